What follows belongs to an exercise in optimizing a design on an open flow for small area, a short achievable clock period and few clock cycles per item; a production flow would make more cautious choices.
Only simulation tests tie the RTL to the original design; equivalence was not proved.
Runs are listed by start time; runs that overlapped did not see each other's results, and the first one shown may already differ from the original design.
Not every run is shown, and edits may drop behaviour that the tests do not exercise.
Power is estimated from default activity; no workload was simulated.

==> design/flow/design.v <==
module keccak_round (
    input  wire [1599:0] s_in,
    input  wire [4:0]    round,
    output wire [1599:0] s_out
);
    function automatic integer rho_off(input integer x, input integer y);
        case (x + 5 * y)
            0:  rho_off = 0;   1:  rho_off = 1;   2:  rho_off = 62;  3:  rho_off = 28;  4:  rho_off = 27;
            5:  rho_off = 36;  6:  rho_off = 44;  7:  rho_off = 6;   8:  rho_off = 55;  9:  rho_off = 20;
            10: rho_off = 3;   11: rho_off = 10;  12: rho_off = 43;  13: rho_off = 25;  14: rho_off = 39;
            15: rho_off = 41;  16: rho_off = 45;  17: rho_off = 15;  18: rho_off = 21;  19: rho_off = 8;
            20: rho_off = 18;  21: rho_off = 2;   22: rho_off = 61;  23: rho_off = 56;  24: rho_off = 14;
            default: rho_off = 0;
        endcase
    endfunction
    reg [63:0] rc;
    always @* begin
        case (round)
            5'd0: rc = 64'h0000000000000001;
            5'd1: rc = 64'h0000000000008082;
            5'd2: rc = 64'h800000000000808a;
            5'd3: rc = 64'h8000000080008000;
            5'd4: rc = 64'h000000000000808b;
            5'd5: rc = 64'h0000000080000001;
            5'd6: rc = 64'h8000000080008081;
            5'd7: rc = 64'h8000000000008009;
            5'd8: rc = 64'h000000000000008a;
            5'd9: rc = 64'h0000000000000088;
            5'd10: rc = 64'h0000000080008009;
            5'd11: rc = 64'h000000008000000a;
            5'd12: rc = 64'h000000008000808b;
            5'd13: rc = 64'h800000000000008b;
            5'd14: rc = 64'h8000000000008089;
            5'd15: rc = 64'h8000000000008003;
            5'd16: rc = 64'h8000000000008002;
            5'd17: rc = 64'h8000000000000080;
            5'd18: rc = 64'h000000000000800a;
            5'd19: rc = 64'h800000008000000a;
            5'd20: rc = 64'h8000000080008081;
            5'd21: rc = 64'h8000000000008080;
            5'd22: rc = 64'h0000000080000001;
            5'd23: rc = 64'h8000000080008008;
            default: rc = 64'h0;
        endcase
    end
    wire [63:0] a [0:24];
    wire [63:0] c [0:4];
    wire [63:0] d [0:4];
    wire [63:0] b [0:24];
    wire [63:0] o [0:24];
    genvar x, y;
    generate
        for (x = 0; x < 25; x = x + 1) begin : g_in
            assign a[x] = s_in[64*x +: 64];
        end
        for (x = 0; x < 5; x = x + 1) begin : g_c
            assign c[x] = a[x] ^ a[x+5] ^ a[x+10] ^ a[x+15] ^ a[x+20];
        end
        for (x = 0; x < 5; x = x + 1) begin : g_d
            assign d[x] = c[(x+4)%5] ^ {c[(x+1)%5][62:0], c[(x+1)%5][63]};
        end
        for (x = 0; x < 5; x = x + 1) begin : g_rpx
            for (y = 0; y < 5; y = y + 1) begin : g_rpy
                if (rho_off(x, y) == 0) begin : g_r0
                    assign b[y + 5*((2*x+3*y)%5)] = a[x+5*y] ^ d[x];
                end else begin : g_rn
                    wire [63:0] t = a[x+5*y] ^ d[x];
                    assign b[y + 5*((2*x+3*y)%5)] = {t[63-rho_off(x, y):0], t[63:64-rho_off(x, y)]};
                end
            end
        end
        for (x = 0; x < 5; x = x + 1) begin : g_chx
            for (y = 0; y < 5; y = y + 1) begin : g_chy
                if (x == 0 && y == 0) begin : g_iota
                    assign o[0] = b[0] ^ (~b[1] & b[2]) ^ rc;
                end else begin : g_chi
                    assign o[x+5*y] = b[x+5*y] ^ (~b[(x+1)%5+5*y] & b[(x+2)%5+5*y]);
                end
            end
        end
        for (x = 0; x < 25; x = x + 1) begin : g_out
            assign s_out[64*x +: 64] = o[x];
        end
    endgenerate
endmodule
module shake_chain (
    input  wire         clk,
    input  wire         rst,
    input  wire         in_valid,
    output wire         in_ready,
    input  wire [63:0]  in_data,
    input  wire [3:0]   in_nbytes,   
    input  wire         in_last,
    input  wire         in_org,      
    output wire         out_valid,
    input  wire         out_ready,
    output wire [255:0] out_hash,
    output wire [31:0]  out_n
);
    localparam [1:0] S_ABSORB = 2'd0,
                     S_PERM   = 2'd1,
                     S_OUT    = 2'd2;
    reg  [1:0]    state;
    reg  [1599:0] st;         
    reg  [4:0]    lane;       
    reg           first;      
    reg           is_org;     
    reg           last_perm;  
    reg           pad_only;   
    reg  [4:0]    round;
    reg  [255:0]  head;       
    reg  [31:0]   num;        
    wire in_fire = (state == S_ABSORB) && in_valid;
    wire          beat_org  = first ? in_org : is_org;
    wire [1599:0] base      = first ? (in_org ? 1600'd0 : {1344'd0, head}) : st;
    wire [4:0]    beat_lane = first ? (in_org ? 5'd0 : 5'd4) : lane;
    reg [63:0] data_m;
    integer i;
    always @* begin
        for (i = 0; i < 8; i = i + 1)
            data_m[8*i +: 8] = (!in_last || (i < in_nbytes)) ? in_data[8*i +: 8] : 8'h00;
    end
    wire       pad_next_lane = in_last && (in_nbytes == 4'd8);
    wire       pad_new_block = pad_next_lane && (beat_lane == 5'd16);
    wire [4:0] pad_lane      = pad_next_lane ? beat_lane + 5'd1 : beat_lane;
    wire [5:0] pad_shift     = pad_next_lane ? 6'd0 : {in_nbytes[2:0], 3'b000};
    reg [1599:0] absorbed;
    integer l;
    always @* begin
        absorbed = base;
        for (l = 0; l < 17; l = l + 1) begin
            if (beat_lane == l)
                absorbed[64*l +: 64] = absorbed[64*l +: 64] ^ data_m;
            if (in_last && !pad_new_block && pad_lane == l)
                absorbed[64*l +: 64] = absorbed[64*l +: 64] ^ (64'h1F << pad_shift);
        end
        if (in_last && !pad_new_block)
            absorbed[64*16 +: 64] = absorbed[64*16 +: 64] ^ 64'h8000_0000_0000_0000;
    end
    wire [1599:0] rnd_out;
    keccak_round u_round (
        .s_in  (st),
        .round (round),
        .s_out (rnd_out)
    );
    always @(posedge clk) begin
        if (rst) begin
            state    <= S_ABSORB;
            lane     <= 5'd0;
            first    <= 1'b1;
            is_org   <= 1'b0;
            last_perm <= 1'b0;
            pad_only <= 1'b0;
            round    <= 5'd0;
            head     <= 256'd0;
            num      <= 32'd0;
        end else begin
            case (state)
                S_ABSORB: begin
                    if (in_fire) begin
                        st     <= absorbed;
                        first  <= in_last;
                        is_org <= beat_org;
                        if (in_last) begin
                            state    <= S_PERM;
                            round    <= 5'd0;
                            last_perm <= !pad_new_block;
                            pad_only <= pad_new_block;
                            lane     <= 5'd0;
                        end else if (beat_lane == 5'd16) begin
                            state <= S_PERM;
                            round <= 5'd0;
                            last_perm <= 1'b0;
                            lane  <= 5'd0;
                        end else begin
                            lane <= beat_lane + 5'd1;
                        end
                    end
                end
                S_PERM: begin
                    round <= round + 5'd1;
                    if (round == 5'd23) begin
                        if (last_perm) begin
                            state <= S_OUT;
                            head  <= rnd_out[255:0];
                            num   <= is_org ? 32'd0 : num + 32'd1;
                            st    <= rnd_out;
                        end else if (pad_only) begin
                            st <= rnd_out ^ {{8*64{1'b0}}, 64'h8000_0000_0000_0000,
                                             {15*64{1'b0}}, 64'h0000_0000_0000_001F};
                            pad_only <= 1'b0;
                            last_perm <= 1'b1;
                            round    <= 5'd0;
                        end else begin
                            state <= S_ABSORB;
                            st    <= rnd_out;
                        end
                    end else begin
                        st <= rnd_out;
                    end
                end
                S_OUT: begin
                    if (out_ready) state <= S_ABSORB;
                end
                default: state <= S_ABSORB;
            endcase
        end
    end
    assign in_ready  = (state == S_ABSORB);
    assign out_valid = (state == S_OUT);
    assign out_hash  = head;
    assign out_n     = num;
endmodule
==> design/flow/constraint.sdc <==
create_clock -name core_clock -period 6.0 [get_ports {clk}]
set_input_delay 1.2000 -clock core_clock [delete_from_list [all_inputs] [get_ports {clk}]]
set_output_delay 1.2000 -clock core_clock [all_outputs]
set_load 0.01 [all_outputs]
==> design/flow/run.sh <==
#!/bin/bash
# synth_recipe.tcl (not shown) runs the flow's synth.tcl, then flattens the netlist and writes it again
# the make line also repeats each setting of config.mk as NAME=value (left out here)
make -C /OpenROAD-flow-scripts/flow DESIGN_CONFIG=/design/flow/config.mk WORK_HOME=/design/flow/orfs CLKGATE_MAP_FILE= SYNTH_SCRIPT=/design/flow/synth_recipe.tcl finish
==> design/flow/config.mk <==
export PLATFORM = sky130hd
export DESIGN_NAME = shake_chain
export DESIGN_NICKNAME = shake_chain
export VERILOG_FILES = /design/flow/design.v
export SDC_FILE = /design/flow/constraint.sdc
export NUM_CORES = 4
export LEC_CHECK = 0
export CAP_MARGIN = 40
export CORE_MARGIN = 2
export CORE_UTILIZATION = 25
export PLACE_DENSITY = 0.35
export SLEW_MARGIN = 40
==> flow_summary.toml, run 1 <==
[synthesis]
ys_seq_elements = 1911
synthArstFlopShare = 0
synth.avg_cell_area_um2 = 9.46
ys.flop_type = "edfxtp_1"
synth_largest_area_cell = "edfxtp_1"
yosysWarnings = 2
yosysTopAreaCellShare = 0.312
synthesis.area_mm2 = 0.154
ys_top_cells_by_area = "edfxtp_1, xnor2_1, xor2_1, nor2_1, xnor3_1"
synth.most_common_cell = "xnor2_1"
synth_cell_types = 82
synth_common_cells = "xnor2_1, nor2_1, nand2_1, edfxtp_1, xor2_1"
synth-edff-count = 1600
synthCells = 16291
synth_nets = 16379
seq_area_frac_synth = 0.352

[global_route]
gr-usage-met1 = 0.521
grtUsageMet2 = 0.593
grt_first_pass_wirelength_um = 1630000
grt_max_degree = 191
grt-ovfl-total = 0
track_usage = 0.418
grt_busiest_layer = "met2"
antenna_found_initial = 159
gr-usage-met3 = 0.140
grt_pass1_vias = 122935

[clock_network]
cts_tree = "built"
cts_setup_buffers = 0
clock_latency_ps = 1070
clockBufferDepth = 4
cts-buffers-inserted = 298
path_clk_slew_ps = 60
cts-resized-gates = 0
h-tree-depth = 5
hold_buffers = 0
cts.sinks = 1911
clockRootBuffer = "clkbuf_16"

[critical_path]
arrival_ps = 6040
startpoint = "first$_SDFFE_PP1P_"
r2r_cells = 13
cpMaxStageDelayCell = "a221o_2"
r2r-end = "st[411]$_DFFE_PP_"
r2r_slack_ps = 690
crit_top_cell = "buf_4"
r2r-start = "first$_SDFFE_PP1P_"
crit_chain = "nand2b_1, inv_1, ha_1, and3_1, ha_4, o2111ai_1, a221o_2, buf_4, a211oi_2, buf_4, xnor2_1, nand2_1, o21ai_1"
startpoint_type = "flop"
crit_buf_inv = 3
path_class = "flop to flop"
crit_fanout = 21
end_kind = "flop"
critPathRequiredTime_ps = 6730
cp_top_family = "compound AO/OA/AOI/OAI gates"
slowest_delay_ps = 820

[floorplanning]
die_h_um = 789
io_pins = 364
rows = 288
dieArea_mm2 = 0.622
core_area_mm2 = 0.614
start_util = 0.251
die-width_um = 789

[timing]
max_freq_mhz = 188
rsz0062_at_grt = "false"
hold_viol = 0
fin_setup_tns_ps = 0
relSlewSlack = 0.279
setup_viol = 0
period_share = 0.885
skew_ps = 79.3
layout_min_cycle_time_ps = 5310
drv_slew = 0
worst_pin_slew_ps = 1080
holdWs_ps = 476

[placed_design]
gp_congestion = 1.08
dp_hpwl_um = 1140000
dpl_cell_area_mm2 = 0.189
io_buffers = 363

[finish]
final_net_count = 17542
drive_gt1_frac = 0.173
syn_to_final_growth_pct = 29.4
final_cell_area_mm2 = 0.199
fin_util = 0.325
fill_cells = 62977

[routing]
routed_wl_um = 1340000
wl_per_cell_um = 51.9
viasPerCell = 5.23
first_pass_iters = 6
ant_nets = 0
drtIter0Drc = 19577
vias = 135550
drc_errors = 0

[worst_hold_path]
hold_path_end = "head[1]$_SDFFE_PP0P_"
holdPathStages = 2
hp-class = "flop to flop"
hp-start = "head[1]$_SDFFE_PP0P_"

[status]
outcome = "timing/DRC/antenna clean"

[run]
maxCapViolCount = 0
-- tightest hold or removal path, stage by stage, from the launching register on --
cell and delay, ps:
dfxtp_1 320, nand2_1 60, a21oi_1 50
-- stage by stage --
| step | setup WS [ps] | instances |
|---|---|---|
| 2_1_floorplan | -62350 | 16291 |
| 3_3_place_gp | 581 | 25212 |
| 4_1_cts | 763 | 25802 |
| 3_5_place_dp | 575 | 25265 |
| 5_1_grt | 684 | 25820 |
| 6_report | 689 | 25897 |
-- cells by family after synthesis --
logic type,share of synthesized area
xor+xnor,0.380
simple gates,0.154
flops,0.352
compound gates,0.0716
buf+inv,0.0205
mux,0.0199
fa+ha+maj,0.00114
-- layout by cell type (no fill, tap or decap), drive strengths merged, types with 6 or more instances in the layout --
master         instances
clkbuf               445
clkdlybuf4s50        361
a211oi               287
dfxtp                311
a21oi                599
o211ai                21
clkinv                75
nor3                  78
xnor2               4386
nand2               1649
buf                 1306
nand3                 77
or3                   91
xor2                1459
nand4                  9
mux2i                304
and2                  29
xnor3                326
nand3b                 6
a2111oi               19
a22oi                196
a22o                  60
and3                  47
inv                   28
o21ai                484
nand2b               250
edfxtp              1600
ha                    14
diode                 86
bufinv                 7
nor4                   6
nor2b                804
nor2                2277
o2111ai               15
-- registers in the layout, summed over array words and instances, names as in the netlist --
signal	count
st	1600
head	256
num	32
u_round.rc	7
lane	5
round	5
state	2
first	1
is_org	1
last_perm	1
pad_only	1
-- area by class of cell --
| type | instances | area, um^2 | share of cell area |
|---|---|---|---|
| clock buffer | 445 | 8560 | 0.0429 |
| multi-input combinational | 13557 | 110000 | 0.551 |
| tap | 8120 | 10200 | 0.0510 |
| sequential | 1911 | 54300 | 0.272 |
| timing repair buffer | 1667 | 15400 | 0.0771 |
| clock inverter | 92 | 875 | 0.00439 |
| antenna | 86 | 215 | 0.00108 |
| inverter | 19 | 78.8 | 0.000395 |
-- worst max-delay path by stage --
stage                     cells past startpoint            endpoint
after floorplan                               4  st[1088]$_DFFE_PP_
after global placement                       10   st[857]$_DFFE_PP_
after detailed placement                     11   st[411]$_DFFE_PP_
after CTS                                    13   st[411]$_DFFE_PP_
after global routing                         13   st[408]$_DFFE_PP_
final                                        13   st[411]$_DFFE_PP_
-- per-layer routing --
layer / share of wire / vias to the layer above
li1: - / 56005
met1: 0.40 / 70638
met2: 0.41 / 7133
met3: 0.10 / 1712
met4: 0.094 / 62
met5: 0.00031 / -
Testbench counts, summed over its fixed seeds: cycles 24,173, bytes 74,081.
Power of run 1 is left out: the tool's default activity adds up to more than one toggle a clock period on the data nets, which glitch-free logic cannot reach.
==> run 2: changes to the inputs <==
==> design/flow/design.v (replaced) <==
module keccak_round (
    input  wire [1599:0] s_in,
    input  wire [4:0]    round,
    output wire [1599:0] s_out
);
    function automatic integer rho_off(input integer x, input integer y);
        case (x + 5 * y)
            0:  rho_off = 0;   1:  rho_off = 1;   2:  rho_off = 62;  3:  rho_off = 28;  4:  rho_off = 27;
            5:  rho_off = 36;  6:  rho_off = 44;  7:  rho_off = 6;   8:  rho_off = 55;  9:  rho_off = 20;
            10: rho_off = 3;   11: rho_off = 10;  12: rho_off = 43;  13: rho_off = 25;  14: rho_off = 39;
            15: rho_off = 41;  16: rho_off = 45;  17: rho_off = 15;  18: rho_off = 21;  19: rho_off = 8;
            20: rho_off = 18;  21: rho_off = 2;   22: rho_off = 61;  23: rho_off = 56;  24: rho_off = 14;
            default: rho_off = 0;
        endcase
    endfunction
    reg [63:0] rc;
    always @* begin
        case (round)
            5'd0: rc = 64'h0000000000000001;
            5'd1: rc = 64'h0000000000008082;
            5'd2: rc = 64'h800000000000808a;
            5'd3: rc = 64'h8000000080008000;
            5'd4: rc = 64'h000000000000808b;
            5'd5: rc = 64'h0000000080000001;
            5'd6: rc = 64'h8000000080008081;
            5'd7: rc = 64'h8000000000008009;
            5'd8: rc = 64'h000000000000008a;
            5'd9: rc = 64'h0000000000000088;
            5'd10: rc = 64'h0000000080008009;
            5'd11: rc = 64'h000000008000000a;
            5'd12: rc = 64'h000000008000808b;
            5'd13: rc = 64'h800000000000008b;
            5'd14: rc = 64'h8000000000008089;
            5'd15: rc = 64'h8000000000008003;
            5'd16: rc = 64'h8000000000008002;
            5'd17: rc = 64'h8000000000000080;
            5'd18: rc = 64'h000000000000800a;
            5'd19: rc = 64'h800000008000000a;
            5'd20: rc = 64'h8000000080008081;
            5'd21: rc = 64'h8000000000008080;
            5'd22: rc = 64'h0000000080000001;
            5'd23: rc = 64'h8000000080008008;
            default: rc = 64'h0;
        endcase
    end
    wire [63:0] a [0:24];
    wire [63:0] c [0:4];
    wire [63:0] d [0:4];
    wire [63:0] b [0:24];
    wire [63:0] o [0:24];
    genvar x, y;
    generate
        for (x = 0; x < 25; x = x + 1) begin : g_in
            assign a[x] = s_in[64*x +: 64];
        end
        for (x = 0; x < 5; x = x + 1) begin : g_c
            assign c[x] = a[x] ^ a[x+5] ^ a[x+10] ^ a[x+15] ^ a[x+20];
        end
        for (x = 0; x < 5; x = x + 1) begin : g_d
            assign d[x] = c[(x+4)%5] ^ {c[(x+1)%5][62:0], c[(x+1)%5][63]};
        end
        for (x = 0; x < 5; x = x + 1) begin : g_rpx
            for (y = 0; y < 5; y = y + 1) begin : g_rpy
                if (rho_off(x, y) == 0) begin : g_r0
                    assign b[y + 5*((2*x+3*y)%5)] = a[x+5*y] ^ d[x];
                end else begin : g_rn
                    wire [63:0] t = a[x+5*y] ^ d[x];
                    assign b[y + 5*((2*x+3*y)%5)] = {t[63-rho_off(x, y):0], t[63:64-rho_off(x, y)]};
                end
            end
        end
        for (x = 0; x < 5; x = x + 1) begin : g_chx
            for (y = 0; y < 5; y = y + 1) begin : g_chy
                if (x == 0 && y == 0) begin : g_iota
                    assign o[0] = b[0] ^ (~b[1] & b[2]) ^ rc;
                end else begin : g_chi
                    assign o[x+5*y] = b[x+5*y] ^ (~b[(x+1)%5+5*y] & b[(x+2)%5+5*y]);
                end
            end
        end
        for (x = 0; x < 25; x = x + 1) begin : g_out
            assign s_out[64*x +: 64] = o[x];
        end
    endgenerate
endmodule
module shake_chain (
    input  wire         clk,
    input  wire         rst,
    input  wire         in_valid,
    output wire         in_ready,
    input  wire [63:0]  in_data,
    input  wire [3:0]   in_nbytes,   
    input  wire         in_last,
    input  wire         in_org,      
    output wire         out_valid,
    input  wire         out_ready,
    output wire [255:0] out_hash,
    output wire [31:0]  out_n
);
    reg  [1087:0] bbuf;
    reg  [4:0]    wcnt;       
    reg           full;       
    reg           wfirst;     
    reg           fill;       
    reg           padp;       
    reg           b_org;      
    reg           b_first;    
    reg           b_final;    
    wire consume;
    wire       wr_open  = !full || consume;
    assign     in_ready = wr_open && !fill;
    wire       in_fire  = in_valid && in_ready;
    wire       wr_fill  = wr_open && fill;
    wire       we       = in_fire || wr_fill;
    wire       first_b  = in_fire && wfirst;
    wire [4:0] wbase    = full ? 5'd0 : wcnt;
    wire [4:0] wpos     = (first_b && !in_org) ? 5'd4 : wbase;
    wire       w_end    = (wpos == 5'd16);
    wire       full8    = (in_nbytes == 4'd8);
    wire       fin_w    = wr_fill || (in_last && !full8);
    reg [63:0] data_p;
    integer i;
    always @* begin
        for (i = 0; i < 8; i = i + 1)
            data_p[8*i +: 8] = (!in_last || (i < in_nbytes)) ? in_data[8*i +: 8] :
                               ((i == in_nbytes) ? 8'h1F : 8'h00);
    end
    wire [63:0] wsrc0 = fill ? {59'd0, {5{padp}}} : data_p;
    wire [63:0] wsrc  = {wsrc0[63] ^ (w_end && fin_w), wsrc0[62:0]};
    always @(posedge clk) begin
        if (we)
            bbuf <= {wsrc, bbuf[1087:64]};
    end
    always @(posedge clk) begin
        if (rst) begin
            wcnt    <= 5'd0;
            full    <= 1'b0;
            wfirst  <= 1'b1;
            fill    <= 1'b0;
            padp    <= 1'b0;
            b_org   <= 1'b0;
            b_first <= 1'b0;
            b_final <= 1'b0;
        end else begin
            if (we) begin
                wcnt <= wpos + 5'd1;
                full <= w_end;
                if (wpos == 5'd0 || first_b)
                    b_first <= first_b;
                if (first_b)
                    b_org <= in_org;
                if (w_end)
                    b_final <= fin_w;
            end else if (consume) begin
                wcnt <= 5'd0;
                full <= 1'b0;
            end
            if (in_fire) begin
                wfirst <= in_last;
                if (in_last) begin
                    fill <= !w_end || full8;
                    padp <= full8;
                end
            end else if (wr_fill) begin
                padp <= 1'b0;
                if (w_end) fill <= 1'b0;
            end
        end
    end
    reg  [1599:0] st;
    reg  [4:0]    rnd;
    reg           busy;       
    reg           cur_final;  
    reg           cur_org;    
    reg           outv;
    reg           hzero;      
    reg  [31:0]   num;
    wire r_last  = (rnd == 5'd23);
    wire nxt_pkt = full && b_first && !b_org;
    wire c_run   = busy && r_last && (cur_final ? nxt_pkt : full);
    wire c_idle  = !busy && full && (!b_org || !outv);
    assign consume = c_run || c_idle;
    wire stall   = (r_last && !cur_final && !full) || (outv && !out_ready);
    wire hold    = busy ? stall : !c_idle;
    wire hold03  = hold || (c_idle && !b_org && !hzero);
    wire kp03    = busy;
    wire kp_rest = busy && !(r_last && cur_final);
    wire mv03    = consume && !(b_first && !b_org);
    wire mv_mid  = consume;
    wire [1599:0] rnd_out;
    keccak_round u_round (
        .s_in  (st),
        .round (rnd),
        .s_out (rnd_out)
    );
    always @(posedge clk) begin
        if (!hold03)
            st[255:0] <= (rnd_out[255:0] & {256{kp03}}) ^ (bbuf[255:0] & {256{mv03}});
        if (!hold) begin
            st[1087:256]  <= (rnd_out[1087:256] & {832{kp_rest}}) ^ (bbuf[1087:256] & {832{mv_mid}});
            st[1599:1088] <= rnd_out[1599:1088] & {512{kp_rest}};
        end
    end
    always @(posedge clk) begin
        if (rst) begin
            rnd       <= 5'd0;
            busy      <= 1'b0;
            cur_final <= 1'b0;
            cur_org   <= 1'b0;
            outv      <= 1'b0;
            hzero     <= 1'b1;
            num       <= 32'd0;
        end else begin
            if (outv && out_ready) outv <= 1'b0;
            if (consume) begin
                cur_final <= b_final;
                if (b_first) cur_org <= b_org;
            end
            if (busy) begin
                if (!stall) begin
                    rnd <= r_last ? 5'd0 : rnd + 5'd1;
                    if (r_last && cur_final) begin
                        outv  <= 1'b1;
                        hzero <= 1'b0;
                        num   <= cur_org ? 32'd0 : num + 32'd1;
                        busy  <= c_run;
                    end
                end
            end else if (c_idle) begin
                busy <= 1'b1;
                rnd  <= 5'd0;
            end
        end
    end
    assign out_valid = outv;
    assign out_hash  = st[255:0];
    assign out_n     = num;
endmodule
==> flow_summary.toml, run 2 <==
[synthesis]
synth_nets = 13696
synth-edff-count = 2688
yosysTopAreaCellShare = 0.445
synth_largest_area_cell = "edfxtp_1"
synth_cell_types = 70
ys_seq_elements = 2749
ys_top_cells_by_area = "edfxtp_1, xnor3_1, xnor2_1, xnor2_4, nand2b_1"
synthCells = 13612
synth.most_common_cell = "xnor2_1"
synthArstFlopShare = 0
synth.avg_cell_area_um2 = 13.3
seq_area_frac_synth = 0.451
synth_common_cells = "xnor2_1, edfxtp_1, nor2_1, nand2_1, xnor3_1"
synthesis.area_mm2 = 0.182
yosysWarnings = 2
ys.flop_type = "edfxtp_1"

[finish]
final_net_count = 14417
fin_util = 0.297
drive_gt1_frac = 0.136
final_common_cell = "xnor2_1"
seqCellArea_mm2 = 0.0819
largest-register = "st"
fill_cells = 73529
layout_common_cells = "xnor2_1, edfxtp_1, nor2_1, nand2_1, xnor3_1"
top_regs = "st: 1600 flops, bbuf: 1088 flops, num: 32 flops"
post_layout_nonfiller_instances = 24339
multi_input_area_mm2 = 0.0999
largest_reg_flops = 1600
syn_to_final_growth_pct = 18.5

[power_and_ir_drop]
p_comb_frac = 0.012
powerDensity_mw_per_mm2 = 214
clock_power_share = 0.503
p_int_mw = 34.9
ir_drop_v = 0.000234
swShare = 0.243
switching_power_mw = 11.2
finalPower_mw = 46.1
p_leak_nw = 79.9
seqPwrFrac = 0.485

[clock_network]
cts-resized-gates = 0
clockRootBuffer = "clkbuf_16"
h-tree-depth = 5
cts_setup_buffers = 0
cts.sinks = 2749
path_clk_slew_ps = 70
cts_tree = "built"
clockBufferDepth = 4
hold_buffers = 0
cts-buffers-inserted = 376
clock_latency_ps = 1130

[critical_path]
r2r-start = "full$_SDFFE_PP0P_"
startpoint = "full$_SDFFE_PP0P_"
crit_fanout = 12
arrival_ps = 3310
end_kind = "primary output"
path_class = "flop to primary output"
startpoint_type = "flop"
critPathRequiredTime_ps = 4800

[worst_hold_path]
hp-class = "flop to flop"
hp-start = "bbuf[934]$_DFFE_PP_"

[floorplanning]
die_h_um = 856
dieArea_mm2 = 0.733
start_util = 0.250
rows = 313
die-width_um = 856
io_pins = 364
core_area_mm2 = 0.725

[routing]
drc_errors = 0
wl_per_cell_um = 47.3
vias = 113601
viasPerCell = 4.67
ant_nets = 0
drtIter0Drc = 16642
routed_wl_um = 1150000
first_pass_iters = 5

[global_route]
grt_first_pass_wirelength_um = 1390000
grt_pass1_vias = 105403
grt_max_degree = 126
grt-ovfl-total = 0
track_usage = 0.305
antenna_found_initial = 170

[placed_design]
gp_congestion = 1.03
placedCellCount = 23558
dp_hpwl_um = 986000
io_buffers = 363

[timing]
layout_min_cycle_time_ps = 4510
drv_slew = 0
skew_ps = 100
max_freq_mhz = 222
period_share = 0.751
hold_viol = 0
rsz0062_at_grt = "false"
worst_pin_slew_ps = 1090
holdWs_ps = 401
relSlewSlack = 0.271
fin_setup_tns_ps = 0
setup_viol = 0

[status]
outcome = "timing/DRC/antenna clean"

[run]
maxCapViolCount = 0
-- run 2: cell type report --
class | count | share of cell area
antenna | 86 | 0.00100
clock buffer | 461 | 0.0453
clock inverter | 230 | 0.0107
inverter | 12 | 0.000227
multi-input combinational | 10269 | 0.465
sequential | 2749 | 0.381
tap | 9607 | 0.0559
timing repair buffer | 925 | 0.0413
-- run 2: cell families (layout without fill, tap and decap cells) --
family                   Yosys count  after routing  synth area share
other                              0             86                 0
AO/OA/AOI/OAI                    169            169           0.00598
AND/OR/NAND/NOR                 4492           4492             0.113
flip-flops                      2749           2749             0.451
buffers and inverters            594           1628            0.0176
adder cells (fa/ha/maj)           10             10          0.000689
XOR/XNOR                        5592           5592             0.411
multiplexers                       6              6          0.000338
-- run 2: power by group through the flow --
stage | clock network (mW) | registers (mW) | logic, mW
after detailed placement | 0 | 22.7 | 0.573
after floorplan | 0 | 22.8 | 0.242
final | 23.2 | 22.3 | 0.569
after CTS | 23.6 | 22.3 | 0.574
after global placement | 0 | 22.7 | 0.565
after global routing | 24.2 | 22.4 | 0.597
-- run 2: final timing paths --
check	end	slack [ps]	depth (start not counted)
setup / recovery	in_ready	1490	6
hold / removal	bbuf[870]$_DFFE_PP_	400	0
setup reg to reg	bbuf[45]$_DFFE_PP_	1930	11
hold reg to reg	bbuf[870]$_DFFE_PP_	400	0
-- run 2: metal layers --
metal,routed length [um],global-route usage
met1,495000,0.413
met2,478000,0.441
met3,97000,0.0788
met4,80700,0.172
met5,556,0
-- run 2: stage by stage --
stage,cell area (um^2),setup slack (ps)
after floorplan,182000,-12590
after CTS,215000,1390
final,215000,1490
after global placement,200000,1090
after detailed placement,203000,1630
after global routing,215000,1230
-- run 2: critical path, cell delays in order, from the launching register on --
cell and delay [ps]:
dfxtp_1 660, nand2b_1 200, nor2_1 250, a41oi_1 80, buf_4 230, a21oi_1 190, clkdlybuf4s50_1 580
Testbench counts for the RTL of run 2, summed over its fixed seeds: cycles 14,936, bytes 74,081.
==> run 3: changes to the inputs <==
--- a/design/flow/design.v
+++ b/design/flow/design.v
@@ -1,3 +1,19 @@
+module keccak_theta_d (
+    input  wire [1599:0] s_in,
+    output wire [319:0]  d_out
+);
+    wire [63:0] c [0:4];
+    genvar x;
+    generate
+        for (x = 0; x < 5; x = x + 1) begin : g_c
+            assign c[x] = s_in[64*x +: 64] ^ s_in[64*(x+5) +: 64] ^ s_in[64*(x+10) +: 64] ^
+                          s_in[64*(x+15) +: 64] ^ s_in[64*(x+20) +: 64];
+        end
+        for (x = 0; x < 5; x = x + 1) begin : g_d
+            assign d_out[64*x +: 64] = c[(x+4)%5] ^ {c[(x+1)%5][62:0], c[(x+1)%5][63]};
+        end
+    endgenerate
+endmodule
 module keccak_round (
     input  wire [1599:0] s_in,
     input  wire [4:0]    round,
@@ -44,20 +60,18 @@
         endcase
     end
     wire [63:0] a [0:24];
-    wire [63:0] c [0:4];
     wire [63:0] d [0:4];
     wire [63:0] b [0:24];
     wire [63:0] o [0:24];
+    wire [319:0] d_all;
+    keccak_theta_d u_theta (.s_in(s_in), .d_out(d_all));
     genvar x, y;
     generate
         for (x = 0; x < 25; x = x + 1) begin : g_in
             assign a[x] = s_in[64*x +: 64];
         end
-        for (x = 0; x < 5; x = x + 1) begin : g_c
-            assign c[x] = a[x] ^ a[x+5] ^ a[x+10] ^ a[x+15] ^ a[x+20];
-        end
         for (x = 0; x < 5; x = x + 1) begin : g_d
-            assign d[x] = c[(x+4)%5] ^ {c[(x+1)%5][62:0], c[(x+1)%5][63]};
+            assign d[x] = d_all[64*x +: 64];
         end
         for (x = 0; x < 5; x = x + 1) begin : g_rpx
             for (y = 0; y < 5; y = y + 1) begin : g_rpy
@@ -106,15 +120,14 @@
     reg           b_org;      
     reg           b_first;    
     reg           b_final;    
+    reg           rdy;        
     wire consume;
-    wire       wr_open  = !full || consume;
-    assign     in_ready = wr_open && !fill;
-    wire       in_fire  = in_valid && in_ready;
-    wire       wr_fill  = wr_open && fill;
+    assign     in_ready = rdy;
+    wire       in_fire  = in_valid && rdy;
+    wire       wr_fill  = fill && !full;
     wire       we       = in_fire || wr_fill;
     wire       first_b  = in_fire && wfirst;
-    wire [4:0] wbase    = full ? 5'd0 : wcnt;
-    wire [4:0] wpos     = (first_b && !in_org) ? 5'd4 : wbase;
+    wire [4:0] wpos     = (first_b && !in_org) ? 5'd4 : wcnt;
     wire       w_end    = (wpos == 5'd16);
     wire       full8    = (in_nbytes == 4'd8);
     wire       fin_w    = wr_fill || (in_last && !full8);
@@ -131,6 +144,20 @@
         if (we)
             bbuf <= {wsrc, bbuf[1087:64]};
     end
+    reg full_n, fill_n;
+    always @* begin
+        full_n = full;
+        fill_n = fill;
+        if (we)
+            full_n = w_end;
+        else if (consume)
+            full_n = 1'b0;
+        if (in_fire) begin
+            if (in_last) fill_n = !w_end || full8;
+        end else if (wr_fill) begin
+            if (w_end) fill_n = 1'b0;
+        end
+    end
     always @(posedge clk) begin
         if (rst) begin
             wcnt    <= 5'd0;
@@ -141,10 +168,13 @@
             b_org   <= 1'b0;
             b_first <= 1'b0;
             b_final <= 1'b0;
+            rdy     <= 1'b1;
         end else begin
+            full <= full_n;
+            fill <= fill_n;
+            rdy  <= !full_n && !fill_n;
             if (we) begin
                 wcnt <= wpos + 5'd1;
-                full <= w_end;
                 if (wpos == 5'd0 || first_b)
                     b_first <= first_b;
                 if (first_b)
@@ -153,17 +183,12 @@
                     b_final <= fin_w;
             end else if (consume) begin
                 wcnt <= 5'd0;
-                full <= 1'b0;
             end
             if (in_fire) begin
                 wfirst <= in_last;
-                if (in_last) begin
-                    fill <= !w_end || full8;
-                    padp <= full8;
-                end
+                if (in_last) padp <= full8;
             end else if (wr_fill) begin
                 padp <= 1'b0;
-                if (w_end) fill <= 1'b0;
             end
         end
     end
--- a/design/flow/config.mk
+++ b/design/flow/config.mk
@@ -10,3 +10,4 @@
 export CORE_UTILIZATION = 25
 export PLACE_DENSITY = 0.35
 export SLEW_MARGIN = 40
+export SYNTH_HIERARCHICAL = 1
==> flow_summary.toml, run 3 <==
[placed_design]
dp_hpwl_um = 978000
io_buffers = 363
dp_slack_ps = 1590
gp_congestion = 1.06

[clock_network]
h-tree-depth = 5
path_clk_slew_ps = 60
cts-resized-gates = 0
clockRootBuffer = "clkbuf_16"
hold_buffers = 0
clock_latency_ps = 1100
cts.sinks = 2743
cts_setup_buffers = 0
cts_tree = "built"
clockBufferDepth = 4
cts-buffers-inserted = 373

[global_route]
grt_pass1_vias = 106394
grt_max_degree = 130
antenna_found_initial = 166
track_usage = 0.325
grt-ovfl-total = 0
grt_first_pass_wirelength_um = 1370000

[synthesis]
synthesis.area_mm2 = 0.167
synth_cell_types = 66
yosysTopAreaCellShare = 0.483
seq_area_frac_synth = 0.490
synth.avg_cell_area_um2 = 12.0
synth_nets = 14037
ys_top_cells_by_area = "edfxtp_1, xnor2_1, xor2_1, nor2b_1, nand2_1"
ys_seq_elements = 2743
synth.most_common_cell = "xnor2_1"
synthArstFlopShare = 0
ys.flop_type = "edfxtp_1"
synthCells = 13951
synth-edff-count = 2688
synth_common_cells = "xnor2_1, edfxtp_1, nand2_1, nor2b_1, xor2_1"
synth_largest_area_cell = "edfxtp_1"
yosysWarnings = 9

[floorplanning]
start_util = 0.251
die-width_um = 821
dieArea_mm2 = 0.674
core_area_mm2 = 0.666
die_h_um = 821
rows = 300
io_pins = 364

[routing]
drtIter0Drc = 15118
first_pass_iters = 5
routed_wl_um = 1130000
ant_nets = 0
viasPerCell = 4.68
drc_errors = 0
vias = 112172
wl_per_cell_um = 47.0

[finish]
final_net_count = 14823
largest_reg_flops = 1600
drive_gt1_frac = 0.198
syn_to_final_growth_pct = 24.8
multi_input_area_mm2 = 0.0918
fill_cells = 67435
final_common_cell = "edfxtp_1"
layout_common_cells = "edfxtp_1, xnor2_1, nand2_1, nor2b_1, xor2_1"
top_regs = "st: 1600 flops, bbuf: 1088 flops, num: 32 flops"
seqCellArea_mm2 = 0.0818
largest-register = "st"

[critical_path]
crit_fanout = 3
end_kind = "primary output"
crit_chain = "clkdlybuf4s50_1"
r2r_slack_ps = 1870
crit_buf_inv = 1
startpoint_type = "flop"
arrival_ps = 2950
cp_top_family = "buffers and inverters"
critPathRequiredTime_ps = 4800
path_class = "flop to primary output"
cpMaxStageDelayCell = "clkdlybuf4s50_1"
slowest_delay_ps = 1080

[status]
outcome = "timing/DRC/antenna clean"

[timing]
worst_pin_slew_ps = 1070
drv_slew = 0
hold_viol = 0
setup_viol = 0
relSlewSlack = 0.282
rsz0062_at_grt = "false"
layout_min_cycle_time_ps = 4150
fin_setup_tns_ps = 0
max_freq_mhz = 241
skew_ps = 79.2
setup_slack_ps = 1850
period_share = 0.692

[power_and_ir_drop]
p_leak_nw = 68.9
powerDensity_mw_per_mm2 = 220
ir_drop_v = 0.000227

[run]
maxCapViolCount = 0

[worst_hold_path]
hp-class = "flop to flop"
[run 3: cell types whose count changed after synthesis, moves of 537 or more]
cell and delta:
nor2_1 -1530, nor2b_1 +1366, xnor3_1 -1040, nand2b_1 -957, xor2_1 +614, xnor2_1 +537
[run 3: final timing paths]
path / start / endpoint / depth (start not counted)
setup / recovery: st[201]$_DFFE_PN_ / out_hash[201] / 1
setup reg to reg: rnd[4]$_SDFFE_PP0P_ / st[275]$_DFFE_PP_ / 8
hold reg to reg: bbuf[436]$_DFFE_PP_ / bbuf[372]$_DFFE_PP_ / 0
hold / removal: bbuf[436]$_DFFE_PP_ / bbuf[372]$_DFFE_PP_ / 0
[run 3: metrics by stage]
stage | cells | hold slack, ps | power (mW) | area (um^2) | util
global placement | 23251 | 429 | 23.8 | 190000 | 0.286
finish | 23991 | 383 | 45.8 | 208000 | 0.313
detailed placement | 23268 | 431 | 23.8 | 196000 | 0.295
CTS | 23925 | 370 | 46.2 | 208000 | 0.312
global route | 23934 | 381 | 46.9 | 208000 | 0.312
floorplan | 13951 | 426 | 23.5 | 167000 | -
[run 3: routing by layer]
metal  vias to the layer above  global-route usage  part of all wire
met5                         -                   0           0.00055
met1                     59240               0.422              0.42
met3                      1195              0.0841             0.081
met4                        86               0.199             0.076
li1                      46832                   -                 -
met2                      4819               0.485              0.43
[run 3: logic make-up (layout without fill, tap and decap cells)]
logic type | after synthesis | in the layout | synth area share
AOI/OAI and AO/OA | 138 | 138 | 0.00563
xor gates and xnor gates | 5594 | 5594 | 0.334
adders and majority gates | 12 | 12 | 0.000899
buffers and inverters | 948 | 2016 | 0.0317
DFF | 2743 | 2743 | 0.490
muxes | 5 | 5 | 0.000330
other | 0 | 63 | 0
and+or+nand+nor | 4511 | 4511 | 0.137
[run 3: Yosys stat by module, one instance, submodules excluded]
module	copies in the design	flip-flops and latches	area [um^2]	cells inside
keccak_round	1	0	40100	5186
keccak_theta_d	1	0	18000	1280
shake_chain	1	2743	109000	7485
[run 3: report_power, final]
| group | leakage (nW) | switching, mW | total [mW] | internal (mW) |
|---|---|---|---|---|
| Clock | 5.62 | 10.1 | 22.4 | 12.3 |
| Sequential | 25.7 | 0.577 | 22.6 | 22.0 |
| Combinational | 37.6 | 0.586 | 0.750 | 0.164 |
[run 3: final cells by class]
class | count | area share
Clock buffer | 457 | 0.0470
Antenna cell | 63 | 0.000757
Multi-Input combinational cell | 10260 | 0.441
Inverter | 19 | 0.000378
Clock inverter | 200 | 0.00832
Tap cell | 8909 | 0.0535
Sequential cell | 2743 | 0.393
Timing Repair Buffer | 1340 | 0.0564
Testbench counts for the RTL of run 3, summed over its fixed seeds: cycles 14,936, bytes 74,081.
==> run 4: changes to the inputs <==
--- a/design/flow/config.mk
+++ b/design/flow/config.mk
@@ -9,5 +9,6 @@
 export CORE_MARGIN = 2
 export CORE_UTILIZATION = 25
 export PLACE_DENSITY = 0.35
+export SETUP_SLACK_MARGIN = 2.6
 export SLEW_MARGIN = 40
 export SYNTH_HIERARCHICAL = 1
==> flow_summary.toml, run 4 <==
[timing]
setup_viol = 0
fin_setup_tns_ps = 0
rsz0062_at_grt = "true"
skew_ps = 83.8
relSlewSlack = 0.307
hold_viol = 0
drv_slew = 0
max_freq_mhz = 284
layout_min_cycle_time_ps = 3520
worst_pin_slew_ps = 1030
period_share = 0.586

[synthesis]
synth_largest_area_cell = "edfxtp_1"
synthSimpleGateAreaFrac = 0.137
ys.flop_type = "edfxtp_1"
synth_cell_types = 66
ys_top_cells_by_area = "edfxtp_1, xnor2_1, xor2_1, nor2b_1, nand2_1"
synthMuxAreaShare = 0.000330
synthesis.area_mm2 = 0.167
synth.most_common_cell = "xnor2_1"
synth.avg_cell_area_um2 = 12.0
synthArstFlopShare = 0
synth_common_cells = "xnor2_1, edfxtp_1, nand2_1, nor2b_1, xor2_1"
ys_seq_elements = 2743
synthAdderAreaFrac = 0.000899
synthCells = 13951
synth_compound_gate_area_share = 0.00563
yosysWarnings = 9
synth_comb_area_leader = "XOR/XNOR gates"
synth_nets = 14037
yosysTopAreaCellShare = 0.483
synth-edff-count = 2688
synth_xor_area_frac = 0.334
seq_area_frac_synth = 0.490

[floorplanning]
rows = 300
die_h_um = 821
dieArea_mm2 = 0.674
core_area_mm2 = 0.666
die-width_um = 821
start_util = 0.251
io_pins = 364

[clock_network]
cts.sinks = 2743
hold_buffers = 0
clockRootBuffer = "clkbuf_16"
h-tree-depth = 5
cts_tree = "built"
clockBufferDepth = 4
cts-buffers-inserted = 373
path_clk_slew_ps = 60
clock_latency_ps = 1110

[power_and_ir_drop]
ir_drop_v = 0.000227
p_leak_nw = 71.9
powerDensity_mw_per_mm2 = 213

[critical_path]
end_kind = "flop"
cp_top_family = "XOR/XNOR gates"
cpMaxStageDelayCell = "xnor2_1"
critPathRequiredTime_ps = 6820
crit_chain = "xnor2_1, xnor2_4, xnor2_4, xnor2_4, buf_12, buf_4, xnor2_1, nand2_1, xor2_1"
arrival_ps = 4330
path_class = "flop to flop"
slowest_delay_ps = 800
crit_fanout = 5
crit_top_cell = "xnor2_4"
startpoint_type = "flop"
crit_buf_inv = 2

[finish]
largest_reg_flops = 1600
fin_util = 0.323
final_net_count = 15213
layout_common_cells = "edfxtp_1, xnor2_1, nand2_1, nor2b_1, xor2_1"
fill_cells = 67047
syn_to_final_growth_pct = 28.7
final_common_cell = "edfxtp_1"
top_regs = "st: 1600 flops, bbuf: 1088 flops, num: 32 flops"
multi_input_area_mm2 = 0.0946
drive_gt1_frac = 0.227
seqCellArea_mm2 = 0.0818
largest-register = "st"

[global_route]
track_usage = 0.326
antenna_found_initial = 167
grt-ovfl-total = 0
grt_max_degree = 130
grtUsageMet2 = 0.487
grt_busiest_layer = "met2"
grt_pass1_vias = 107893
grt_first_pass_wirelength_um = 1370000
gr-usage-met3 = 0.0835
gr-usage-met1 = 0.423

[routing]
vias = 114009
ant_nets = 0
first_pass_iters = 10
viasPerCell = 4.67
drc_errors = 0
wl_per_cell_um = 46.4
routed_wl_um = 1130000
drtIter0Drc = 15135

[placed_design]
gp_congestion = 1.06
io_buffers = 363
dp_hpwl_um = 978000

[status]
outcome = "timing/DRC/antenna clean"

[worst_hold_path]
hp-class = "flop to flop"

[run]
maxCapViolCount = 0
[run 4: cell counts after synthesis]
Identical to the previous run, type by type.
[run 4: worst paths after layout]
path,from,endpoint,slack (ps),cells after the start
hold / removal,bbuf[436]$_DFFE_PP_,bbuf[372]$_DFFE_PP_,390,0
hold reg to reg,bbuf[436]$_DFFE_PP_,bbuf[372]$_DFFE_PP_,390,0
setup reg to reg,st[1326]$_DFFE_PP_,st[90]$_DFFE_PN_,2480,9
setup / recovery,st[1326]$_DFFE_PP_,st[90]$_DFFE_PN_,2480,9
[run 4: area by class of cell]
cell class                      instances  area share
Sequential cell                      2743       0.381
Clock inverter                        200     0.00806
Tap cell                             8909      0.0519
Multi-Input combinational cell      10260       0.440
Timing Repair Buffer                 1730      0.0722
Clock buffer                          457      0.0455
Antenna cell                           86     0.00100
Inverter                               19    0.000367
[run 4: through the flow]
stage                     hold WS (ps)  cells  setup slack [ps]  instance area (um^2)  power (mW)
after floorplan                    426  13951            -16310                167000        23.5
after CTS                          370  24269              2460                213000        46.2
final                              388  24404              2480                215000        45.8
after global placement             429  23251              1160                190000        23.8
after global routing               381  24324              2520                215000        46.9
after detailed placement           431  23268              1590                196000        23.8
[run 4: Yosys stat by module (local to each module, per instance)]
module	flip-flops and latches	cell area [um^2]	cells
keccak_round	0	40100	5186
keccak_theta_d	0	18000	1280
shake_chain	2743	109000	7485
[run 4: cell families (layout without fill, tap and decap cells)]
family | Yosys count | count (layout)
flops | 2743 | 2743
mux | 5 | 5
xor+xnor | 5594 | 5594
buf+inv | 948 | 2406
other cells | 0 | 86
compound gates | 138 | 138
simple gates | 4511 | 4511
fa+ha+maj | 12 | 12
[run 4: repair_timing]
action                      CTS  global route
pin swaps                    42            21
setup buffers               343            43
resized for setup           296           138
cloned                        1             3
setup endpoints to repair  2401           729
[run 4: layer usage]
metal	wire length [um]	share of wire
met1	471000	0.42
met5	486	0.00043
met2	484000	0.43
met3	92000	0.081
met4	85300	0.075
[run 4: power breakdown]
group,switching (mW),internal (mW)
registers,0.576,22.0
logic,0.586,0.165
clock network,10.1,12.3
total,11.3,34.5
==> run 5: changes to the inputs <==
--- a/design/flow/design.v
+++ b/design/flow/design.v
@@ -125,12 +125,11 @@
     assign     in_ready = rdy;
     wire       in_fire  = in_valid && rdy;
     wire       wr_fill  = fill && !full;
-    wire       we       = in_fire || wr_fill;
     wire       first_b  = in_fire && wfirst;
     wire [4:0] wpos     = (first_b && !in_org) ? 5'd4 : wcnt;
     wire       w_end    = (wpos == 5'd16);
     wire       full8    = (in_nbytes == 4'd8);
-    wire       fin_w    = wr_fill || (in_last && !full8);
+    wire       end_beat = in_fire && w_end && in_last && !full8;
     reg [63:0] data_p;
     integer i;
     always @* begin
@@ -138,24 +137,34 @@
             data_p[8*i +: 8] = (!in_last || (i < in_nbytes)) ? in_data[8*i +: 8] :
                                ((i == in_nbytes) ? 8'h1F : 8'h00);
     end
-    wire [63:0] wsrc0 = fill ? {59'd0, {5{padp}}} : data_p;
-    wire [63:0] wsrc  = {wsrc0[63] ^ (w_end && fin_w), wsrc0[62:0]};
-    always @(posedge clk) begin
-        if (we)
-            bbuf <= {wsrc, bbuf[1087:64]};
-    end
+    wire [63:0] src = fill ? 64'd0 : data_p;
+    genvar gl;
+    generate
+        for (gl = 0; gl < 17; gl = gl + 1) begin : g_lane
+            wire en = in_fire ? (wpos == gl) : (wr_fill && wcnt <= gl);
+            wire [63:0] d;
+            if (gl == 16) begin : g_top
+                assign d = src | {(end_beat || wr_fill), 58'd0, {5{wr_fill && padp && wcnt == 5'd16}}};
+            end else begin : g_low
+                assign d = src | {59'd0, {5{wr_fill && padp && wcnt == gl}}};
+            end
+            always @(posedge clk) begin
+                if (en) bbuf[64*gl +: 64] <= d;
+            end
+        end
+    endgenerate
     reg full_n, fill_n;
     always @* begin
         full_n = full;
         fill_n = fill;
-        if (we)
+        if (in_fire) begin
             full_n = w_end;
-        else if (consume)
-            full_n = 1'b0;
-        if (in_fire) begin
             if (in_last) fill_n = !w_end || full8;
         end else if (wr_fill) begin
-            if (w_end) fill_n = 1'b0;
+            full_n = 1'b1;
+            fill_n = 1'b0;
+        end else if (consume) begin
+            full_n = 1'b0;
         end
     end
     always @(posedge clk) begin
@@ -173,22 +182,21 @@
             full <= full_n;
             fill <= fill_n;
             rdy  <= !full_n && !fill_n;
-            if (we) begin
-                wcnt <= wpos + 5'd1;
-                if (wpos == 5'd0 || first_b)
-                    b_first <= first_b;
-                if (first_b)
-                    b_org <= in_org;
-                if (w_end)
-                    b_final <= fin_w;
-            end else if (consume) begin
-                wcnt <= 5'd0;
-            end
             if (in_fire) begin
+                wcnt   <= w_end ? 5'd0 : wpos + 5'd1;
                 wfirst <= in_last;
+                if (first_b) begin
+                    b_first <= 1'b1;
+                    b_org   <= in_org;
+                end else if (wpos == 5'd0) begin
+                    b_first <= 1'b0;
+                end
+                if (w_end) b_final <= in_last && !full8;
                 if (in_last) padp <= full8;
             end else if (wr_fill) begin
-                padp <= 1'b0;
+                wcnt    <= 5'd0;
+                b_final <= 1'b1;
+                if (wcnt == 5'd0) b_first <= 1'b0;
             end
         end
     end
==> design/flow/flow/run.sh (new file) <==
#!/bin/bash
# The standard layout (standard.sh: the standard flow's synthesis and ORFS flow), with
# two changes to how it sizes cells:
#  - the ports are buffered with plain buffers (buf_2) instead of the
#    delay-type buffer buffer_ports picks by default;
#  - timing repair may swap a cell for one of another footprint.
set -euo pipefail
export BUFFER_PORTS_ARGS="-buffer_cell sky130_fd_sc_hd__buf_2"
bash standard.sh MATCH_CELL_FOOTPRINT=0 finish > standard_flow.log 2>&1
==> design/flow/standard.sh (new file) <==
#!/bin/bash
# synth_recipe.tcl (not shown) runs the flow's synth.tcl, then flattens the netlist and writes it again
# the make line also repeats each setting of config.mk as NAME=value (left out here)
make -C /OpenROAD-flow-scripts/flow DESIGN_CONFIG=/design/flow/config.mk WORK_HOME=/design/flow/orfs CLKGATE_MAP_FILE= SYNTH_SCRIPT=/design/flow/synth_recipe.tcl "${@:-finish}"
--- a/design/flow/config.mk
+++ b/design/flow/config.mk
@@ -9,6 +9,6 @@
 export CORE_MARGIN = 2
 export CORE_UTILIZATION = 25
 export PLACE_DENSITY = 0.35
-export SETUP_SLACK_MARGIN = 2.6
+export SETUP_SLACK_MARGIN = 3.0
 export SLEW_MARGIN = 40
 export SYNTH_HIERARCHICAL = 1
removed: design/flow/run.sh
==> flow_summary.toml, run 5 <==
[floorplanning]
rows = 300
die_h_um = 823
start_util = 0.251
core_area_mm2 = 0.668
die-width_um = 823
dieArea_mm2 = 0.677
io_pins = 364

[timing]
worst_pin_slew_ps = 1110
relSlewSlack = 0.261
layout_min_cycle_time_ps = 3190
setup_viol = 0
skew_ps = 106
rsz0062_at_grt = "true"
max_freq_mhz = 313
drv_slew = 0
setup_slack_ps = 2810
period_share = 0.532
hold_viol = 0
fin_setup_tns_ps = 0

[synthesis]
synthesis.area_mm2 = 0.168
synth.avg_cell_area_um2 = 11.8
yosysTopAreaCellShare = 0.482
synth_nets = 14241
synth_largest_area_cell = "edfxtp_1"
synth-edff-count = 2688
ys.flop_type = "edfxtp_1"
ys_top_cells_by_area = "edfxtp_1, xnor2_1, xor2_1, nor2b_1, nand2_1"
synth_cell_types = 65
synth_common_cells = "xnor2_1, edfxtp_1, nand2_1, nor2b_1, xor2_1"
ys_seq_elements = 2743
seq_area_frac_synth = 0.488
yosysWarnings = 9
synthArstFlopShare = 0
synthCells = 14152
synth.most_common_cell = "xnor2_1"

[global_route]
track_usage = 0.347
antenna_found_initial = 146
grt_first_pass_wirelength_um = 1460000
grt_max_degree = 144
grt_pass1_vias = 113075
grt-ovfl-total = 0

[critical_path]
crit_fanout = 5
path_class = "flop to flop"
arrival_ps = 4060
r2r-end = "st[1093]$_DFFE_PN_"
r2r_cells = 9
crit_path_end = "st[1093]$_DFFE_PN_"
startpoint_type = "flop"
startpoint = "st[461]$_DFFE_PN_"
end_kind = "flop"
r2r-start = "st[461]$_DFFE_PN_"
critPathRequiredTime_ps = 6870
r2r_slack_ps = 2810

[finish]
layout_common_cells = "edfxtp_1, nand2_1, xnor2_1, buf_4, nor2b_1"
largest_reg_flops = 1600
drive_gt1_frac = 0.386
final_cell_area_mm2 = 0.252
syn_to_final_growth_pct = 50.3
final_common_cell = "edfxtp_1"
top_regs = "st: 1600 flops, bbuf: 1088 flops, num: 32 flops"
largest-register = "st"
final_net_count = 17202

[routing]
wl_per_cell_um = 45.9
vias = 126359
drtIter0Drc = 17676
routed_wl_um = 1210000
viasPerCell = 4.78
first_pass_iters = 7
drc_errors = 0
ant_nets = 0

[clock_network]
cts.sinks = 2743
clockRootBuffer = "clkbuf_16"
path_clk_slew_ps = 60
clockBufferDepth = 4
cts_tree = "built"
h-tree-depth = 5
clock_latency_ps = 1110
cts-buffers-inserted = 378

[status]
outcome = "timing/DRC/antenna clean"

[placed_design]
gp_congestion = 1.08
dp_hpwl_um = 1000000
dpl_cell_area_mm2 = 0.196
dp_slack_ps = 1670
io_buffers = 363

[run]
maxCapViolCount = 0

[worst_hold_path]
hp-class = "flop to flop"
run 5: cell count changes after synthesis, moves of 16 or more:
cell	delta
buf_6	+16
nand3_1	-257
clkbuf_1	+26
and2_1	-507
o21ai_0	+23
buf_2	+28
buf_1	-18
nand2_1	+359
and3_1	+503
nor2_1	+18
run 5: cell type report:
type | instances | area, um^2
fill | 64499 | 416000
multi-input combinational | 10425 | 108000
sequential | 2743 | 81800
timing repair buffer | 3550 | 39100
tap | 8909 | 11100
clock buffer | 474 | 9930
clock inverter | 207 | 1810
antenna | 113 | 283
inverter | 15 | 60.1
run 5: through the flow:
stage | utilization | hold slack (ps) | std cells
finish | 0.377 | 475 | 26436
global route | 0.377 | 505 | 26336
CTS | 0.357 | 406 | 25618
detailed placement | 0.294 | 470 | 23437
global placement | 0.284 | 454 | 23420
floorplan | - | 444 | 14152
run 5: cell families (layout without fill, tap and decap cells):
logic type	count (synthesis)	after routing	share of synthesized area
xor gates and xnor gates	5594	5594	0.333
and+or+nand+nor	4650	4651	0.138
DFF	2743	2743	0.488
buffers and inverters	985	4246	0.0331
AOI/OAI and AO/OA	161	161	0.00628
adders and majority gates	15	15	0.00112
muxes	4	4	0.000269
other	0	113	0
run 5: timing repair:
action | CTS | global route
setup endpoints to repair | 4440 | 1777
gates resized for setup | 2029 | 1224
hold buffers | 0 | 0
setup buffers | 1490 | 688
cloned | 10 | 17
pin swaps | 699 | 602
run 5: how the worst min path moves through the flow:
stage	slack [ps]	to	cells past startpoint	startpoint
3_3_place_gp	450	hzero$_SDFFE_PP1P_	2	hzero$_SDFFE_PP1P_
3_5_place_dp	470	hzero$_SDFFE_PP1P_	2	hzero$_SDFFE_PP1P_
2_1_floorplan	440	hzero$_SDFFE_PP1P_	2	hzero$_SDFFE_PP1P_
5_1_grt	500	outv$_SDFF_PP0_	3	out_ready
4_1_cts	410	outv$_SDFF_PP0_	3	out_ready
6_report	470	hzero$_SDFFE_PP1P_	2	hzero$_SDFFE_PP1P_
run 5: modules after synthesis (local to each module, per instance):
module | cells inside | flip-flops and latches | copies in the design
keccak_theta_d | 1280 | 0 | 1
shake_chain | 7686 | 2743 | 1
keccak_round | 5186 | 0 | 1
run 5: routing by layer:
layer  wire [um]  GRT usage  share of wire  vias up
met2      485000      0.483           0.40     6008
met5         490          0        0.00040        -
met1      510000      0.476           0.42    66735
li1            -          -              -    52201
met4       98600      0.216          0.081       66
met3      119000     0.0907          0.098     1349
run 5: critical path: stages (launching register included):
cell and delay (ps):
edfxtp_1 550, xnor3_2 560, xnor2_4 310, xnor2_2 110, buf_6 170, buf_12 140
xnor2_4 310, nor2b_1 110, xnor2_1 330, and3_1 390
Testbench counts for the RTL of run 5, summed over its fixed seeds: cycles 14,858, bytes 74,081.
Power of run 5 is left out: the tool's default activity adds up to more than one toggle a clock period on the data nets, which glitch-free logic cannot reach.
==> run 6: changes to the inputs <==
==> design/flow/run.sh (new file) <==
#!/bin/bash
# synth_recipe.tcl (not shown) runs the flow's synth.tcl, then flattens the netlist and writes it again
# the make line also repeats each setting of config.mk as NAME=value (left out here)
make -C /OpenROAD-flow-scripts/flow DESIGN_CONFIG=/design/flow/config.mk WORK_HOME=/design/flow/orfs CLKGATE_MAP_FILE= SYNTH_SCRIPT=/design/flow/synth_recipe.tcl finish
==> design/flow/config.mk (replaced) <==
export PLATFORM = sky130hd
export DESIGN_NAME = shake_chain
export DESIGN_NICKNAME = shake_chain
export VERILOG_FILES = /design/flow/design.v
export SDC_FILE = /design/flow/constraint.sdc
export NUM_CORES = 4
export LEC_CHECK = 0
export CAP_MARGIN = 15
export CORE_MARGIN = 2
export CORE_UTILIZATION = 35
export CTS_BUF_LIST = sky130_fd_sc_hd__clkbuf_8
export PLACE_DENSITY = 0.5
export SETUP_SLACK_MARGIN = 2.6
export SLEW_MARGIN = 15
export SYNTH_HIERARCHICAL = 1
removed: design/flow/flow/run.sh
removed: design/flow/standard.sh
==> flow_summary.toml, run 6 <==
[global_route]
antenna_found_initial = 180
gr-usage-met3 = 0.161
grt-ovfl-total = 0
grtUsageMet2 = 0.645
gr-usage-met1 = 0.590
grt_busiest_layer = "met2"
grt_max_degree = 152
track_usage = 0.468
grt_pass1_vias = 110973
grt_first_pass_wirelength_um = 1400000

[clock_network]
clock_latency_ps = 1360
cts-buffers-inserted = 558
clockBufferDepth = 4
clockRootBuffer = "clkbuf_8"
path_clk_slew_ps = 60
h-tree-depth = 6
cts.sinks = 2743
cts_tree = "built"

[synthesis]
synth_xor_area_frac = 0.333
synth_comb_area_leader = "XOR/XNOR gates"
synth-edff-count = 2688
synth.avg_cell_area_um2 = 11.8
synth.most_common_cell = "xnor2_1"
synth_largest_area_cell = "edfxtp_1"
synth_compound_gate_area_share = 0.00628
ys.flop_type = "edfxtp_1"
synthAdderAreaFrac = 0.00112
synthSimpleGateAreaFrac = 0.138
ys_top_cells_by_area = "edfxtp_1, xnor2_1, xor2_1, nor2b_1, nand2_1"
synth_cell_types = 65
synth_nets = 14241
seq_area_frac_synth = 0.488
ys_seq_elements = 2743
synth_common_cells = "xnor2_1, edfxtp_1, nand2_1, nor2b_1, xor2_1"
yosysTopAreaCellShare = 0.482
synthMuxAreaShare = 0.000269
synthesis.area_mm2 = 0.168
synthArstFlopShare = 0
synthCells = 14152
yosysWarnings = 9

[critical_path]
path_class = "flop to flop"
critPathRequiredTime_ps = 7050
cpMaxStageDelayCell = "xnor2_1"
crit_path_end = "st[472]$_DFFE_PN_"
r2r_slack_ps = 2390
crit_cells = 8
crit_buf_inv = 0
slowest_delay_ps = 820
crit_chain = "xnor3_1, xnor2_2, xnor2_4, xnor2_1, nor2b_1, xnor2_1, nand2_1, xor2_1"
crit_top_cell = "xnor2_1"
r2r-end = "st[472]$_DFFE_PN_"
crit_fanout = 5
arrival_ps = 4660
startpoint_type = "flop"
end_kind = "flop"
startpoint = "st[363]$_DFFE_PN_"
r2r_cells = 8
r2r-start = "st[363]$_DFFE_PN_"
cp_top_family = "XOR/XNOR gates"

[finish]
fill_cells = 44786
largest-register = "st"
final_net_count = 15617
largest_reg_flops = 1600
seqCellArea_mm2 = 0.0818
top_regs = "st: 1600 flops, bbuf: 1088 flops, num: 32 flops"
multi_input_area_mm2 = 0.0948
layout_common_cells = "edfxtp_1, xnor2_1, nand2_1, nor2b_1, xor2_1"
syn_to_final_growth_pct = 26.1
final_common_cell = "edfxtp_1"
drive_gt1_frac = 0.237

[routing]
wl_per_cell_um = 51.5
vias = 123504
routed_wl_um = 1160000
first_pass_iters = 7
drtIter0Drc = 19903
viasPerCell = 5.49
ant_nets = 0
drc_errors = 0

[timing]
period_share = 0.601
worst_pin_slew_ps = 1300
layout_min_cycle_time_ps = 3610
setup_viol = 0
drv_slew = 0
fin_setup_tns_ps = 0
hold_viol = 0
skew_ps = 92.4
max_freq_mhz = 277
relSlewSlack = 0.130
rsz0062_at_grt = "true"

[floorplanning]
dieArea_mm2 = 0.484
io_pins = 364
die-width_um = 696
die_h_um = 696
core_area_mm2 = 0.478
rows = 254
start_util = 0.351

[run]
maxCapViolCount = 0

[placed_design]
io_buffers = 363
gp_congestion = 1.08
dp_hpwl_um = 959000

[worst_hold_path]
holdPathStages = 2
hp-start = "hzero$_SDFFE_PP1P_"
hp-class = "flop to flop"

[status]
outcome = "timing/DRC/antenna clean"
[run 6: cell counts after synthesis]
Identical to the previous run, type by type.
[run 6: what timing repair did]
item	in CTS	in global routing
cloned	4	0
pin swaps	31	49
endpoints found under the hold margin	0	0
setup buffers	390	68
endpoints found under the setup margin	3126	487
hold buffers	0	0
resized for setup	1270	242
[run 6: Yosys stat by module (local to each module, per instance)]
module | cells inside | flip-flops and latches
keccak_round | 5186 | 0
keccak_theta_d | 1280 | 0
shake_chain | 7686 | 2743
[run 6: logic make-up (layout without fill, tap and decap cells)]
kind of cell               Yosys count  count (layout)
muxes                                4               4
AOI/OAI and AO/OA                  161             162
adders and majority gates           15              15
xor gates and xnor gates          5594            5594
and+or+nand+nor                   4650            4652
buffers and inverters              985            2779
DFF                               2743            2743
other                                0             140
[run 6: tightest hold or removal path: cells and delay by family (launching register included)]
kind	cells	cell delay (ps)
AOI/OAI and AO/OA	1	70
DFF	1	310
and+or+nand+nor	1	50
[run 6: how the worst min path moves through the flow]
stage,endpoint,slack [ps]
after global routing,hzero$_SDFFE_PP1P_,510
after global placement,hzero$_SDFFE_PP1P_,470
final,hzero$_SDFFE_PP1P_,470
after floorplan,hzero$_SDFFE_PP1P_,440
after CTS,hzero$_SDFFE_PP1P_,480
after detailed placement,hzero$_SDFFE_PP1P_,460
[run 6: through the flow]
stage	setup slack, ps	instances	instance area (um^2)	utilization	hold WS (ps)
4_1_cts	2090	22278	208000	0.435	476
3_3_place_gp	1110	20899	188000	0.394	466
2_1_floorplan	-16270	14152	168000	-	444
3_5_place_dp	1140	20903	188000	0.394	465
5_1_grt	2420	22357	211000	0.442	511
6_report	2390	22489	211000	0.442	470
[run 6: cell type report]
cell class,instances,area share
Clock buffer,567,0.0369
Inverter,15,0.000284
Tap cell,6400,0.0379
Multi-Input combinational cell,10427,0.449
Timing Repair Buffer,1783,0.0773
Sequential cell,2743,0.387
Clock inverter,414,0.0101
Antenna cell,140,0.00166
[run 6: per-layer routing]
| layer | vias up | routed length, um |
|---|---|---|
| met4 | 50 | 115000 |
| met2 | 7935 | 464000 |
| met5 | - | 377 |
| li1 | 49026 | - |
| met3 | 1837 | 136000 |
| met1 | 64656 | 442000 |
Power of run 6 is left out for the same reason.
==> run 7: changes to the inputs <==
--- a/design/flow/design.v
+++ b/design/flow/design.v
@@ -17,7 +17,12 @@
 module keccak_round (
     input  wire [1599:0] s_in,
     input  wire [4:0]    round,
-    output wire [1599:0] s_out
+    input  wire [1087:0] m,         
+    input  wire          kp03,      
+    input  wire          kp_rest,   
+    input  wire          mv03,      
+    input  wire          mv_mid,    
+    output wire [1599:0] s_out      
 );
     function automatic integer rho_off(input integer x, input integer y);
         case (x + 5 * y)
@@ -85,10 +90,27 @@
         end
         for (x = 0; x < 5; x = x + 1) begin : g_chx
             for (y = 0; y < 5; y = y + 1) begin : g_chy
-                if (x == 0 && y == 0) begin : g_iota
-                    assign o[0] = b[0] ^ (~b[1] & b[2]) ^ rc;
-                end else begin : g_chi
-                    assign o[x+5*y] = b[x+5*y] ^ (~b[(x+1)%5+5*y] & b[(x+2)%5+5*y]);
+                localparam integer L = x + 5 * y;
+                wire kp = (L < 4) ? kp03 : kp_rest;
+                wire [63:0] g;
+                kc_and3b u_g (.an(b[(x+1)%5+5*y]), .b(b[(x+2)%5+5*y]), .c({64{kp}}), .y(g));
+                if (L < 17) begin : g_abs
+                    wire mv = (L < 4) ? mv03 : mv_mid;
+                    wire [63:0] mm_n;    
+                    wire [63:0] p_n;     
+                    wire [63:0] q;
+                    if (L == 0) begin : g_rc
+                        assign mm_n = ~((m[63:0] & {64{mv}}) ^ (rc & {64{kp}}));
+                    end else begin : g_norc
+                        assign mm_n = ~(m[64*L +: 64] & {64{mv}});
+                    end
+                    kc_nand2 u_p (.a(b[L]), .b({64{kp}}), .y(p_n));
+                    kc_xor2  u_q (.a(p_n), .b(mm_n), .y(q));
+                    kc_xor2  u_o (.a(q), .b(g), .y(o[L]));
+                end else begin : g_cap
+                    wire [63:0] p_n;
+                    kc_nand2 u_p (.a(b[L]), .b({64{kp}}), .y(p_n));
+                    kc_xnor2 u_o (.a(p_n), .b(g), .y(o[L]));
                 end
             end
         end
@@ -96,6 +118,18 @@
             assign s_out[64*x +: 64] = o[x];
         end
     endgenerate
+endmodule
+module kc_and3b (input wire [63:0] an, input wire [63:0] b, input wire [63:0] c, output wire [63:0] y);
+    assign y = ~an & b & c;
+endmodule
+module kc_nand2 (input wire [63:0] a, input wire [63:0] b, output wire [63:0] y);
+    assign y = ~(a & b);
+endmodule
+module kc_xor2 (input wire [63:0] a, input wire [63:0] b, output wire [63:0] y);
+    assign y = a ^ b;
+endmodule
+module kc_xnor2 (input wire [63:0] a, input wire [63:0] b, output wire [63:0] y);
+    assign y = ~(a ^ b);
 endmodule
 module shake_chain (
     input  wire         clk,
@@ -220,19 +254,22 @@
     wire kp_rest = busy && !(r_last && cur_final);
     wire mv03    = consume && !(b_first && !b_org);
     wire mv_mid  = consume;
-    wire [1599:0] rnd_out;
+    wire [1599:0] nxt;
     keccak_round u_round (
-        .s_in  (st),
-        .round (rnd),
-        .s_out (rnd_out)
+        .s_in    (st),
+        .round   (rnd),
+        .m       (bbuf),
+        .kp03    (kp03),
+        .kp_rest (kp_rest),
+        .mv03    (mv03),
+        .mv_mid  (mv_mid),
+        .s_out   (nxt)
     );
     always @(posedge clk) begin
         if (!hold03)
-            st[255:0] <= (rnd_out[255:0] & {256{kp03}}) ^ (bbuf[255:0] & {256{mv03}});
-        if (!hold) begin
-            st[1087:256]  <= (rnd_out[1087:256] & {832{kp_rest}}) ^ (bbuf[1087:256] & {832{mv_mid}});
-            st[1599:1088] <= rnd_out[1599:1088] & {512{kp_rest}};
-        end
+            st[255:0] <= nxt[255:0];
+        if (!hold)
+            st[1599:256] <= nxt[1599:256];
     end
     always @(posedge clk) begin
         if (rst) begin
==> design/flow/flow/run.sh (new file) <==
#!/bin/bash
# The standard layout (standard.sh: the standard flow's synthesis and ORFS flow), with
# two changes to how it sizes cells:
#  - the ports are buffered with plain buffers (buf_2) instead of the
#    delay-type buffer buffer_ports picks by default;
#  - timing repair may swap a cell for one of another footprint.
set -euo pipefail
export BUFFER_PORTS_ARGS="-buffer_cell sky130_fd_sc_hd__buf_2"
bash standard.sh MATCH_CELL_FOOTPRINT=0 finish > standard_flow.log 2>&1
==> design/flow/standard.sh (new file) <==
#!/bin/bash
# synth_recipe.tcl (not shown) runs the flow's synth.tcl, then flattens the netlist and writes it again
# the make line also repeats each setting of config.mk as NAME=value (left out here)
make -C /OpenROAD-flow-scripts/flow DESIGN_CONFIG=/design/flow/config.mk WORK_HOME=/design/flow/orfs CLKGATE_MAP_FILE= SYNTH_SCRIPT=/design/flow/synth_recipe.tcl "${@:-finish}"
==> design/flow/config.mk (replaced) <==
export PLATFORM = sky130hd
export DESIGN_NAME = shake_chain
export DESIGN_NICKNAME = shake_chain
export VERILOG_FILES = /design/flow/design.v
export SDC_FILE = /design/flow/constraint.sdc
export NUM_CORES = 4
export LEC_CHECK = 0
export CAP_MARGIN = 40
export CORE_MARGIN = 2
export CORE_UTILIZATION = 25
export PLACE_DENSITY = 0.35
export SETUP_SLACK_MARGIN = 2.75
export SLEW_MARGIN = 40
export SYNTH_HIERARCHICAL = 1
removed: design/flow/run.sh
==> flow_summary.toml, run 7 <==
[floorplanning]
die_h_um = 825
rows = 301
die-width_um = 825
start_util = 0.251
core_area_mm2 = 0.672
dieArea_mm2 = 0.681
io_pins = 364

[critical_path]
end_kind = "flop"
r2r-end = "st[425]$_DFFE_PN_"
r2r-start = "st[187]$_DFFE_PN_"
critPathRequiredTime_ps = 6870
startpoint_type = "flop"
crit_chain = "xnor3_1, xnor2_2, xnor2_1, buf_4, xor2_1, and3b_1, xor2_1"
crit_fanout = 5
crit_top_cell = "xor2_1"
arrival_ps = 4310
r2r_cells = 7
r2r_slack_ps = 2560
slowest_delay_ps = 620
cpMaxStageDelayCell = "edfxtp_1"
path_class = "flop to flop"

[clock_network]
path_clk_slew_ps = 60
cts-buffers-inserted = 372
h-tree-depth = 5
clock_latency_ps = 1100
cts_tree = "built"
cts.sinks = 2743
clockRootBuffer = "clkbuf_16"
clockBufferDepth = 4
hold_buffers = 0

[timing]
worst_pin_slew_ps = 1010
period_share = 0.574
hold_viol = 0
drv_slew = 0
max_freq_mhz = 291
skew_ps = 68.7
relSlewSlack = 0.327
setup_viol = 0
rsz0062_at_grt = "true"
layout_min_cycle_time_ps = 3440
fin_setup_tns_ps = 0

[global_route]
grt_pass1_vias = 108658
track_usage = 0.318
grt_max_degree = 155
grt_first_pass_wirelength_um = 1360000
grt-ovfl-total = 0
antenna_found_initial = 269

[finish]
final_net_count = 15188
top_regs = "st: 1600 flops, bbuf: 1088 flops, num: 32 flops"
syn_to_final_growth_pct = 30.2
final_common_cell = "xor2_1"
largest-register = "st"
fill_cells = 67014
drive_gt1_frac = 0.237
largest_reg_flops = 1600
multi_input_area_mm2 = 0.0997
seqCellArea_mm2 = 0.0818
layout_common_cells = "xor2_1, nand2_1, edfxtp_1, and3b_1, buf_4"

[worst_hold_path]
holdPathStages = 2
hold_path_end = "hzero$_SDFFE_PP1P_"
hp-start = "hzero$_SDFFE_PP1P_"
hp-class = "flop to flop"

[status]
outcome = "timing/DRC/antenna clean"

[synthesis]
ys.flop_type = "edfxtp_1"
synth.avg_cell_area_um2 = 12.1
ys_top_cells_by_area = "edfxtp_1, xor2_1, and3b_1, nand2_1, xnor2_1"
synth_cell_types = 67
ys_seq_elements = 2743
synth_nets = 14023
yosysWarnings = 9
synthesis.area_mm2 = 0.169
synth_largest_area_cell = "edfxtp_1"
synth_common_cells = "xor2_1, nand2_1, edfxtp_1, and3b_1, xnor2_1"
seq_area_frac_synth = 0.485
synth.most_common_cell = "xor2_1"
synth-edff-count = 2688
synthCells = 13934
yosysTopAreaCellShare = 0.478
synthArstFlopShare = 0

[placed_design]
io_buffers = 363
dp_hpwl_um = 919000
gp_congestion = 1.02

[routing]
ant_nets = 0
first_pass_iters = 6
drtIter0Drc = 16297
viasPerCell = 4.85
drc_errors = 0
routed_wl_um = 1120000
wl_per_cell_um = 45.7
vias = 118802

[run]
maxCapViolCount = 0
## run 7: cell count changes in the layout (fill, tap and decap cells not counted), moves of 512 or more
cell / before / now
clkbuf_8: 567 / 3
xnor2_1: 2485 / 775
nor2b_1: 1592 / 9
and3b_1: 0 / 1600
xnor2_2: 1077 / 306
and3_1: 515 / 3
xor2_2: 15 / 589
xor2_1: 1252 / 2971
## run 7: final cells by class
| class | count | area share |
|---|---|---|
| Sequential cell | 2743 | 0.373 |
| Timing Repair inverter | 1 | 0.0000399 |
| Inverter | 19 | 0.000461 |
| Timing Repair Buffer | 1531 | 0.0684 |
| Multi-Input combinational cell | 10431 | 0.454 |
| Clock inverter | 186 | 0.00657 |
| Tap cell | 8938 | 0.0509 |
| Clock buffer | 483 | 0.0449 |
| Antenna cell | 179 | 0.00204 |
## run 7: per-stage QoR
stage | hold WS (ps) | cell area, um^2 | utilization | setup WS, ps | std cells
2_1_floorplan | 437 | 169000 | - | -17640 | 13934
3_3_place_gp | 462 | 188000 | 0.280 | 1160 | 23221
3_5_place_dp | 467 | 195000 | 0.290 | 1530 | 23276
4_1_cts | 475 | 216000 | 0.321 | 2570 | 24227
5_1_grt | 494 | 219000 | 0.326 | 2590 | 24334
6_report | 468 | 220000 | 0.327 | 2560 | 24511
## run 7: worst max-delay path by stage
| stage | slack (ps) | startpoint | cells past startpoint | end |
|---|---|---|---|---|
| floorplan | -17640 | busy$_SDFF_PP0_ | 5 | st[1000]$_DFFE_PN_ |
| global placement | 1160 | st[96]$_DFFE_PN_ | 6 | st[11]$_DFFE_PN_ |
| detailed placement | 1530 | rnd[2]$_SDFFE_PP0N_ | 8 | st[268]$_DFFE_PN_ |
| CTS | 2570 | st[574]$_DFFE_PN_ | 9 | st[268]$_DFFE_PN_ |
| global route | 2590 | st[254]$_DFFE_PN_ | 10 | st[268]$_DFFE_PN_ |
| finish | 2560 | st[187]$_DFFE_PN_ | 7 | st[425]$_DFFE_PN_ |
## run 7: routing by layer
metal,GRT usage,share of wire,vias up,wire length [um]
li1,-,-,48487,-
met1,0.405,0.40,62897,448000
met2,0.470,0.42,5951,475000
met3,0.0978,0.098,1379,110000
met4,0.197,0.076,88,84800
met5,0,0.00093,-,1040
## run 7: repair_timing
action,in CTS,in global routing
resized for setup,622,181
endpoints found under the setup margin,2528,929
pin swaps,114,57
gates cloned,11,7
setup buffers,271,97
## run 7: logic make-up after synthesis
group | share of synthesized area
buffers and inverters | 0.0232
flip-flops | 0.485
XOR/XNOR | 0.331
adder cells (fa/ha/maj) | 0.00111
AO/OA/AOI/OAI | 0.00578
AND/OR/NAND/NOR | 0.154
multiplexers | 0.000386
## run 7: critical path: cells and delay by family, from the launching register on
family,cells,cell delay [ps]
XOR/XNOR,5,1980
buffers and inverters,1,240
flip-flops,1,620
AND/OR/NAND/NOR,1,410
## run 7: Yosys stat by module, one instance, submodules excluded
module          copies in the design  flops+latches  cells
kc_xnor2                           8              0     64
kc_and3b                          25              0     64
keccak_round                       1              0   3200
kc_nand2                          25              0     64
shake_chain                        1           2743   3566
keccak_theta_d                     1              0   1280
kc_xor2                           34              0     64
Testbench counts for the RTL of run 7, summed over its fixed seeds: cycles 14,858, bytes 74,081.
Power of run 7 is left out for the same reason.
==> run 8: changes to the inputs <==
--- a/design/flow/design.v
+++ b/design/flow/design.v
@@ -145,25 +145,33 @@
     output wire [255:0] out_hash,
     output wire [31:0]  out_n
 );
-    reg  [1087:0] bbuf;
+    reg  [1023:0] bbuf;
     reg  [4:0]    wcnt;       
     reg           full;       
+    reg           l16f;       
+    reg           l16pad;     
     reg           wfirst;     
     reg           fill;       
     reg           padp;       
     reg           b_org;      
     reg           b_first;    
-    reg           b_final;    
     reg           rdy;        
-    wire consume;
+    reg  [1599:0] st;
+    reg  [4:0]    rnd;
+    reg           busy;       
+    reg           cur_final;  
+    reg           cur_org;    
+    reg           outv;
+    reg           hzero;      
+    reg  [31:0]   num;
     assign     in_ready = rdy;
     wire       in_fire  = in_valid && rdy;
     wire       wr_fill  = fill && !full;
     wire       first_b  = in_fire && wfirst;
-    wire [4:0] wpos     = (first_b && !in_org) ? 5'd4 : wcnt;
-    wire       w_end    = (wpos == 5'd16);
+    wire [4:0] wcur     = (first_b && !in_org) ? 5'd4 : wcnt;
     wire       full8    = (in_nbytes == 4'd8);
-    wire       end_beat = in_fire && w_end && in_last && !full8;
+    wire       fire16   = in_fire && full;     
+    wire       fire_lo  = in_fire && !full;    
     reg [63:0] data_p;
     integer i;
     always @* begin
@@ -174,91 +182,114 @@
     wire [63:0] src = fill ? 64'd0 : data_p;
     genvar gl;
     generate
-        for (gl = 0; gl < 17; gl = gl + 1) begin : g_lane
-            wire en = in_fire ? (wpos == gl) : (wr_fill && wcnt <= gl);
-            wire [63:0] d;
-            if (gl == 16) begin : g_top
-                assign d = src | {(end_beat || wr_fill), 58'd0, {5{wr_fill && padp && wcnt == 5'd16}}};
-            end else begin : g_low
-                assign d = src | {59'd0, {5{wr_fill && padp && wcnt == gl}}};
-            end
+        for (gl = 0; gl < 16; gl = gl + 1) begin : g_lane
+            wire en = fire_lo ? (wcur == gl) : (wr_fill && wcnt <= gl);
+            wire [63:0] d = src | {59'd0, {5{wr_fill && padp && wcnt == gl}}};
             always @(posedge clk) begin
                 if (en) bbuf[64*gl +: 64] <= d;
             end
         end
     endgenerate
-    reg full_n, fill_n;
+    wire        end16 = in_last && !full8;
+    wire [63:0] m16   = l16f ? {1'b1, 58'd0, {5{l16pad}}} : (data_p | {end16, 63'd0});
+    wire r_last   = (rnd == 5'd23);
+    wire opp_run  = busy && r_last && full && (cur_final ? (b_first && !b_org) : 1'b1);
+    wire opp_idle = !busy && full && (!b_org || !outv);
+    wire ready16  = l16f || fire16;
+    wire c_run    = opp_run && ready16;
+    wire c_idle   = opp_idle && ready16;
+    wire consume  = c_run || c_idle;
+    wire stall   = (r_last && !cur_final && !c_run) || (outv && !out_ready);
+    wire hold    = busy ? stall : !c_idle;
+    wire hold03  = hold || (c_idle && !b_org && !hzero);
+    wire kp03    = busy;
+    wire kp_rest = busy && !(r_last && cur_final);
+    wire mv03    = consume && !(b_first && !b_org);
+    wire mv_mid  = consume;
+    wire fin     = busy && !stall && r_last && cur_final;
+    reg [4:0] wcnt_n, rnd_n;
+    reg full_n, l16f_n, l16pad_n, wfirst_n, fill_n, padp_n, b_org_n, b_first_n;
+    reg busy_n, cur_final_n, cur_org_n, outv_n, opp_n;
     always @* begin
-        full_n = full;
-        fill_n = fill;
-        if (in_fire) begin
-            full_n = w_end;
-            if (in_last) fill_n = !w_end || full8;
-        end else if (wr_fill) begin
-            full_n = 1'b1;
-            fill_n = 1'b0;
-        end else if (consume) begin
+        wcnt_n    = wcnt;
+        full_n    = full;
+        l16f_n    = l16f;
+        l16pad_n  = l16pad;
+        wfirst_n  = wfirst;
+        fill_n    = fill;
+        padp_n    = padp;
+        b_org_n   = b_org;
+        b_first_n = b_first;
+        if (consume) begin
             full_n = 1'b0;
+            wcnt_n = 5'd0;
+        end
+        if (in_fire) begin
+            wfirst_n = in_last;
+            if (in_last) begin
+                fill_n = !fire16 || full8;
+                padp_n = full8;
+            end
         end
+        if (fire_lo) begin
+            wcnt_n = wcur + 5'd1;
+            full_n = (wcur == 5'd15) && !in_last;
+            l16f_n = 1'b0;
+            if (first_b) begin
+                b_first_n = 1'b1;
+                b_org_n   = in_org;
+            end else if (wcur == 5'd0) begin
+                b_first_n = 1'b0;
+            end
+        end
+        if (wr_fill) begin
+            wcnt_n   = 5'd0;
+            full_n   = 1'b1;
+            fill_n   = 1'b0;
+            l16f_n   = 1'b1;
+            l16pad_n = padp && (wcnt == 5'd16);
+            if (wcnt == 5'd0) b_first_n = 1'b0;
+        end
+        busy_n      = busy ? (fin ? c_run : 1'b1) : c_idle;
+        rnd_n       = busy ? (stall ? rnd : (r_last ? 5'd0 : rnd + 5'd1)) :
+                             (c_idle ? 5'd0 : rnd);
+        cur_final_n = consume ? (l16f || end16) : cur_final;
+        cur_org_n   = (consume && b_first) ? b_org : cur_org;
+        outv_n      = fin || (outv && !out_ready);
+        opp_n       = full_n &&
+                      ((busy_n && rnd_n == 5'd23 && (cur_final_n ? (b_first_n && !b_org_n) : 1'b1)) ||
+                       (!busy_n && (!b_org_n || !outv_n)));
     end
     always @(posedge clk) begin
         if (rst) begin
             wcnt    <= 5'd0;
             full    <= 1'b0;
+            l16f    <= 1'b0;
+            l16pad  <= 1'b0;
             wfirst  <= 1'b1;
             fill    <= 1'b0;
             padp    <= 1'b0;
             b_org   <= 1'b0;
             b_first <= 1'b0;
-            b_final <= 1'b0;
             rdy     <= 1'b1;
         end else begin
-            full <= full_n;
-            fill <= fill_n;
-            rdy  <= !full_n && !fill_n;
-            if (in_fire) begin
-                wcnt   <= w_end ? 5'd0 : wpos + 5'd1;
-                wfirst <= in_last;
-                if (first_b) begin
-                    b_first <= 1'b1;
-                    b_org   <= in_org;
-                end else if (wpos == 5'd0) begin
-                    b_first <= 1'b0;
-                end
-                if (w_end) b_final <= in_last && !full8;
-                if (in_last) padp <= full8;
-            end else if (wr_fill) begin
-                wcnt    <= 5'd0;
-                b_final <= 1'b1;
-                if (wcnt == 5'd0) b_first <= 1'b0;
-            end
+            wcnt    <= wcnt_n;
+            full    <= full_n;
+            l16f    <= l16f_n;
+            l16pad  <= l16pad_n;
+            wfirst  <= wfirst_n;
+            fill    <= fill_n;
+            padp    <= padp_n;
+            b_org   <= b_org_n;
+            b_first <= b_first_n;
+            rdy     <= (!full_n && !fill_n) || (full_n && !l16f_n && opp_n);
         end
     end
-    reg  [1599:0] st;
-    reg  [4:0]    rnd;
-    reg           busy;       
-    reg           cur_final;  
-    reg           cur_org;    
-    reg           outv;
-    reg           hzero;      
-    reg  [31:0]   num;
-    wire r_last  = (rnd == 5'd23);
-    wire nxt_pkt = full && b_first && !b_org;
-    wire c_run   = busy && r_last && (cur_final ? nxt_pkt : full);
-    wire c_idle  = !busy && full && (!b_org || !outv);
-    assign consume = c_run || c_idle;
-    wire stall   = (r_last && !cur_final && !full) || (outv && !out_ready);
-    wire hold    = busy ? stall : !c_idle;
-    wire hold03  = hold || (c_idle && !b_org && !hzero);
-    wire kp03    = busy;
-    wire kp_rest = busy && !(r_last && cur_final);
-    wire mv03    = consume && !(b_first && !b_org);
-    wire mv_mid  = consume;
     wire [1599:0] nxt;
     keccak_round u_round (
         .s_in    (st),
         .round   (rnd),
-        .m       (bbuf),
+        .m       ({m16, bbuf}),
         .kp03    (kp03),
         .kp_rest (kp_rest),
         .mv03    (mv03),
@@ -281,24 +312,14 @@
             hzero     <= 1'b1;
             num       <= 32'd0;
         end else begin
-            if (outv && out_ready) outv <= 1'b0;
-            if (consume) begin
-                cur_final <= b_final;
-                if (b_first) cur_org <= b_org;
-            end
-            if (busy) begin
-                if (!stall) begin
-                    rnd <= r_last ? 5'd0 : rnd + 5'd1;
-                    if (r_last && cur_final) begin
-                        outv  <= 1'b1;
-                        hzero <= 1'b0;
-                        num   <= cur_org ? 32'd0 : num + 32'd1;
-                        busy  <= c_run;
-                    end
-                end
-            end else if (c_idle) begin
-                busy <= 1'b1;
-                rnd  <= 5'd0;
+            rnd       <= rnd_n;
+            busy      <= busy_n;
+            cur_final <= cur_final_n;
+            cur_org   <= cur_org_n;
+            outv      <= outv_n;
+            if (fin) begin
+                hzero <= 1'b0;
+                num   <= cur_org ? 32'd0 : num + 32'd1;
             end
         end
     end
--- a/design/flow/config.mk
+++ b/design/flow/config.mk
@@ -9,6 +9,6 @@
 export CORE_MARGIN = 2
 export CORE_UTILIZATION = 25
 export PLACE_DENSITY = 0.35
-export SETUP_SLACK_MARGIN = 2.75
+export SETUP_SLACK_MARGIN = 2.5
 export SLEW_MARGIN = 40
 export SYNTH_HIERARCHICAL = 1
==> flow_summary.toml, run 8 <==
[status]
outcome = "timing/DRC/antenna clean"

[critical_path]
arrival_ps = 4510
r2r_cells = 7
r2r-start = "st[319]$_DFFE_PN_"
path_class = "flop to flop"
end_kind = "flop"
startpoint_type = "flop"
crit_cells = 7
crit_fanout = 5
r2r_slack_ps = 2310
critPathRequiredTime_ps = 6830
crit_buf_inv = 1
crit_top_cell = "xor2_1"
crit_path_end = "st[995]$_DFFE_PN_"
cp_top_family = "XOR/XNOR gates"
crit_chain = "xnor3_1, xnor2_2, xor2_1, buf_4, xor2_2, and3b_1, xor2_1"
r2r-end = "st[995]$_DFFE_PN_"
startpoint = "st[319]$_DFFE_PN_"
cpMaxStageDelayCell = "edfxtp_1"
slowest_delay_ps = 680

[routing]
ant_nets = 0
wl_per_cell_um = 46.1
vias = 118171
viasPerCell = 4.84
routed_wl_um = 1120000
drc_errors = 0
drtIter0Drc = 17565
first_pass_iters = 6

[finish]
layout_common_cells = "xor2_1, nand2_1, edfxtp_1, and3b_1, xnor2_1"
largest_reg_flops = 1600
top_regs = "st: 1600 flops, bbuf: 1024 flops, num: 32 flops"
fill_cells = 67384
final_common_cell = "xor2_1"
drive_gt1_frac = 0.216
syn_to_final_growth_pct = 26.8
final_net_count = 15061
largest-register = "st"

[clock_network]
clockRootBuffer = "clkbuf_16"
clock_latency_ps = 1080
hold_buffers = 0
cts.sinks = 2680
h-tree-depth = 5
cts-buffers-inserted = 368
path_clk_slew_ps = 60
cts_tree = "built"
clockBufferDepth = 4

[synthesis]
synthCells = 13996
synthArstFlopShare = 0
ys.flop_type = "edfxtp_1"
yosysTopAreaCellShare = 0.471
synth_largest_area_cell = "edfxtp_1"
synth_cell_types = 75
synthesis.area_mm2 = 0.167
synth.most_common_cell = "xor2_1"
ys_seq_elements = 2680
yosysWarnings = 9
synth-edff-count = 2624
synth_common_cells = "xor2_1, nand2_1, edfxtp_1, and3b_1, xnor2_1"
synth_nets = 14085
ys_top_cells_by_area = "edfxtp_1, xor2_1, and3b_1, nand2_1, xnor2_1"
synth.avg_cell_area_um2 = 12.0
seq_area_frac_synth = 0.477

[floorplanning]
start_util = 0.251
io_pins = 364
core_area_mm2 = 0.667
rows = 300
dieArea_mm2 = 0.676
die-width_um = 822
die_h_um = 822

[run]
maxCapViolCount = 0

[timing]
skew_ps = 85.8
rsz0062_at_grt = "true"
layout_min_cycle_time_ps = 3690
relSlewSlack = 0.282
max_freq_mhz = 271
hold_viol = 0
fin_setup_tns_ps = 0
drv_slew = 0
period_share = 0.614
setup_viol = 0
worst_pin_slew_ps = 1070

[global_route]
grt_max_degree = 147
grt-ovfl-total = 0
track_usage = 0.321
antenna_found_initial = 244
grt_pass1_vias = 107621
grt_first_pass_wirelength_um = 1360000

[placed_design]
dp_hpwl_um = 936000
gp_congestion = 1.04
io_buffers = 363

[worst_hold_path]
hp-class = "flop to flop"
==> run 8: repair_timing <==
action,4_1_cts,5_1_grt
setup endpoints to repair,1448,738
resized for setup,93,47
gates cloned,2,5
setup buffers,36,13
pin swaps,12,8
==> run 8: per-module statistics from Yosys (local to each module, per instance) <==
module / cells inside / copies in the design
keccak_theta_d: 1280 / 1
kc_nand2: 64 / 25
kc_xnor2: 64 / 8
keccak_round: 3203 / 1
shake_chain: 3625 / 1
kc_xor2: 64 / 34
kc_and3b: 64 / 25
==> run 8: tightest hold or removal path, stage by stage, from the launching register on <==
cell     delay, ps
dfxtp_1        320
nand2_1         60
nand2_1         40
==> run 8: how the worst min path moves through the flow <==
| stage | startpoint | endpoint | slack [ps] | depth (start not counted) |
|---|---|---|---|---|
| 6_report | hzero$_SDFFE_PP1P_ | hzero$_SDFFE_PP1P_ | 460 | 2 |
| 5_1_grt | hzero$_SDFFE_PP1P_ | hzero$_SDFFE_PP1P_ | 490 | 2 |
| 4_1_cts | in_org | b_org$_SDFF_PP0_ | 400 | 3 |
| 3_5_place_dp | hzero$_SDFFE_PP1P_ | hzero$_SDFFE_PP1P_ | 450 | 2 |
| 3_3_place_gp | hzero$_SDFFE_PP1P_ | hzero$_SDFFE_PP1P_ | 450 | 2 |
| 2_1_floorplan | hzero$_SDFFE_PP1P_ | hzero$_SDFFE_PP1P_ | 420 | 2 |
==> run 8: through the flow <==
step                cells  area [um^2]  hold slack, ps   util  worst slack [ps]
finish              24408       212000             460  0.318              2310
global route        24177       212000             495  0.317              2470
CTS                 24147       211000             403  0.316              2390
detailed placement  23452       198000             451  0.296              1450
global placement    23373       189000             451  0.283              1430
floorplan           13996       167000             422      -            -41010
==> run 8: logic make-up (layout without fill, tap and decap cells) <==
family / after synthesis / count (layout) / synth area share
AOI/OAI and AO/OA: 146 / 146 / 0.00600
xor gates and xnor gates: 5592 / 5592 / 0.333
adders and majority gates: 15 / 15 / 0.00112
buffers and inverters: 760 / 2023 / 0.0233
DFF: 2680 / 2680 / 0.477
muxes: 6 / 6 / 0.000396
other: 0 / 240 / 0
and+or+nand+nor: 4797 / 4797 / 0.159
==> run 8: cell type report <==
type                    instances  area [um^2]  share of cell area
multi-input cells           10556        96900               0.457
flip-flops and latches       2680        79900               0.377
repair buffers               1348        12000              0.0563
well taps                    8909        11100              0.0525
clock buffers                 466         9730              0.0458
clock inverters               191         1870             0.00882
diodes                        240          601             0.00283
inverters                      17         80.1            0.000377
repair inverters                1         8.76           0.0000413
==> run 8: layer usage <==
metal / vias up / track usage / share of wire
met3: 1278 / 0.0668 / 0.080
met1: 62717 / 0.415 / 0.41
met2: 5718 / 0.491 / 0.44
met5: - / 0 / 0.00047
met4: 76 / 0.202 / 0.077
li1: 48382 / - / -
Testbench counts for the RTL of run 8, summed over its fixed seeds: cycles 14,856, bytes 74,081.
Power of run 8 is not shown: the default activity estimate is doubtful for this run.
==> run 9: changes to the inputs <==
--- a/design/flow/config.mk
+++ b/design/flow/config.mk
@@ -8,7 +8,7 @@
 export CAP_MARGIN = 40
 export CORE_MARGIN = 2
 export CORE_UTILIZATION = 25
-export PLACE_DENSITY = 0.35
+export PLACE_DENSITY = 0.55
 export SETUP_SLACK_MARGIN = 2.5
 export SLEW_MARGIN = 40
 export SYNTH_HIERARCHICAL = 1
==> flow_summary.toml, run 9 <==
[status]
outcome = "timing/DRC/antenna clean"

[timing]
drv_slew = 0
worst_pin_slew_ps = 1170
max_freq_mhz = 273
setup_viol = 0
skew_ps = 115
period_share = 0.611
hold_viol = 0
rsz0062_at_grt = "false"
layout_min_cycle_time_ps = 3670
relSlewSlack = 0.219
fin_setup_tns_ps = 0

[synthesis]
synth_nets = 14085
yosysWarnings = 9
synth-edff-count = 2624
synthesis.area_mm2 = 0.167
synth_cell_types = 75
synth.avg_cell_area_um2 = 12.0
ys_seq_elements = 2680
yosysTopAreaCellShare = 0.471
synthArstFlopShare = 0
seq_area_frac_synth = 0.477
ys.flop_type = "edfxtp_1"
synthCells = 13996
synth.most_common_cell = "xor2_1"
synth_common_cells = "xor2_1, nand2_1, edfxtp_1, and3b_1, xnor2_1"
synth_largest_area_cell = "edfxtp_1"
ys_top_cells_by_area = "edfxtp_1, xor2_1, and3b_1, nand2_1, xnor2_1"

[finish]
fill_cells = 67268
multi_input_area_mm2 = 0.0961
seqCellArea_mm2 = 0.0799
top_regs = "st: 1600 flops, bbuf: 1024 flops, num: 32 flops"
layout_common_cells = "xor2_1, nand2_1, edfxtp_1, and3b_1, xnor2_1"
final_cell_area_mm2 = 0.208
largest-register = "st"
syn_to_final_growth_pct = 24.5
drive_gt1_frac = 0.203
final_net_count = 14863
final_common_cell = "xor2_1"
largest_reg_flops = 1600

[worst_hold_path]
hp-start = "hzero$_SDFFE_PP1P_"
hp-class = "flop to flop"

[floorplanning]
rows = 300
io_pins = 364
core_area_mm2 = 0.667
dieArea_mm2 = 0.676
start_util = 0.251
die-width_um = 822
die_h_um = 822

[clock_network]
path_clk_slew_ps = 60
hold_buffers = 0
cts.sinks = 2680
cts-buffers-inserted = 337
clock_latency_ps = 1070
clockRootBuffer = "clkbuf_16"
h-tree-depth = 5
clockBufferDepth = 4
cts_tree = "built"

[critical_path]
path_class = "flop to flop"
startpoint_type = "flop"
critPathRequiredTime_ps = 6740
crit_fanout = 5
end_kind = "flop"
r2r-start = "st[61]$_DFFE_PN_"
startpoint = "st[61]$_DFFE_PN_"
arrival_ps = 4410

[global_route]
grt-ovfl-total = 0
grt_pass1_vias = 106394
antenna_found_initial = 291
track_usage = 0.296
grt_first_pass_wirelength_um = 1270000
grt_max_degree = 137

[routing]
wl_per_cell_um = 43.1
vias = 120993
viasPerCell = 5.00
drtIter0Drc = 20847
routed_wl_um = 1040000
ant_nets = 0
first_pass_iters = 9
drc_errors = 0

[placed_design]
gp_congestion = 1.09
dp_hpwl_um = 870000
io_buffers = 363
dpl_cell_area_mm2 = 0.195

[run]
maxCapViolCount = 0
## run 9: logic make-up (layout without fill, tap and decap cells)
family,Yosys count,after routing,share of synthesized area
mux,6,6,0.000396
compound gates,146,146,0.00600
flops,2680,2680,0.477
buf+inv,760,1811,0.0233
simple gates,4797,4797,0.159
fa+ha+maj,15,15,0.00112
xor+xnor,5592,5592,0.333
other cells,0,229,0
## run 9: worst paths after layout
check	endpoint	slack, ps	cells past startpoint
setup / recovery	st[1317]$_DFFE_PN_	2330	7
hold / removal	hzero$_SDFFE_PP1P_	470	2
setup reg to reg	st[1317]$_DFFE_PN_	2330	7
hold reg to reg	hzero$_SDFFE_PP1P_	470	2
## run 9: final cells by class
class | instances | share of cell area
repair inverters | 1 | 0.0000420
diodes | 229 | 0.00275
flip-flops and latches | 2680 | 0.384
well taps | 8909 | 0.0535
inverters | 17 | 0.000432
clock buffers | 408 | 0.0419
clock inverters | 204 | 0.00978
repair buffers | 1181 | 0.0469
multi-input cells | 10556 | 0.461
## run 9: what timing repair did
item	CTS	global route
setup buffers	24	23
endpoints found under the setup margin	2034	486
gates cloned	2	3
pin swaps	13	14
gates resized for setup	117	43
## run 9: Yosys stat by module, one instance, submodules excluded
module	area, um^2	cells
shake_chain	85500	3625
keccak_theta_d	18000	1280
kc_xor2	561	64
kc_nand2	240	64
kc_and3b	561	64
kc_xnor2	561	64
keccak_round	20400	3203
## run 9: critical path: stages (launching register included)
cell and delay (ps):
edfxtp_1 520, xnor3_1 500, xnor2_2 610, xnor2_1 190
buf_4 280, xor2_1 830, and3b_1 310, xnor2_1 90
## run 9: routing by layer
metal | GRT usage | wire length (um)
met1 | 0.372 | 393000
met2 | 0.431 | 436000
met3 | 0.0818 | 116000
met4 | 0.224 | 96500
met5 | 0 | 857
## run 9: stage by stage
step | hold WS [ps] | setup WS (ps) | utilization | cells
2_1_floorplan | 422 | -41010 | - | 13996
3_3_place_gp | 444 | 1130 | 0.281 | 23255
3_5_place_dp | 459 | 1460 | 0.292 | 23291
4_1_cts | 464 | 2380 | 0.310 | 23929
5_1_grt | 503 | 2450 | 0.311 | 23968
6_report | 468 | 2330 | 0.312 | 24185
Power of run 9 is not shown: the default activity estimate is doubtful for this run.
==> run 10: changes to the inputs <==
==> design/flow/run.sh (new file) <==
#!/bin/bash
# synth_recipe.tcl (not shown) runs the flow's synth.tcl, then flattens the netlist and writes it again
# the make line also repeats each setting of config.mk as NAME=value (left out here)
make -C /OpenROAD-flow-scripts/flow DESIGN_CONFIG=/design/flow/config.mk WORK_HOME=/design/flow/orfs CLKGATE_MAP_FILE= SYNTH_SCRIPT=/design/flow/synth_recipe.tcl finish
--- a/design/flow/config.mk
+++ b/design/flow/config.mk
@@ -8,7 +8,7 @@
 export CAP_MARGIN = 40
 export CORE_MARGIN = 2
 export CORE_UTILIZATION = 25
-export PLACE_DENSITY = 0.55
-export SETUP_SLACK_MARGIN = 2.5
+export PLACE_DENSITY = 0.35
+export SETUP_SLACK_MARGIN = 2.6
 export SLEW_MARGIN = 40
 export SYNTH_HIERARCHICAL = 1
removed: design/flow/flow/run.sh
removed: design/flow/standard.sh
==> flow_summary.toml, run 10 <==
[timing]
rsz0062_at_grt = "true"
fin_setup_tns_ps = 0
relSlewSlack = 0.316
drv_slew = 0
hold_viol = 0
setup_viol = 0
skew_ps = 84.9
worst_pin_slew_ps = 1020
period_share = 0.590
layout_min_cycle_time_ps = 3540
max_freq_mhz = 283

[critical_path]
crit_buf_inv = 3
cpMaxStageDelayCell = "xor2_1"
arrival_ps = 4360
crit_chain = "buf_12, buf_4, xnor3_1, xnor2_2, xnor2_1, buf_4, xor2_1, and3b_1, xnor2_1"
crit_fanout = 5
path_class = "flop to flop"
cp_top_family = "XOR/XNOR gates"
critPathRequiredTime_ps = 6820
startpoint_type = "flop"
end_kind = "flop"
slowest_delay_ps = 720

[finish]
final_net_count = 15359
syn_to_final_growth_pct = 29.5
layout_common_cells = "xor2_1, nand2_1, edfxtp_1, and3b_1, buf_4"
top_regs = "st: 1600 flops, bbuf: 1024 flops, num: 32 flops"
largest_reg_flops = 1600
post_layout_nonfiller_instances = 24691
final_common_cell = "xor2_1"
final_cell_area_mm2 = 0.217
largest-register = "st"
drive_gt1_frac = 0.209

[global_route]
grt_first_pass_wirelength_um = 1370000
track_usage = 0.322
grt_max_degree = 163
grt-ovfl-total = 0
grt_pass1_vias = 109020
antenna_found_initial = 236

[routing]
routed_wl_um = 1130000
ant_nets = 0
vias = 119163
viasPerCell = 4.83
wl_per_cell_um = 45.6
first_pass_iters = 5
drtIter0Drc = 16369
drc_errors = 0

[synthesis]
synthesis.area_mm2 = 0.167
synth_cell_types = 75
synth-edff-count = 2624
ys_seq_elements = 2680
synth.most_common_cell = "xor2_1"
synthArstFlopShare = 0
synth.avg_cell_area_um2 = 12.0
seq_area_frac_synth = 0.477
synth_nets = 14085
ys_top_cells_by_area = "edfxtp_1, xor2_1, and3b_1, nand2_1, xnor2_1"
ys.flop_type = "edfxtp_1"
yosysTopAreaCellShare = 0.471
synth_common_cells = "xor2_1, nand2_1, edfxtp_1, and3b_1, xnor2_1"
synth_largest_area_cell = "edfxtp_1"
synthCells = 13996
yosysWarnings = 9

[clock_network]
path_clk_slew_ps = 60
hold_buffers = 0
clockBufferDepth = 4
cts_tree = "built"
clock_latency_ps = 1090
clockRootBuffer = "clkbuf_16"
h-tree-depth = 5
cts-buffers-inserted = 372
cts.sinks = 2680

[placed_design]
dp_hpwl_um = 936000
dpl_cell_area_mm2 = 0.199
gp_congestion = 1.02
io_buffers = 363
placedCellCount = 23477

[status]
outcome = "timing/DRC/antenna clean"

[floorplanning]
die-width_um = 822
start_util = 0.251
rows = 300
io_pins = 364
die_h_um = 822
dieArea_mm2 = 0.676
core_area_mm2 = 0.667

[worst_hold_path]
hp-class = "flop to flop"

[run]
maxCapViolCount = 0
-- run 10: worst paths after layout --
path                 startpoint            endpoint  slack, ps  cells after the start
min          hzero$_SDFFE_PP1P_  hzero$_SDFFE_PP1P_        460                      2
max            st[15]$_DFFE_PN_  st[1489]$_DFFE_PN_       2460                      9
min reg2reg  hzero$_SDFFE_PP1P_  hzero$_SDFFE_PP1P_        460                      2
max reg2reg    st[15]$_DFFE_PN_  st[1489]$_DFFE_PN_       2460                      9
-- run 10: logic make-up (layout without fill, tap and decap cells) --
| family | Yosys count | after routing | synth area share |
|---|---|---|---|
| fa+ha+maj | 15 | 15 | 0.00112 |
| compound gates | 146 | 146 | 0.00600 |
| simple gates | 4797 | 4797 | 0.159 |
| flops | 2680 | 2680 | 0.477 |
| other cells | 0 | 212 | 0 |
| buf+inv | 760 | 2334 | 0.0233 |
| xor+xnor | 5592 | 5592 | 0.333 |
| mux | 6 | 6 | 0.000396 |
-- run 10: final cells by class --
type                       instances  area [um^2]
clock buffer                     462         9770
sequential                      2680        79900
inverter                          17         80.1
multi-input combinational      10556        97300
antenna                          212          531
timing repair inverter             1         8.76
timing repair buffer            1642        16200
clock inverter                   212         1780
fill                           67004       451000
tap                             8909        11100
-- run 10: tightest hold or removal path, delay by kind of cell (launching register included) --
family / cells / cell delay (ps)
flip-flops: 1 / 320
AND/OR/NAND/NOR: 2 / 100
-- run 10: metrics by stage --
| stage | hold slack, ps | utilization | worst slack [ps] |
|---|---|---|---|
| 2_1_floorplan | 422 | - | -41010 |
| 3_3_place_gp | 447 | 0.286 | 669 |
| 3_5_place_dp | 453 | 0.299 | 894 |
| 4_1_cts | 460 | 0.322 | 2570 |
| 5_1_grt | 477 | 0.324 | 2510 |
| 6_report | 459 | 0.325 | 2460 |
-- run 10: what timing repair did --
action | CTS | global route
pin swaps | 29 | 13
endpoints found under the hold margin | 0 | 0
resized for setup | 228 | 55
setup endpoints to repair | 3017 | 710
setup buffers | 296 | 25
gates cloned | 1 | 3
-- run 10: routing by layer --
| metal | part of all wire | vias to the layer above | global-route usage |
|---|---|---|---|
| li1 | - | 48944 | - |
| met1 | 0.40 | 63038 | 0.412 |
| met2 | 0.44 | 5758 | 0.490 |
| met3 | 0.080 | 1339 | 0.0716 |
| met4 | 0.079 | 84 | 0.211 |
| met5 | 0.00049 | - | 0 |
-- run 10: Yosys stat by module (local to each module, per instance) --
module          area (um^2)  copies in the design  cells
keccak_theta_d        18000                     1   1280
keccak_round          20400                     1   3203
kc_nand2                240                    25     64
shake_chain           85500                     1   3625
kc_xor2                 561                    34     64
kc_xnor2                561                     8     64
kc_and3b                561                    25     64
Power of run 10 is not shown: the default activity estimate is doubtful for this run.
==> run 11: changes to the inputs <==
==> design/flow/flow/run.sh (new file) <==
#!/bin/bash
# The standard layout (standard.sh: the standard flow's synthesis and ORFS flow), with
# two changes to how it sizes cells:
#  - the ports are buffered with plain buffers (buf_2) instead of the
#    delay-type buffer buffer_ports picks by default;
#  - timing repair may swap a cell for one of another footprint.
set -euo pipefail
export BUFFER_PORTS_ARGS="-buffer_cell sky130_fd_sc_hd__buf_2"
bash standard.sh MATCH_CELL_FOOTPRINT=0 finish > standard_flow.log 2>&1
==> design/flow/standard.sh (new file) <==
#!/bin/bash
# synth_recipe.tcl (not shown) runs the flow's synth.tcl, then flattens the netlist and writes it again
# the make line also repeats each setting of config.mk as NAME=value (left out here)
make -C /OpenROAD-flow-scripts/flow DESIGN_CONFIG=/design/flow/config.mk WORK_HOME=/design/flow/orfs CLKGATE_MAP_FILE= SYNTH_SCRIPT=/design/flow/synth_recipe.tcl "${@:-finish}"
--- a/design/flow/config.mk
+++ b/design/flow/config.mk
@@ -8,7 +8,7 @@
 export CAP_MARGIN = 40
 export CORE_MARGIN = 2
 export CORE_UTILIZATION = 25
-export PLACE_DENSITY = 0.35
-export SETUP_SLACK_MARGIN = 2.6
+export PLACE_DENSITY = 0.55
+export SETUP_SLACK_MARGIN = 2.75
 export SLEW_MARGIN = 40
 export SYNTH_HIERARCHICAL = 1
removed: design/flow/run.sh
==> flow_summary.toml, run 11 <==
[run]
maxCapViolCount = 0

[worst_hold_path]
hp-class = "primary input to flop"

[synthesis]
ys_seq_elements = 2680
yosysTopAreaCellShare = 0.471
synthesis.area_mm2 = 0.167
seq_area_frac_synth = 0.477
synthArstFlopShare = 0
synth-edff-count = 2624
synth_cell_types = 75
ys_top_cells_by_area = "edfxtp_1, xor2_1, and3b_1, nand2_1, xnor2_1"
synth_nets = 14085
yosysWarnings = 9
synth.most_common_cell = "xor2_1"
synth_common_cells = "xor2_1, nand2_1, edfxtp_1, and3b_1, xnor2_1"
ys.flop_type = "edfxtp_1"
synth.avg_cell_area_um2 = 12.0
synthCells = 13996
synth_largest_area_cell = "edfxtp_1"

[clock_network]
path_clk_slew_ps = 70
cts-buffers-inserted = 337
clockRootBuffer = "clkbuf_16"
h-tree-depth = 5
cts.sinks = 2680
clockBufferDepth = 4
clock_latency_ps = 1120
hold_buffers = 0
cts_tree = "built"

[routing]
wl_met2_um = 440000
ant_nets = 0
drc_errors = 0
top_layer = "met5"
wl_per_cell_um = 42.9
drtIter0Drc = 20217
routed_wl_um = 1050000
first_pass_iters = 6
wl_met1_um = 390000
wl_met3_um = 121000
viasPerCell = 5.01
vias = 122483

[placed_design]
io_buffers = 363
dp_hpwl_um = 870000
gp_congestion = 1.09

[global_route]
grt-ovfl-total = 0
antenna_found_initial = 282
grt_max_degree = 137
grt_pass1_vias = 107853
grt_first_pass_wirelength_um = 1280000
track_usage = 0.298

[floorplanning]
die_h_um = 822
dieArea_mm2 = 0.676
rows = 300
die-width_um = 822
start_util = 0.251
io_pins = 364
core_area_mm2 = 0.667

[critical_path]
crit_fanout = 5
path_class = "flop to flop"
end_kind = "flop"
arrival_ps = 4320
critPathRequiredTime_ps = 6820
startpoint_type = "flop"

[timing]
setup_viol = 0
relSlewSlack = 0.233
drv_slew = 0
skew_ps = 127
layout_min_cycle_time_ps = 3490
period_share = 0.582
hold_viol = 0
fin_setup_tns_ps = 0
rsz0062_at_grt = "true"
worst_pin_slew_ps = 1150
max_freq_mhz = 286

[finish]
largest_reg_flops = 1600
syn_to_final_growth_pct = 29.2
drive_gt1_frac = 0.226
final_net_count = 15114
final_common_cell = "xor2_1"
largest-register = "st"
layout_common_cells = "xor2_1, nand2_1, edfxtp_1, and3b_1, buf_4"
top_regs = "st: 1600 flops, bbuf: 1024 flops, num: 32 flops"

[status]
outcome = "timing/DRC/antenna clean"
run 11: cell types whose count changed in the layout (fill, tap and decap cells not counted), moves of 28 or more:
cell | before | now
buf_2 | 0 | 362
dlygate4sd2_1 | 46 | 0
clkdlybuf4s50_1 | 313 | 0
buf_12 | 142 | 235
xor2_1 | 3078 | 3039
clkbuf_16 | 379 | 347
xnor2_2 | 433 | 332
buf_4 | 1044 | 776
diode_2 | 212 | 247
xnor2_1 | 796 | 768
xor2_4 | 403 | 483
xor2_2 | 503 | 462
xnor2_4 | 59 | 188
run 11: through the flow:
step	hold slack, ps	setup WS, ps	instance area [um^2]	instances	utilization
2_1_floorplan	422	-41010	167000	13996	-
3_3_place_gp	444	1130	187000	23255	0.281
3_5_place_dp	459	1460	195000	23291	0.292
4_1_cts	464	2570	213000	24126	0.319
5_1_grt	514	2650	216000	24218	0.323
6_report	489	2510	216000	24454	0.324
run 11: cells by family (layout without fill, tap and decap cells):
logic type | Yosys count | after routing | share of synthesized area
DFF | 2680 | 2680 | 0.477
buffers and inverters | 760 | 2060 | 0.0233
other | 0 | 247 | 0
and+or+nand+nor | 4797 | 4797 | 0.159
muxes | 6 | 6 | 0.000396
AOI/OAI and AO/OA | 146 | 148 | 0.00600
adders and majority gates | 15 | 15 | 0.00112
xor gates and xnor gates | 5592 | 5592 | 0.333
run 11: worst paths after layout:
| kind | from | end | slack, ps | cells past startpoint |
|---|---|---|---|---|
| worst min-delay path | in_org | b_org$_SDFF_PP0_ | 490 | 3 |
| worst min register to register | num[1]$_SDFFE_PP0P_ | num[1]$_SDFFE_PP0P_ | 500 | 2 |
| worst max-delay path | st[1069]$_DFFE_PN_ | st[691]$_DFFE_PN_ | 2510 | 6 |
| worst max register to register | st[1069]$_DFFE_PN_ | st[691]$_DFFE_PN_ | 2510 | 6 |
run 11: layout make-up:
type	count	area, um^2
fillers	66538	451000
multi-input cells	10558	100000
flip-flops and latches	2680	79900
repair buffers	1430	13600
well taps	8909	11100
clock buffers	408	8740
clock inverters	204	2040
diodes	247	618
inverters	17	90.1
repair inverters	1	8.76
run 11: repair_timing:
action	4_1_cts	5_1_grt
gates resized for setup	466	155
hold endpoints to repair	0	0
setup endpoints to repair	3385	1467
setup buffers	216	75
gates cloned	7	5
pin swaps	101	46
run 11: Yosys stat by module (local to each module, per instance):
| module | flops+latches | times used | cells | cell area [um^2] |
|---|---|---|---|---|
| kc_and3b | 0 | 25 | 64 | 561 |
| kc_nand2 | 0 | 25 | 64 | 240 |
| kc_xnor2 | 0 | 8 | 64 | 561 |
| kc_xor2 | 0 | 34 | 64 | 561 |
| keccak_round | 0 | 1 | 3203 | 20400 |
| keccak_theta_d | 0 | 1 | 1280 | 18000 |
| shake_chain | 2680 | 1 | 3625 | 85500 |
run 11: metal layers:
layer / track usage / up-vias
met5: 0 / -
met4: 0.229 / 86
met3: 0.0895 / 1742
met2: 0.433 / 8169
met1: 0.371 / 63999
li1: - / 48487
run 11: critical path: stages, from the launching register on:
cell and delay, ps:
edfxtp_1 600, xnor2_1 570, xnor2_2 270, xnor2_4 460, xor2_4 650, and3b_1 390, xor2_1 210
Power of run 11 is not shown: the default activity estimate is doubtful for this run.
==> run 12: changes to the inputs <==
==> design/flow/run.sh (new file) <==
#!/bin/bash
# synth_recipe.tcl (not shown) runs the flow's synth.tcl, then flattens the netlist and writes it again
# the make line also repeats each setting of config.mk as NAME=value (left out here)
make -C /OpenROAD-flow-scripts/flow DESIGN_CONFIG=/design/flow/config.mk WORK_HOME=/design/flow/orfs CLKGATE_MAP_FILE= SYNTH_SCRIPT=/design/flow/synth_recipe.tcl finish
--- a/design/flow/config.mk
+++ b/design/flow/config.mk
@@ -9,6 +9,6 @@
 export CORE_MARGIN = 2
 export CORE_UTILIZATION = 25
 export PLACE_DENSITY = 0.55
-export SETUP_SLACK_MARGIN = 2.75
+export SETUP_SLACK_MARGIN = 2.6
 export SLEW_MARGIN = 40
 export SYNTH_HIERARCHICAL = 1
removed: design/flow/flow/run.sh
removed: design/flow/standard.sh
==> flow_summary.toml, run 12 <==
[synthesis]
synthesis.area_mm2 = 0.167
synth_largest_area_cell = "edfxtp_1"
synth-edff-count = 2624
synth_common_cells = "xor2_1, nand2_1, edfxtp_1, and3b_1, xnor2_1"
ys_seq_elements = 2680
seq_area_frac_synth = 0.477
synth_nets = 14085
ys_top_cells_by_area = "edfxtp_1, xor2_1, and3b_1, nand2_1, xnor2_1"
synthArstFlopShare = 0
ys.flop_type = "edfxtp_1"
yosysTopAreaCellShare = 0.471
yosysWarnings = 9
synth.avg_cell_area_um2 = 12.0
synth_cell_types = 75
synthCells = 13996
synth.most_common_cell = "xor2_1"

[routing]
ant_nets = 0
first_pass_iters = 6
drtIter0Drc = 20435
viasPerCell = 4.98
wl_per_cell_um = 42.8
routed_wl_um = 1050000
vias = 121953
drc_errors = 0

[global_route]
grt_max_degree = 160
antenna_found_initial = 217
track_usage = 0.299
grt_pass1_vias = 108530
grt_first_pass_wirelength_um = 1280000
grt-ovfl-total = 0

[timing]
skew_ps = 139
layout_min_cycle_time_ps = 3560
hold_viol = 0
worst_pin_slew_ps = 1120
period_share = 0.593
relSlewSlack = 0.254
max_freq_mhz = 281
setup_viol = 0
drv_slew = 0
fin_setup_tns_ps = 0
rsz0062_at_grt = "true"

[critical_path]
path_class = "flop to flop"
end_kind = "flop"
arrival_ps = 4320
startpoint_type = "flop"
critPathRequiredTime_ps = 6770
crit_fanout = 5

[finish]
syn_to_final_growth_pct = 28.4
largest_reg_flops = 1600
layout_common_cells = "xor2_1, nand2_1, edfxtp_1, and3b_1, buf_4"
final_common_cell = "xor2_1"
largest-register = "st"
top_regs = "st: 1600 flops, bbuf: 1024 flops, num: 32 flops"
final_net_count = 15193
drive_gt1_frac = 0.199
fill_cells = 66719

[clock_network]
clockRootBuffer = "clkbuf_16"
path_clk_slew_ps = 60
cts_tree = "built"
cts.sinks = 2680
cts-buffers-inserted = 343
h-tree-depth = 5
clock_latency_ps = 1090
clockBufferDepth = 4

[floorplanning]
core_area_mm2 = 0.667
die_h_um = 822
rows = 300
io_pins = 364
start_util = 0.251
die-width_um = 822
dieArea_mm2 = 0.676

[placed_design]
io_buffers = 363
dp_hpwl_um = 880000
gp_congestion = 1.08

[worst_hold_path]
hp-class = "flop to flop"

[status]
outcome = "timing/DRC/antenna clean"

[run]
maxCapViolCount = 0
==> run 12: cell counts after synthesis <==
No cell type changed its count.
==> run 12: cell families (layout without fill, tap and decap cells) <==
family                     after synthesis  count (layout)  share of synthesized area
muxes                                    6               6                   0.000396
and+or+nand+nor                       4797            4797                      0.159
other                                    0             202                          0
buffers and inverters                  760            2135                     0.0233
xor gates and xnor gates              5592            5592                      0.333
adders and majority gates               15              15                    0.00112
DFF                                   2680            2680                      0.477
AOI/OAI and AO/OA                      146             146                    0.00600
==> run 12: timing repair <==
action	4_1_cts	5_1_grt
endpoints found under the setup margin	2857	899
cloned	2	0
pin swaps	42	16
hold buffers	0	0
resized for setup	287	77
setup buffers	347	17
endpoints found under the hold margin	0	0
==> run 12: path summary, 6_finish.rpt <==
kind / startpoint / endpoint / slack [ps] / cells after the start
worst max-delay path: st[371]$_DFFE_PN_ / st[1085]$_DFFE_PN_ / 2440 / 6
worst min register to register: hzero$_SDFFE_PP1P_ / hzero$_SDFFE_PP1P_ / 460 / 2
worst max register to register: st[371]$_DFFE_PN_ / st[1085]$_DFFE_PN_ / 2440 / 6
worst min-delay path: hzero$_SDFFE_PP1P_ / hzero$_SDFFE_PP1P_ / 460 / 2
==> run 12: layer usage <==
| metal | track usage | routed length [um] |
|---|---|---|
| met5 | 0 | 596 |
| met2 | 0.428 | 433000 |
| met3 | 0.0830 | 115000 |
| met1 | 0.375 | 396000 |
| met4 | 0.242 | 103000 |
==> run 12: cell type report <==
cell class                      count  area, um^2  share of cell area
Multi-Input combinational cell  10556       97800               0.455
Clock inverter                    190        1910             0.00889
Clock buffer                      422        8880              0.0413
Tap cell                         8909       11100              0.0519
Timing Repair Buffer             1504       14700              0.0683
Antenna cell                      202         505             0.00235
Inverter                           17        80.1            0.000373
Timing Repair inverter              2        17.5           0.0000815
Sequential cell                  2680       79900               0.372
==> run 12: worst max-delay path, stage by stage, from the launching register on <==
cell and delay (ps):
edfxtp_1 640, xnor3_1 650, xnor2_2 290, xnor2_4 470, xor2_4 420, and3b_1 310
xor2_1 490
==> run 12: metrics by stage <==
step                utilization  setup WS, ps  instance area [um^2]  instances  hold slack (ps)
floorplan                     -        -41010                167000      13996              422
global placement          0.284           905                189000      23272              447
detailed placement        0.295          1020                197000      23300              457
CTS                       0.320          2540                213000      24261              463
global route              0.321          2540                214000      24284              495
finish                    0.322          2440                215000      24482              462
==> run 12: Yosys stat by module (local to each module, per instance) <==
| module | cell area (um^2) | flip-flops and latches |
|---|---|---|
| shake_chain | 85500 | 2680 |
| keccak_round | 20400 | 0 |
| keccak_theta_d | 18000 | 0 |
| kc_and3b | 561 | 0 |
| kc_xnor2 | 561 | 0 |
| kc_xor2 | 561 | 0 |
| kc_nand2 | 240 | 0 |
Power of run 12 is not shown: the default activity estimate is doubtful for this run.

[what the ideal ports hide]
No port has a modelled driver above. Below, the same layouts with a new extraction and two added sets of constraints.
Step 1 sets driving cells, clkbuf_16 on the clock port and buf_2 on the other inputs (assumed; they add their load-dependent delay and slew).
Step 2 moves the port delays by t, midway between the first and last clock arrival at a register: inputs arrive t later, outputs are due t later. That takes back most of the time a late clock gives input paths.
a / b / c = ideal / step 1 / step 2; a / b = the first two.
| run | shift t [ns] | setup slack, ns | worst register clock-pin slew, ns |
|---|---|---|---|
| run 1 | 1.171 | 0.689 / 0.689 / 0.477 | 0.07 / 0.07 |
| run 2 | 1.236 | 1.494 / 1.341 / 1.448 | 0.07 / 0.07 |
| run 3 | 1.203 | 1.847 / 1.701 / 1.420 | 0.08 / 0.08 |
| run 4 | 1.207 | 2.484 / 2.484 / 1.730 | 0.08 / 0.08 |
| run 5 | 1.202 | 2.810 / 2.788 / 1.794 | 0.07 / 0.07 |
| run 6 | 1.435 | 2.394 / 2.341 / 1.277 | 0.07 / 0.07 |
| run 7 | 1.200 | 2.559 / 2.559 / 1.717 | 0.08 / 0.08 |
| run 8 | 1.173 | 2.313 / 2.313 / 1.635 | 0.07 / 0.07 |
| run 9 | 1.151 | 2.334 / 2.334 / 1.346 | 0.07 / 0.07 |
| run 10 | 1.192 | 2.461 / 2.461 / 1.488 | 0.07 / 0.07 |
| run 11 | 1.164 | 2.506 / 2.506 / 1.551 | 0.07 / 0.07 |
| run 12 | 1.160 | 2.442 / 2.442 / 1.498 | 0.07 / 0.07 |
After both steps setup and hold are still met in every run listed. For run 6, which loses most, drivers alone change the setup slack by -0.053 ns; drivers and shift together by -1.117 ns.
